From an optimization exercise on the open Yosys and OpenROAD flow, aimed at small area; shortcuts taken in it are not production practice.
Where RTL was checked, it was by simulation tests only, not by an equivalence proof against the original.
Order is by start time. A run may have started before the one above it ended, and the first run may already hold edits.
Some runs may be left out. An edit can pass the tests and still lose a function that they never use.
For run 3, only the layout was checked, not whether the RTL still works.

[flow/run.sh]
#!/bin/bash
# synth_recipe.tcl (not shown) runs the flow's synth.tcl, then flattens the netlist and writes it again
# the make line also repeats each setting of config.mk as NAME=value (left out here)
make -C /OpenROAD-flow-scripts/flow DESIGN_CONFIG=/design/flow/config.mk WORK_HOME=/design/flow/orfs CLKGATE_MAP_FILE= SYNTH_SCRIPT=/design/flow/synth_recipe.tcl finish
[flow/config.mk]
export PLATFORM = sky130hd
export DESIGN_NAME = wdg9
export DESIGN_NICKNAME = wdg9
export VERILOG_FILES = /design/flow/design.v
export SDC_FILE = /design/flow/constraint.sdc
export NUM_CORES = 4
export LEC_CHECK = 0
export CAP_MARGIN = 20
export CORE_MARGIN = 2
export CORE_UTILIZATION = 30
export SLEW_MARGIN = 20
[flow/constraint.sdc]
create_clock -name core_clock -period 18.0 [get_ports {clk}]
set_input_delay 3.6000 -clock core_clock [delete_from_list [all_inputs] [get_ports {clk}]]
set_output_delay 3.6000 -clock core_clock [all_outputs]
set_load 0.01 [all_outputs]
[flow/design.v]
module wdg9 (
    input  wire         clk,
    input  wire         rst_n,
    input  wire         tick,           
    input  wire [8:0]   run,            
    input  wire [7:0]   held,           
    input  wire [8:0]   en,
    input  wire [8:0]   win_en,
    input  wire [8:0]   chal_en,
    input  wire [143:0] timeout_ms,     
    input  wire [143:0] first_ms,
    input  wire [143:0] open_ms,
    input  wire [8:0]   en_mask,        
    input  wire         wdo_pol,        
    input  wire [6:0]   width_ms,
    input  wire         kick_v,         
    input  wire [3:0]   kick_w,         
    input  wire [31:0]  kick_data,
    input  wire [4:0]   rd_sel,
    output reg  [8:0]   exp_v,          
    output reg  [26:0]  exp_cause,      
    output reg  [7:0]   exp_held,       
    output reg  [7:0]   wrst,           
    output reg          dev_rst,        
    output reg          wdo,
    output reg          wdo_oe,
    output reg  [31:0]  rd_data
);
    localparam [1:0] ST_STOP = 2'd0, ST_RUN = 2'd1, ST_EXP = 2'd3;
    reg  [15:0] lfsr;
    wire        lfsr_fb = lfsr[15] ^ lfsr[13] ^ lfsr[12] ^ lfsr[10];
    reg  [1:0]  st      [0:8];
    reg         first   [0:8];
    reg  [25:0] t_us    [0:8];
    reg  [15:0] seed    [0:8];
    reg  [15:0] exp_cnt [0:8];
    reg  [15:0] vio_cnt [0:8];
    reg         act_q   [0:8];
    reg  [31:0] total;
    reg         wdo_act;
    reg  [16:0] wdo_cnt;
    reg  [15:0] pulses;
    reg  [15:0] merged;
    function [15:0] new_seed(input [15:0] l, input [15:0] old);
        if (l != old)           new_seed = l;
        else if (l != 16'hFFFF) new_seed = l + 16'd1;
        else                    new_seed = 16'h0001;
    endfunction
    function [15:0] answer(input [15:0] s, input [3:0] k);
        answer = {s[10:0], s[15:11]} ^ ({4{k}});
    endfunction
    integer w;
    reg         act, start, svc, expire, early, wrong, ev, vio;
    reg  [15:0] lim_ms;
    reg  [25:0] lim_us, open_us;
    reg  [2:0]  cause;
    reg  [8:0]  wdo_req;
    reg  [31:0] rd_n;
    reg  [3:0]  n_ev;
    always @(posedge clk) begin
        if (!rst_n) begin
            lfsr    <= 16'hACE1;
            total   <= 32'd0;
            wdo_act <= 1'b0;
            wdo_cnt <= 17'd0;
            pulses  <= 16'd0;
            merged  <= 16'd0;
            exp_v   <= 9'd0;
            exp_cause <= 27'd0;
            exp_held  <= 8'd0;
            wrst    <= 8'd0;
            dev_rst <= 1'b0;
            wdo     <= 1'b0;
            wdo_oe  <= 1'b0;
            rd_data <= 32'd0;
            for (w = 0; w < 9; w = w + 1) begin
                st[w]      <= ST_STOP;
                first[w]   <= 1'b0;
                t_us[w]    <= 26'd0;
                seed[w]    <= 16'd0;
                exp_cnt[w] <= 16'd0;
                vio_cnt[w] <= 16'd0;
                act_q[w]   <= 1'b0;
            end
        end else begin
            lfsr    <= {lfsr[14:0], lfsr_fb};
            wdo_req = 9'd0;
            n_ev    = 4'd0;
            for (w = 0; w < 9; w = w + 1) begin
                act    = en[w] & run[w];
                start  = act & ~act_q[w];
                act_q[w] <= act;
                lim_ms = (first[w] && first_ms[w*16 +: 16] != 16'd0) ? first_ms[w*16 +: 16]
                                                                      : timeout_ms[w*16 +: 16];
                lim_us  = lim_ms * 26'd1000;
                open_us = open_ms[w*16 +: 16] * 26'd1000;
                svc    = kick_v && (kick_w == w) && (kick_data[15:0] == 16'h5A5A);
                expire = 1'b0;
                early  = 1'b0;
                wrong  = 1'b0;
                ev     = 1'b0;
                vio    = 1'b0;
                cause  = 3'd0;
                exp_v[w] <= 1'b0;
                if (w < 8) wrst[w] <= 1'b0;
                else       dev_rst <= 1'b0;
                if (!act) begin
                    st[w]   <= ST_STOP;
                    t_us[w] <= 26'd0;
                end else if (start) begin
                    st[w]    <= ST_RUN;
                    t_us[w]  <= 26'd0;
                    first[w] <= 1'b1;
                    seed[w]  <= new_seed(lfsr, seed[w]);
                end else if (st[w] == ST_RUN) begin
                    expire = tick && (t_us[w] + 26'd1 >= lim_us);
                    if (expire) begin
                        ev    = 1'b1;
                        cause = 3'd1;
                    end else if (svc) begin
                        early = win_en[w] && !first[w] && (t_us[w] < open_us);
                        wrong = chal_en[w] && (kick_data[31:16] != answer(seed[w], w[3:0]));
                        if (early) begin
                            ev = 1'b1; vio = 1'b1; cause = 3'd2;
                        end else if (wrong) begin
                            ev = 1'b1; vio = 1'b1; cause = 3'd3;
                        end else begin
                            t_us[w]  <= 26'd0;
                            first[w] <= 1'b0;
                            if (chal_en[w]) seed[w] <= new_seed(lfsr, seed[w]);
                        end
                    end else if (tick) begin
                        t_us[w] <= t_us[w] + 26'd1;
                    end
                    if (ev) begin
                        exp_v[w] <= 1'b1;
                        exp_cause[w*3 +: 3] <= cause;
                        if (exp_cnt[w] != 16'hFFFF) exp_cnt[w] <= exp_cnt[w] + 16'd1;
                        if (vio && vio_cnt[w] != 16'hFFFF) vio_cnt[w] <= vio_cnt[w] + 16'd1;
                        n_ev = n_ev + 4'd1;
                        wdo_req[w] = en_mask[w];
                        if (w < 8 && held[w]) begin
                            st[w]       <= ST_EXP;
                            exp_held[w] <= 1'b1;
                            if (vio) seed[w] <= new_seed(lfsr, seed[w]);
                        end else begin
                            if (w < 8) begin
                                wrst[w]     <= 1'b1;
                                exp_held[w] <= 1'b0;
                            end else begin
                                dev_rst <= 1'b1;
                            end
                            t_us[w]  <= 26'd0;
                            first[w] <= 1'b1;
                            seed[w]  <= new_seed(lfsr, seed[w]);
                        end
                    end
                end
            end
            if (total > 32'hFFFF_FFFF - {28'd0, n_ev}) total <= 32'hFFFF_FFFF;
            else                                       total <= total + {28'd0, n_ev};
            if (wdo_act) begin
                if (|wdo_req && merged != 16'hFFFF) merged <= merged + 16'd1;
                if (tick) begin
                    if (wdo_cnt <= 17'd1) wdo_act <= 1'b0;
                    wdo_cnt <= wdo_cnt - 17'd1;
                end
            end else if (|wdo_req) begin
                wdo_act <= 1'b1;
                wdo_cnt <= width_ms * 17'd1000;
                if (pulses != 16'hFFFF) pulses <= pulses + 16'd1;
            end
            wdo_oe <= |en_mask;
            wdo    <= wdo_pol ? wdo_act : ~wdo_act;
            rd_n = 32'd0;
            for (w = 0; w < 9; w = w + 1) begin
                if (rd_sel == w)     rd_n = {vio_cnt[w], exp_cnt[w]};
                if (rd_sel == w + 9) rd_n = {st[w], first[w], 13'd0, seed[w]};
            end
            if (rd_sel == 5'd18) rd_n = total;
            if (rd_sel == 5'd19) rd_n = {merged, pulses};
            rd_data <= rd_n;
        end
    end
endmodule
==> impl_metrics.yaml, run 1 <==
global_routing:
  grt_max_degree: 173
  grtUsageTotal: 0.184
  grt_pass1_wl_um: 517000
  grt.overflow.total: 0
  grt_pass1_vias: 87900
  antenna_found_initial: 64
setup_path:
  reg2reg_depth: 67
  rrSetupSlack_ps: 3780
  worstPathArrival_ps: 17530
  cp_max_fo: 12
  reg2reg_to: "total[27]"
  path_class: "in2reg"
  crit_path_end_kind: "register"
  start_kind: "input pin"
  timing.rr.start: "first[0]"
  timing.critical_path.mode_cell: "ha_1"
  max_stage_delay_ps: 550
  worstPathRequired_ps: 18600
  cp_slowest_cell: "clkdlybuf4s50_1"
drt:
  first_iter_violations: 6103
  drtAntennaViolNets: 0
  wl_per_cell_um: 18.9
  drc: 0
  routed_wl_um: 335000
  first_pass_iters: 7
  routed_via_density: 5.02
  vias: 88700
yosys:
  ys_ff_latch: 876
  ys_warn_count: 11
  synth-xor-area-share: 0.103
  synth_comb_area_leader: "adder cells"
  synth-simple-area-share: 0.148
  synthMuxAreaShare: 0.0313
  synthCells: 12300
  syn_area_um2: 107000
  synthAdderAreaFrac: 0.354
  seq_area_frac_synth: 0.165
  syn_area_per_cell_um2: 8.65
  synth_compound_area_frac: 0.133
  synth.largest_area_cell: "fa_1"
  synth-edff-count: 0
  synth.distinct_cells: 101
  synthFlopType: "dfxtp_1"
  async_reset_ff_frac: 0
  synth_top_area_frac: 0.186
  ys_top_cells_by_area: "fa_1 (19%), ha_1 (17%), dfxtp_1 (16%), xnor2_1 (5.6%), inv_1 (5.1%)"
clocking:
  worst_skew_pair.late_latency_ps: 770
  cts_made_buffers: 111
  cts-root-buf: "clkbuf_16"
  cts.hold.buffers_added: 0
  clockBufferDepth: 3
  cts_tree: "built"
  path_clk_slew_ps: 60
  cts.sinks: 876
  htreeDepth: 3
timing:
  setup_viol: 0
  maxSlewHeadroom: 0.267
  period_minus_slack_ps: 16930
  worstMarginPinSlew_ps: 1100
  clock.fmax_mhz: 59.1
  timing.final.ws_setup_ps: 1070
  fin_crit_sh: 0.941
  clock_skew_ps: 59.5
  worst_hold_slack_ps: 448
  slew_viol_final: 0
  hold_viol_final: 0
hold_path:
  hp-class: "reg2reg"
  worstHoldStart: "exp_cause[16]"
  worst_hold_path.num_cells: 2
  holdPathEnd: "exp_cause[16]"
placement:
  dp_worst_setup_slack_ps: -0.480
  gp_congestion: 0.933
  io_buffer_count: 615
  hpwl_um: 272000
cells_and_area:
  mostFrequentLayoutCells: "inv_1 (1,433), ha_1 (1,428), nor2_1 (1,029), fa_1 (989), dfxtp_1 (873)"
  final_common_cell: "inv_1"
  drive_gt1_frac: 0.0463
  syn_to_final_growth_pct: 15.2
  fin_nets: 15800
floorplanning:
  die-height_um: 600
  fp.coreArea_um2: 353000
  pin_count: 625
  start_util: 0.302
  die_w_um: 600
  die_area_um2: 360000
  num_rows: 218
flow_run:
  cap_violations: 0
outcome:
  status: "timing/DRC/antenna clean"
## layout make-up
class                      instances  area, µm²
clock inverter                    59        836
fill                           36800     230000
inverter                        1439       5410
clock buffer                     147       3140
multi-input combinational       9600      82400
antenna                           37       92.6
timing repair buffer             786       7470
tap                             4730       5920
sequential                       876      17500
## registers in the layout (all words and copies together) (netlist names), 16 cells and up
register,cells
t_us,234
exp_cnt,144
seed,144
vio_cnt,144
rd_data,32
total,32
exp_cause,18
st,17
wdo_cnt,17
lfsr,16
merged,16
pulses,16
## layer usage
layer  global-route usage  part of all wire
met1                0.234              0.42
met2                0.309              0.47
met3               0.0285             0.059
met4               0.0744             0.044
met5              0.00294            0.0014
## logic make-up after synthesis
kind of cell / after synthesis
mux: 311
simple gates: 3299
fa+ha+maj: 2418
compound gates: 2314
xor+xnor: 1249
flops: 876
buf+inv: 1847
other cells: 1
## worst max path at each step
| stage | startpoint | to | slack, ps | cells past startpoint |
|---|---|---|---|---|
| after CTS | first_ms[0] | total[27] | 740 | 68 |
| after global routing | first_ms[0] | total[25] | -10 | 68 |
| final | first_ms[0] | total[27] | 1070 | 68 |
| after detailed placement | first_ms[0] | total[27] | -0.5 | 68 |
| after floorplan | first_ms[14] | total[31] | 700 | 69 |
| after global placement | first_ms[0] | total[27] | 70 | 68 |
## synth_stat cells (63+ instances only)
cell / instances
nand4_1: 197
and3_1: 189
nor4_1: 104
a211oi_1: 142
nor3_1: 193
a22oi_1: 91
or3_1: 91
a21o_1: 145
nand2_1: 732
mux2_2: 109
nor2_1: 1035
nand3_1: 334
ha_1: 1428
xnor2_1: 678
mux2i_1: 195
nor2b_1: 63
fa_1: 989
o21ai_0: 587
nand2b_1: 117
clkbuf_1: 352
and2_1: 85
dfxtp_1: 876
a21oi_1: 815
xor2_1: 565
inv_1: 1435
## worst max-delay path: cells and delay by family
kind,cells,cell delay (ps)
multiplexers,4,910
AO/OA/AOI/OAI,27,4810
adder cells (fa/ha/maj),13,4540
AND/OR/NAND/NOR,9,1570
XOR/XNOR,3,390
buffers and inverters,12,1690
## stage by stage
stage / TNS, ps / std cells / util / instance area (µm²)
after floorplan: 0 / 12300 / - / 107000
after CTS: 0 / 17600 / 0.347 / 123000
after detailed placement: -0.480 / 17400 / 0.336 / 119000
after global routing: -10.9 / 17700 / 0.348 / 123000
final: 0 / 17700 / 0.348 / 123000
after global placement: 0 / 17400 / 0.336 / 119000
## timing repair
item                                    4_1_cts  5_1_grt
gates resized for setup                       0       15
setup buffers                                 0        1
endpoints found under the setup margin        0       32
Power of run 1 is not shown: the default activity estimate is doubtful for this run.
==> run 2, diff against run 1 <==
==> flow/design.v (replaced) <==
module wdg9 (
    input  wire         clk,
    input  wire         rst_n,
    input  wire         tick,           
    input  wire [8:0]   run,            
    input  wire [7:0]   held,           
    input  wire [8:0]   en,
    input  wire [8:0]   win_en,
    input  wire [8:0]   chal_en,
    input  wire [143:0] timeout_ms,     
    input  wire [143:0] first_ms,
    input  wire [143:0] open_ms,
    input  wire [8:0]   en_mask,        
    input  wire         wdo_pol,        
    input  wire [6:0]   width_ms,
    input  wire         kick_v,         
    input  wire [3:0]   kick_w,         
    input  wire [31:0]  kick_data,
    input  wire [4:0]   rd_sel,
    output reg  [8:0]   exp_v,          
    output reg  [26:0]  exp_cause,      
    output reg  [7:0]   exp_held,       
    output wire [7:0]   wrst,           
    output wire         dev_rst,        
    output reg          wdo,
    output reg          wdo_oe,
    output reg  [31:0]  rd_data
);
    assign wrst    = exp_v[7:0] & ~exp_held;
    assign dev_rst = exp_v[8];
    reg  [15:0] lfsr;
    wire        lfsr_fb = lfsr[15] ^ lfsr[13] ^ lfsr[12] ^ lfsr[10];
    wire [15:0] lfsr_p1 = (&lfsr) ? 16'h0001 : lfsr + 16'd1;
    wire        key_ok = kick_v && (kick_data[15:0] == 16'h5A5A);
    reg  [8:0]  st_a, st_x, first;
    reg  [9:0]  t_us    [0:8];
    reg  [15:0] t_ms    [0:8];
    reg  [15:0] seed    [0:8];
    reg  [15:0] exp_cnt [0:8];
    reg  [15:0] vio_cnt [0:8];
    wire [8:0]  ev, vio;
    genvar g;
    generate for (g = 0; g < 9; g = g + 1) begin : wd
        wire        act     = en[g] & run[g];
        wire        running = act & st_a[g] & ~st_x[g];
        wire [15:0] f_ms    = first_ms[g*16 +: 16];
        wire [15:0] lim     = (first[g] && f_ms != 16'd0) ? f_ms : timeout_ms[g*16 +: 16];
        wire        us_end  = (t_us[g] == 10'd999);
        wire [16:0] ms_inc  = {1'b0, t_ms[g]} + {16'd0, us_end};
        wire        tmo     = tick && (ms_inc >= {1'b0, lim});    
        wire        svc     = key_ok && (kick_w == g);
        wire        early   = win_en[g] && !first[g] && (t_ms[g] < open_ms[g*16 +: 16]);
        wire [15:0] ans     = {seed[g][10:0], seed[g][15:11]} ^ {4{g[3:0]}};
        wire        wrong   = chal_en[g] && (kick_data[31:16] != ans);
        wire        expire  = running & tmo;
        wire        bad     = running & ~tmo & svc & (early | wrong);
        wire        accept  = running & ~tmo & svc & ~early & ~wrong;
        wire        e       = expire | bad;
        wire        hold_e  = (g < 8) ? held[g % 8] : 1'b0;
        wire [15:0] nseed   = (lfsr != seed[g]) ? lfsr : lfsr_p1;
        assign ev[g]  = e;
        assign vio[g] = bad;
        always @(posedge clk) begin
            if (!st_a[g] || svc || tmo) begin
                t_us[g] <= 10'd0;
                t_ms[g] <= 16'd0;
            end else if (tick) begin
                t_us[g] <= us_end ? 10'd0 : t_us[g] + 10'd1;
                t_ms[g] <= ms_inc[15:0];
            end
        end
        always @(posedge clk) begin
            if (!rst_n) begin
                st_a[g]    <= 1'b0;
                st_x[g]    <= 1'b0;
                first[g]   <= 1'b0;
                seed[g]    <= 16'd0;
                exp_cnt[g] <= 16'd0;
                vio_cnt[g] <= 16'd0;
                exp_v[g]   <= 1'b0;
                exp_cause[g*3 +: 3] <= 3'd0;
                if (g < 8) exp_held[g % 8] <= 1'b0;
            end else begin
                exp_v[g] <= e;
                if (!act) begin
                    st_a[g] <= 1'b0;
                    st_x[g] <= 1'b0;
                end else if (!st_a[g]) begin
                    st_a[g]  <= 1'b1;
                    first[g] <= 1'b1;
                    seed[g]  <= nseed;
                end else if (e) begin
                    if (hold_e) begin
                        st_x[g] <= 1'b1;
                        if (bad) seed[g] <= nseed;
                    end else begin
                        first[g] <= 1'b1;
                        seed[g]  <= nseed;
                    end
                end else if (accept) begin
                    first[g] <= 1'b0;
                    if (chal_en[g]) seed[g] <= nseed;
                end
                if (e) begin
                    exp_cause[g*3 +: 3] <= expire ? 3'd1 : early ? 3'd2 : 3'd3;
                    if (g < 8) exp_held[g % 8] <= hold_e;
                    if (exp_cnt[g] != 16'hFFFF) exp_cnt[g] <= exp_cnt[g] + 16'd1;
                end
                if (bad && vio_cnt[g] != 16'hFFFF) vio_cnt[g] <= vio_cnt[g] + 16'd1;
            end
        end
    end endgenerate
    reg  [31:0] total;
    wire [3:0]  n_ev = ev[0] + ev[1] + ev[2] + ev[3] + ev[4] + ev[5] + ev[6] + ev[7] + ev[8];
    wire [32:0] tot_s = {1'b0, total} + {29'd0, n_ev};
    reg         wdo_act;
    reg  [6:0]  w_ms;
    reg  [9:0]  w_us;
    reg  [15:0] pulses, merged;
    wire        req = |(ev & en_mask);
    always @(posedge clk) begin
        if (!wdo_act) begin
            w_ms <= width_ms;
            w_us <= 10'd0;
        end else if (tick) begin
            if (w_us == 10'd0) begin
                w_us <= 10'd999;
                w_ms <= w_ms - 7'd1;
            end else begin
                w_us <= w_us - 10'd1;
            end
        end
    end
    integer w;
    reg  [31:0] rd_n;
    always @(posedge clk) begin
        if (!rst_n) begin
            lfsr    <= 16'hACE1;
            total   <= 32'd0;
            wdo_act <= 1'b0;
            pulses  <= 16'd0;
            merged  <= 16'd0;
            wdo     <= 1'b0;
            wdo_oe  <= 1'b0;
            rd_data <= 32'd0;
        end else begin
            lfsr  <= {lfsr[14:0], lfsr_fb};
            total <= tot_s[32] ? 32'hFFFF_FFFF : tot_s[31:0];
            if (wdo_act) begin
                if (req && merged != 16'hFFFF) merged <= merged + 16'd1;
                if (tick && w_ms == 7'd0 && w_us[9:1] == 9'd0) wdo_act <= 1'b0;
            end else if (req) begin
                wdo_act <= 1'b1;
                if (pulses != 16'hFFFF) pulses <= pulses + 16'd1;
            end
            wdo_oe <= |en_mask;
            wdo    <= wdo_pol ? wdo_act : ~wdo_act;
            rd_n = 32'd0;
            for (w = 0; w < 9; w = w + 1) begin
                if (rd_sel == w)     rd_n = {vio_cnt[w], exp_cnt[w]};
                if (rd_sel == w + 9) rd_n = {st_x[w], st_a[w], first[w], 13'd0, seed[w]};
            end
            if (rd_sel == 5'd18) rd_n = total;
            if (rd_sel == 5'd19) rd_n = {merged, pulses};
            rd_data <= rd_n;
        end
    end
endmodule
==> impl_metrics.yaml, run 2 <==
global_routing:
  grt_max_degree: 193
  grtUsageTotal: 0.235
  grt.overflow.total: 0
  grt_pass1_wl_um: 332000
  antenna_found_initial: 50
  grt_pass1_vias: 49900
setup_path:
  max_stage_delay_ps: 760
  rrSetupSlack_ps: 8750
  crit_path_end_kind: "register"
  reg2reg_depth: 35
  timing.rr.start: "t_us[4][0]"
  cp_max_fo: 29
  start_kind: "input pin"
  crit_path_start: "first_ms[75]"
  timing.critical_path.mode_cell: "fa_1"
  reg2reg_to: "total[6]"
  worstPathArrival_ps: 11940
  worstPathRequired_ps: 18570
  cp_slowest_cell: "or3_1"
  path_class: "in2reg"
yosys:
  synth.distinct_cells: 100
  seq_area_frac_synth: 0.311
  syn_area_um2: 55600
  yosysMostFrequentCell: "dfxtp_1"
  syn_area_per_cell_um2: 8.19
  synth_top_area_frac: 0.307
  synth.largest_area_cell: "dfxtp_1"
  ys_warn_count: 6
  async_reset_ff_frac: 0
  synthFlopType: "dfxtp_1"
  ys_top_cells_by_area: "dfxtp_1 (31%), ha_1 (7.6%), xor2_1 (7.5%), xnor2_1 (7.4%), nor2_1 (5.7%)"
  ys_ff_latch: 859
  synthCells: 6787
  synth-edff-count: 7
  synthTopCellsByCount: "dfxtp_1 (852), nor2_1 (844), nand2_1 (592)"
timing:
  setup_tns_ps: 0
  hold_viol_final: 0
  worstMarginPinSlew_ps: 1240
  worst_hold_slack_ps: 458
  clock.fmax_mhz: 87.9
  rsz0062_at_grt: "no"
  slew_viol_final: 0
  period_minus_slack_ps: 11380
  maxSlewHeadroom: 0.162
  clock_skew_ps: 51.3
  timing.final.ws_setup_ps: 6620
  setup_viol: 0
  fin_crit_sh: 0.632
drt:
  wl_met2_um: 104000
  routed_wl_um: 232000
  wl_per_cell_um: 23.5
  vias: 53200
  drtAntennaViolNets: 0
  routed_via_density: 5.41
  first_iter_violations: 5679
  wl_met3_um: 21200
  first_pass_iters: 6
  wirelength_met1_um: 94800
  top_layer_used: "met5"
  drc: 0
floorplanning:
  fp.coreArea_um2: 183000
  die_area_um2: 189000
  die_w_um: 434
  start_util: 0.303
  pin_count: 625
  num_rows: 157
  die-height_um: 434
clocking:
  postCtsSetupBuffers: 0
  path_clk_slew_ps: 60
  clockBufferDepth: 3
  worst_skew_pair.late_latency_ps: 750
  cts_made_buffers: 104
  htreeDepth: 3
  cts_tree: "built"
  cts-resized-gates: 0
  cts.hold.buffers_added: 0
  cts.sinks: 859
  cts-root-buf: "clkbuf_16"
cells_and_area:
  num-fill-cells: 18900
  register_area_um2: 17300
  multi_input_area_um2: 36200
  mostFrequentLayoutCells: "dfxtp_1 (846), nor2_1 (843), clkdlybuf4s50_1 (610), nand2_1 (592), xor2_1 (476)"
  final_common_cell: "dfxtp_1"
  syn_to_final_growth_pct: 22.5
  stdcell_area_um2: 68100
  drive_gt1_frac: 0.0564
  fin_nets: 8142
flow_run:
  cap_violations: 0
hold_path:
  hp-class: "reg2reg"
  worstHoldStart: "w_us[4]"
  holdPathEnd: "w_us[4]"
  worst_hold_path.num_cells: 2
placement:
  dpl-instance-area_um2: 64300
  io_buffer_count: 615
  gp_congestion: 0.997
  dp_worst_setup_slack_ps: 5860
  hpwl_um: 180000
outcome:
  status: "timing/DRC/antenna clean"
==> run 2: changes by cell type after synthesis, sizes merged, moves of 141 or more <==
cell	delta
nor2	-185
nand2	-141
fa	-983
inv	-1169
a21oi	-510
o21ai	-374
xnor2	-215
ha	-1091
==> run 2: worst max-delay path by stage <==
| stage | to | slack (ps) | depth (start not counted) |
|---|---|---|---|
| global placement | total[0] | 6050 | 28 |
| global route | total[15] | 5940 | 28 |
| floorplan | total[12] | 7570 | 29 |
| finish | total[6] | 6620 | 28 |
| CTS | total[6] | 6630 | 28 |
| detailed placement | total[6] | 5860 | 28 |
==> run 2: area by class of cell <==
cell class / instances / area share
Multi-Input combinational cell: 5330 / 0.532
Sequential cell: 859 / 0.254
Timing Repair Buffer: 697 / 0.0996
Tap cell: 2464 / 0.0453
Clock buffer: 148 / 0.0445
Inverter: 269 / 0.0149
Clock inverter: 40 / 0.00915
Antenna cell: 31 / 0.00114
==> run 2: kinds of logic after synthesis <==
logic type               count (synthesis)  share of synthesized area
AO/OA/AOI/OAI                         1050                      0.121
other                                    1                  0.0000675
multiplexers                           377                     0.0708
AND/OR/NAND/NOR                       2607                      0.226
buffers and inverters                  606                     0.0440
adder cells (fa/ha/maj)                343                     0.0780
flip-flops                             859                      0.311
XOR/XNOR                               944                      0.149
==> run 2: metrics by stage <==
step,std cells,util
finish,9838,0.371
global route,9829,0.371
CTS,9806,0.370
detailed placement,9618,0.350
global placement,9618,0.350
floorplan,6795,-
==> run 2: worst max-delay path: cells and delay by family <==
family,cells,cell delay (ps)
compound gates,10,2830
buf+inv,4,740
mux,1,500
fa+ha+maj,6,2370
simple gates,7,1870
==> run 2: routing by layer <==
layer  global-route usage  up-vias
met3               0.0546      477
li1                     -    24800
met2                0.374     2375
met5                    0        -
met4                0.116       22
met1                0.298    25500
Power of run 2 is not shown: the default activity estimate is doubtful for this run.
==> run 3, diff against run 2 <==
--- a/flow/design.v
+++ b/flow/design.v
@@ -31,13 +31,32 @@
     reg  [15:0] lfsr;
     wire        lfsr_fb = lfsr[15] ^ lfsr[13] ^ lfsr[12] ^ lfsr[10];
     wire [15:0] lfsr_p1 = (&lfsr) ? 16'h0001 : lfsr + 16'd1;
-    wire        key_ok = kick_v && (kick_data[15:0] == 16'h5A5A);
     reg  [8:0]  st_a, st_x, first;
     reg  [9:0]  t_us    [0:8];
     reg  [15:0] t_ms    [0:8];
     reg  [15:0] seed    [0:8];
     reg  [15:0] exp_cnt [0:8];
     reg  [15:0] vio_cnt [0:8];
+    wire        key_ok = kick_v && (kick_data[15:0] == 16'h5A5A);
+    reg  [15:0] k_ms, k_open, k_seed;
+    reg         k_win, k_chal, k_first;
+    integer     j;
+    always @* begin
+        k_ms = 16'd0; k_open = 16'd0; k_seed = 16'd0;
+        k_win = 1'b0; k_chal = 1'b0; k_first = 1'b0;
+        for (j = 0; j < 9; j = j + 1)
+            if (kick_w == j) begin
+                k_ms    = t_ms[j];
+                k_open  = open_ms[j*16 +: 16];
+                k_seed  = seed[j];
+                k_win   = win_en[j];
+                k_chal  = chal_en[j];
+                k_first = first[j];
+            end
+    end
+    wire        k_early = k_win && !k_first && (k_ms < k_open);
+    wire [15:0] k_ans   = {k_seed[10:0], k_seed[15:11]} ^ {4{kick_w}};
+    wire        k_wrong = k_chal && (kick_data[31:16] != k_ans);
     wire [8:0]  ev, vio;
     genvar g;
     generate for (g = 0; g < 9; g = g + 1) begin : wd
@@ -46,12 +65,12 @@
         wire [15:0] f_ms    = first_ms[g*16 +: 16];
         wire [15:0] lim     = (first[g] && f_ms != 16'd0) ? f_ms : timeout_ms[g*16 +: 16];
         wire        us_end  = (t_us[g] == 10'd999);
-        wire [16:0] ms_inc  = {1'b0, t_ms[g]} + {16'd0, us_end};
+        wire        ms_up   = tick & us_end;
+        wire [16:0] ms_inc  = {1'b0, t_ms[g]} + {16'd0, ms_up};
         wire        tmo     = tick && (ms_inc >= {1'b0, lim});    
         wire        svc     = key_ok && (kick_w == g);
-        wire        early   = win_en[g] && !first[g] && (t_ms[g] < open_ms[g*16 +: 16]);
-        wire [15:0] ans     = {seed[g][10:0], seed[g][15:11]} ^ {4{g[3:0]}};
-        wire        wrong   = chal_en[g] && (kick_data[31:16] != ans);
+        wire        early   = k_early;
+        wire        wrong   = k_wrong;
         wire        expire  = running & tmo;
         wire        bad     = running & ~tmo & svc & (early | wrong);
         wire        accept  = running & ~tmo & svc & ~early & ~wrong;
@@ -61,13 +80,10 @@
         assign ev[g]  = e;
         assign vio[g] = bad;
         always @(posedge clk) begin
-            if (!st_a[g] || svc || tmo) begin
-                t_us[g] <= 10'd0;
-                t_ms[g] <= 16'd0;
-            end else if (tick) begin
-                t_us[g] <= us_end ? 10'd0 : t_us[g] + 10'd1;
-                t_ms[g] <= ms_inc[15:0];
-            end
+            if (!st_a[g] || svc || tmo || ms_up) t_us[g] <= 10'd0;
+            else                                 t_us[g] <= t_us[g] + {9'd0, tick};
+            if (!st_a[g] || svc || tmo)          t_ms[g] <= 16'd0;
+            else                                 t_ms[g] <= ms_inc[15:0];
         end
         always @(posedge clk) begin
             if (!rst_n) begin
==> flow/flow/run.sh (new file) <==
#!/bin/bash
# Layout flow: the standard flow (standard.sh), with three changes:
#  - ABC maps the logic with an area-oriented script (flow/abc.script) in place of
#    ORFS's speed script; everything else in synthesis is the standard script.
#  - port buffers are buf_1 rather than clkdlybuf4s50_1;
#  - CTS inserts no dummy loads and uses smaller clock buffers.
set -euo pipefail
W=$(pwd)
rm -rf "$W/scripts"
cp -r "$FLOW_HOME/scripts" "$W/scripts"
cp "$W/flow/abc.script" "$W/scripts/abc_speed.script"
cp "$W/flow/abc.script" "$W/scripts/abc_area.script"
export SCRIPTS_DIR="$W/scripts"
export BUFFER_PORTS_ARGS="-buffer_cell sky130_fd_sc_hd__buf_1"
export CTS_ARGS="-sink_clustering_enable -repair_clock_nets -dont_use_dummy_load -buf_list {sky130_fd_sc_hd__clkbuf_4 sky130_fd_sc_hd__clkbuf_8}"
bash standard.sh > "$W/standard.log" 2>&1
==> flow/flow/abc.script (new file) <==
strash
&get -n
&fraig -x
&put
scorr
dc2
strash
&get -n
&dch -f
&nf -R 1000 -p -F 8 -A 4
&put
==> flow/standard.sh (new file) <==
#!/bin/bash
# synth_recipe.tcl (not shown) runs the flow's synth.tcl, then flattens the netlist and writes it again
# the make line also repeats each setting of config.mk as NAME=value (left out here)
make -C /OpenROAD-flow-scripts/flow DESIGN_CONFIG=/design/flow/config.mk WORK_HOME=/design/flow/orfs CLKGATE_MAP_FILE= SYNTH_SCRIPT=/design/flow/synth_recipe.tcl "${@:-finish}"
removed: flow/run.sh
==> impl_metrics.yaml, run 3 <==
yosys:
  synth-xor-area-share: 0.0679
  yosysMostFrequentCell: "dfxtp_1"
  synth_comb_area_leader: "simple AND/OR/NAND/NOR gates"
  seq_area_frac_synth: 0.366
  syn_area_um2: 47200
  synth.distinct_cells: 62
  ys_ff_latch: 859
  synth_compound_area_frac: 0.205
  ys_warn_count: 6
  syn_area_per_cell_um2: 8.70
  synthFlopType: "dfxtp_1"
  synthCells: 5423
  synthAdderAreaFrac: 0.0627
  synth.largest_area_cell: "dfxtp_1"
  ys_top_cells_by_area: "dfxtp_1 (36%), mux2i_1 (6.2%), ha_1 (6.0%), a21oi_1 (5.8%), nor2_1 (4.0%)"
  async_reset_ff_frac: 0
  synthTopCellsByCount: "dfxtp_1 (852), a21oi_1 (547), nor2_1 (505)"
  synth-edff-count: 7
  synth_top_area_frac: 0.361
  synth-simple-area-share: 0.228
  synthMuxAreaShare: 0.0636
floorplanning:
  pin_count: 625
  num_rows: 145
  fp.coreArea_um2: 156000
  die_w_um: 401
  die-height_um: 401
  start_util: 0.302
  die_area_um2: 161000
setup_path:
  crit_path_start: "kick_w[0]"
  worstPathArrival_ps: 14860
  reg2reg_depth: 40
  reg2reg_to: "total[25]"
  crit_path_end_kind: "register"
  start_kind: "input pin"
  max_stage_delay_ps: 690
  cp_slowest_cell: "a221oi_1"
  timing.critical_path.mode_cell: "fa_1"
  cp_max_fo: 34
  timing.rr.start: "t_us[2][6]"
  path_class: "in2reg"
  crit_end: "total[25]"
  worstPathRequired_ps: 18760
  rrSetupSlack_ps: 7560
drt:
  routed_wl_um: 230000
  drtAntennaViolNets: 0
  top_layer_used: "met5"
  wl_met2_um: 94000
  first_iter_violations: 7611
  vias: 50600
  wl_per_cell_um: 27.5
  first_pass_iters: 13
  drc: 0
  wl_met3_um: 28200
  routed_via_density: 6.05
  wirelength_met1_um: 96200
clocking:
  cts_tree: "built"
  htreeDepth: 4
  cts.hold.buffers_added: 0
  postCtsSetupBuffers: 0
  worst_skew_pair.late_latency_ps: 910
  cts-resized-gates: 0
  cts.sinks: 859
  clockBufferDepth: 3
  cts-root-buf: "clkbuf_8"
  path_clk_slew_ps: 60
  cts_made_buffers: 155
timing:
  hold_viol_final: 0
  rsz0062_at_grt: "no"
  clock_skew_ps: 105
  fin_crit_sh: 0.783
  maxSlewHeadroom: 0.189
  worstMarginPinSlew_ps: 1210
  clock.fmax_mhz: 70.9
  setup_tns_ps: 0
  period_minus_slack_ps: 14100
  slew_viol_final: 0
  setup_viol: 0
placement:
  hpwl_um: 176000
  io_buffer_count: 615
  gp_congestion: 1.02
cells_and_area:
  fin_nets: 7077
  final_common_cell: "dfxtp_1"
  mostFrequentLayoutCells: "dfxtp_1 (852), buf_1 (613), a21oi_1 (547), nor2_1 (491), nand2_1 (331)"
  drive_gt1_frac: 0.0516
  num-fill-cells: 16300
  multi_input_area_um2: 29900
  register_area_um2: 17300
  syn_to_final_growth_pct: 17.3
global_routing:
  grt_max_degree: 144
  grt.overflow.total: 0
  antenna_found_initial: 33
  grt_pass1_vias: 45700
  grt_pass1_wl_um: 325000
  grtUsageTotal: 0.274
hold_path:
  hp-class: "reg2reg"
  worst_hold_path.num_cells: 2
outcome:
  status: "timing/DRC/antenna clean"
flow_run:
  cap_violations: 0
run 3: changes by cell type in the layout (fill, tap and decap cells not counted), sizes merged, moves of 267 or more:
cell / previous run / this run
nor2: 850 / 505
xor2: 476 / 175
xnor2: 468 / 191
clkdlybuf4s50: 610 / 0
inv: 268 / 1
buf: 86 / 726
run 3: metrics by stage:
stage,cells,hold slack (ps),instance area [µm²],util,worst slack (ps)
after floorplan,5431,440,47200,-,1450
after global placement,8206,436,53200,0.340,3280
after detailed placement,8207,445,53200,0.341,3360
after CTS,8362,454,55300,0.354,4250
after global routing,8366,470,55300,0.354,3460
final,8371,455,55400,0.354,3900
run 3: logic make-up (layout without fill, tap and decap cells):
family | after synthesis | after routing
adder cells (fa/ha/maj) | 233 | 233
XOR/XNOR | 366 | 366
AND/OR/NAND/NOR | 2087 | 2087
multiplexers | 299 | 299
AO/OA/AOI/OAI | 1505 | 1505
flip-flops | 859 | 859
buffers and inverters | 73 | 946
other | 1 | 18
run 3: worst min-delay path by stage:
stage	startpoint	to	slack, ps
detailed placement	exp_cause[16]	exp_cause[16]	450
global placement	lfsr[13]	lfsr[14]	440
CTS	exp_cause[16]	exp_cause[16]	450
floorplan	first[8]	first[8]	440
finish	exp_cause[16]	exp_cause[16]	460
global route	exp_cause[16]	exp_cause[16]	470
run 3: worst max-delay path: cells and delay by family:
| family | cells | cell delay (ps) |
|---|---|---|
| adder cells (fa/ha/maj) | 6 | 2220 |
| AND/OR/NAND/NOR | 20 | 5110 |
| AO/OA/AOI/OAI | 7 | 1690 |
| buffers and inverters | 6 | 2170 |
run 3: cell type report:
type | instances | share of cell area
antenna | 9 | 0.000407
clock buffer | 155 | 0.0385
inverter | 63 | 0.00441
multi-input combinational | 4499 | 0.541
sequential | 859 | 0.312
tap | 2058 | 0.0465
timing repair buffer | 728 | 0.0574
run 3: layer usage:
| layer | global-route usage | vias up |
|---|---|---|
| met3 | 0.0712 | 568 |
| met4 | 0.124 | 14 |
| met5 | 0 | - |
| met2 | 0.394 | 3218 |
| met1 | 0.380 | 24300 |
| li1 | - | 22600 |
Power of run 3 is not shown: the default activity estimate is doubtful for this run.
==> run 4, diff against run 3 <==
--- a/flow/design.v
+++ b/flow/design.v
@@ -18,7 +18,7 @@
     input  wire [31:0]  kick_data,
     input  wire [4:0]   rd_sel,
     output reg  [8:0]   exp_v,          
-    output reg  [26:0]  exp_cause,      
+    output wire [26:0]  exp_cause,      
     output reg  [7:0]   exp_held,       
     output wire [7:0]   wrst,           
     output wire         dev_rst,        
@@ -31,12 +31,15 @@
     reg  [15:0] lfsr;
     wire        lfsr_fb = lfsr[15] ^ lfsr[13] ^ lfsr[12] ^ lfsr[10];
     wire [15:0] lfsr_p1 = (&lfsr) ? 16'h0001 : lfsr + 16'd1;
+    wire [15:0] ns_a    = lfsr    & {16{rst_n}};
+    wire [15:0] ns_b    = lfsr_p1 & {16{rst_n}};
     reg  [8:0]  st_a, st_x, first;
     reg  [9:0]  t_us    [0:8];
     reg  [15:0] t_ms    [0:8];
     reg  [15:0] seed    [0:8];
     reg  [15:0] exp_cnt [0:8];
     reg  [15:0] vio_cnt [0:8];
+    reg  [1:0]  cause   [0:8];
     wire        key_ok = kick_v && (kick_data[15:0] == 16'h5A5A);
     reg  [15:0] k_ms, k_open, k_seed;
     reg         k_win, k_chal, k_first;
@@ -57,7 +60,7 @@
     wire        k_early = k_win && !k_first && (k_ms < k_open);
     wire [15:0] k_ans   = {k_seed[10:0], k_seed[15:11]} ^ {4{kick_w}};
     wire        k_wrong = k_chal && (kick_data[31:16] != k_ans);
-    wire [8:0]  ev, vio;
+    wire [8:0]  ev;
     genvar g;
     generate for (g = 0; g < 9; g = g + 1) begin : wd
         wire        act     = en[g] & run[g];
@@ -69,16 +72,25 @@
         wire [16:0] ms_inc  = {1'b0, t_ms[g]} + {16'd0, ms_up};
         wire        tmo     = tick && (ms_inc >= {1'b0, lim});    
         wire        svc     = key_ok && (kick_w == g);
-        wire        early   = k_early;
-        wire        wrong   = k_wrong;
         wire        expire  = running & tmo;
-        wire        bad     = running & ~tmo & svc & (early | wrong);
-        wire        accept  = running & ~tmo & svc & ~early & ~wrong;
+        wire        bad     = running & ~tmo & svc & (k_early | k_wrong);
+        wire        accept  = running & ~tmo & svc & ~k_early & ~k_wrong;
         wire        e       = expire | bad;
         wire        hold_e  = (g < 8) ? held[g % 8] : 1'b0;
-        wire [15:0] nseed   = (lfsr != seed[g]) ? lfsr : lfsr_p1;
+        wire        ld_seed = act & (~st_a[g] | (e & (~hold_e | bad)) | (accept & chal_en[g]));
+        wire        same    = (lfsr == seed[g]);
+        wire        ce      = e & ~&exp_cnt[g];
+        wire        cv      = bad & ~&vio_cnt[g];
+        wire [15:0] car_e, car_v;
+        assign car_e[0] = ce;
+        assign car_v[0] = cv;
+        genvar b;
+        for (b = 1; b < 16; b = b + 1) begin : cc
+            assign car_e[b] = car_e[b-1] & exp_cnt[g][b-1];
+            assign car_v[b] = car_v[b-1] & vio_cnt[g][b-1];
+        end
         assign ev[g]  = e;
-        assign vio[g] = bad;
+        assign exp_cause[g*3 +: 3] = {1'b0, cause[g]};
         always @(posedge clk) begin
             if (!st_a[g] || svc || tmo || ms_up) t_us[g] <= 10'd0;
             else                                 t_us[g] <= t_us[g] + {9'd0, tick};
@@ -86,43 +98,38 @@
             else                                 t_ms[g] <= ms_inc[15:0];
         end
         always @(posedge clk) begin
+            if (!rst_n || ld_seed) seed[g] <= same ? ns_b : ns_a;
+        end
+        always @(posedge clk) begin
             if (!rst_n) begin
                 st_a[g]    <= 1'b0;
                 st_x[g]    <= 1'b0;
                 first[g]   <= 1'b0;
-                seed[g]    <= 16'd0;
                 exp_cnt[g] <= 16'd0;
                 vio_cnt[g] <= 16'd0;
                 exp_v[g]   <= 1'b0;
-                exp_cause[g*3 +: 3] <= 3'd0;
+                cause[g]   <= 2'd0;
                 if (g < 8) exp_held[g % 8] <= 1'b0;
             end else begin
-                exp_v[g] <= e;
+                exp_v[g]   <= e;
+                exp_cnt[g] <= exp_cnt[g] ^ car_e;
+                vio_cnt[g] <= vio_cnt[g] ^ car_v;
                 if (!act) begin
                     st_a[g] <= 1'b0;
                     st_x[g] <= 1'b0;
                 end else if (!st_a[g]) begin
                     st_a[g]  <= 1'b1;
                     first[g] <= 1'b1;
-                    seed[g]  <= nseed;
                 end else if (e) begin
-                    if (hold_e) begin
-                        st_x[g] <= 1'b1;
-                        if (bad) seed[g] <= nseed;
-                    end else begin
-                        first[g] <= 1'b1;
-                        seed[g]  <= nseed;
-                    end
+                    if (hold_e) st_x[g]  <= 1'b1;
+                    else        first[g] <= 1'b1;
                 end else if (accept) begin
                     first[g] <= 1'b0;
-                    if (chal_en[g]) seed[g] <= nseed;
                 end
                 if (e) begin
-                    exp_cause[g*3 +: 3] <= expire ? 3'd1 : early ? 3'd2 : 3'd3;
+                    cause[g] <= expire ? 2'd1 : k_early ? 2'd2 : 2'd3;
                     if (g < 8) exp_held[g % 8] <= hold_e;
-                    if (exp_cnt[g] != 16'hFFFF) exp_cnt[g] <= exp_cnt[g] + 16'd1;
                 end
-                if (bad && vio_cnt[g] != 16'hFFFF) vio_cnt[g] <= vio_cnt[g] + 16'd1;
             end
         end
     end endgenerate
@@ -149,6 +156,16 @@
     end
     integer w;
     reg  [31:0] rd_n;
+    always @* begin
+        rd_n = 32'd0;
+        for (w = 0; w < 9; w = w + 1) begin
+            if (rst_n && rd_sel == w)     rd_n = rd_n | {vio_cnt[w], exp_cnt[w]};
+            if (rst_n && rd_sel == w + 9) rd_n = rd_n | {st_x[w], st_a[w], first[w], 13'd0, seed[w]};
+        end
+        if (rst_n && rd_sel == 5'd18) rd_n = rd_n | total;
+        if (rst_n && rd_sel == 5'd19) rd_n = rd_n | {merged, pulses};
+    end
+    always @(posedge clk) rd_data <= rd_n;
     always @(posedge clk) begin
         if (!rst_n) begin
             lfsr    <= 16'hACE1;
@@ -158,7 +175,6 @@
             merged  <= 16'd0;
             wdo     <= 1'b0;
             wdo_oe  <= 1'b0;
-            rd_data <= 32'd0;
         end else begin
             lfsr  <= {lfsr[14:0], lfsr_fb};
             total <= tot_s[32] ? 32'hFFFF_FFFF : tot_s[31:0];
@@ -171,14 +187,6 @@
             end
             wdo_oe <= |en_mask;
             wdo    <= wdo_pol ? wdo_act : ~wdo_act;
-            rd_n = 32'd0;
-            for (w = 0; w < 9; w = w + 1) begin
-                if (rd_sel == w)     rd_n = {vio_cnt[w], exp_cnt[w]};
-                if (rd_sel == w + 9) rd_n = {st_x[w], st_a[w], first[w], 13'd0, seed[w]};
-            end
-            if (rd_sel == 5'd18) rd_n = total;
-            if (rd_sel == 5'd19) rd_n = {merged, pulses};
-            rd_data <= rd_n;
         end
     end
 endmodule
==> flow/flow/run.sh (replaced) <==
#!/bin/bash
# Layout flow: the standard flow (standard.sh) on a copy of the ORFS scripts, with
# these changes:
#  - synthesis leaves adders to ABC (no extract_fa half/full-adder cells), and ABC maps
#    the logic with an area-oriented script (flow/abc.script, with &deepsyn) instead of ORFS's speed
#    script; the rest of synthesis, and so every register, is the standard one;
#  - port buffers are buf_1 rather than clkdlybuf4s50_1;
#  - CTS inserts no dummy loads, clusters up to 16 sinks, and uses clkbuf_8.
# Every tool's output stays in this folder: standard.log and orfs/logs/.
set -euo pipefail
W=$(pwd)
rm -rf "$W/scripts"
cp -r "$FLOW_HOME/scripts" "$W/scripts"
cp "$W/flow/abc.script" "$W/scripts/abc_speed.script"
cp "$W/flow/abc.script" "$W/scripts/abc_area.script"
sed -i 's/^  \[env_var_exists_and_non_empty ADDER_MAP_FILE\] &&$/  0 \&\& [env_var_exists_and_non_empty ADDER_MAP_FILE] \&\&/' "$W/scripts/synth.tcl"
grep -q '^  0 && \[env_var_exists_and_non_empty ADDER_MAP_FILE\] &&$' "$W/scripts/synth.tcl"
export SCRIPTS_DIR="$W/scripts"
export BUFFER_PORTS_ARGS="-buffer_cell sky130_fd_sc_hd__buf_1"
export CTS_ARGS="-sink_clustering_enable -sink_clustering_size 16 -sink_clustering_max_diameter 60 -repair_clock_nets -dont_use_dummy_load -buf_list {sky130_fd_sc_hd__clkbuf_8}"
bash standard.sh > "$W/standard.log" 2>&1
==> flow/flow/abc.script (replaced) <==
strash
&get -n
&fraig -x
&put
scorr
dc2
strash
&get -n
&deepsyn -J 20 -T 600
&dch -f
&nf -R 1000 -p -F 8 -A 4
&put
--- a/flow/config.mk
+++ b/flow/config.mk
@@ -7,5 +7,5 @@
 export LEC_CHECK = 0
 export CAP_MARGIN = 20
 export CORE_MARGIN = 2
-export CORE_UTILIZATION = 30
+export CORE_UTILIZATION = 45
 export SLEW_MARGIN = 20
==> impl_metrics.yaml, run 4 <==
outcome:
  status: "timing/DRC/antenna clean"
yosys:
  ys_top_cells_by_area: "dfxtp_1 (33%), edfxtp_1 (11%), a222oi_1 (5.2%), a21oi_1 (5.1%), nor2_1 (4.3%)"
  synthCells: 4863
  async_reset_ff_frac: 0
  syn_area_per_cell_um2: 8.78
  seq_area_frac_synth: 0.438
  synth_top_area_frac: 0.332
  ys_warn_count: 7
  ys_ff_latch: 859
  syn_area_um2: 42700
  yosysMostFrequentCell: "dfxtp_1"
  synthFlopType: "dfxtp_1"
  synth.largest_area_cell: "dfxtp_1"
  synth.distinct_cells: 66
  synth-edff-count: 151
  synthTopCellsByCount: "dfxtp_1 (708), nor2_1 (486), a21oi_1 (431)"
hold_path:
  hp-class: "reg2reg"
cells_and_area:
  final_common_cell: "dfxtp_1"
  multi_input_area_um2: 23600
  num-fill-cells: 9123
  mostFrequentLayoutCells: "dfxtp_1 (708), buf_1 (613), nor2_1 (469), a21oi_1 (428), nand2_1 (378)"
  stdcell_area_um2: 48500
  syn_to_final_growth_pct: 13.7
  final_core_util: 0.518
  drive_gt1_frac: 0.0375
  register_area_um2: 18700
  fin_nets: 6186
drt:
  routed_wl_um: 215000
  drtAntennaViolNets: 0
  drc: 0
  first_iter_violations: 8124
  first_pass_iters: 12
  routed_via_density: 6.67
  vias: 46100
  wl_per_cell_um: 31.2
clocking:
  cts_made_buffers: 78
  cts.hold.buffers_added: 0
  htreeDepth: 3
  cts-root-buf: "clkbuf_8"
  cts_tree: "built"
  worst_skew_pair.late_latency_ps: 780
  clockBufferDepth: 3
  cts.sinks: 859
  postCtsSetupBuffers: 0
  cts-resized-gates: 0
  path_clk_slew_ps: 100
floorplanning:
  die_area_um2: 97400
  die_w_um: 312
  num_rows: 112
  die-height_um: 312
  start_util: 0.456
  fp.coreArea_um2: 93600
  pin_count: 625
timing:
  worst_hold_slack_ps: 472
  fin_crit_sh: 0.846
  maxSlewHeadroom: 0.220
  worstMarginPinSlew_ps: 1150
  period_minus_slack_ps: 15220
  setup_viol: 0
  clock_skew_ps: 134
  slew_viol_final: 0
  setup_tns_ps: 0
  clock.fmax_mhz: 65.7
  rsz0062_at_grt: "no"
  hold_viol_final: 0
flow_run:
  cap_violations: 0
setup_path:
  path_class: "in2reg"
  cp_max_fo: 28
  max_stage_delay_ps: 800
  worstPathRequired_ps: 18670
  cp_slowest_cell: "nand3_1"
  crit_path_end_kind: "register"
  timing.critical_path.mode_cell: "nand3_1"
  worstPathArrival_ps: 15890
  start_kind: "input pin"
global_routing:
  grt.overflow.total: 0
  grt_max_degree: 160
  grt_pass1_wl_um: 301000
  grt_pass1_vias: 41400
  grtUsageTotal: 0.423
  antenna_found_initial: 23
placement:
  io_buffer_count: 615
  hpwl_um: 166000
  dpl-instance-area_um2: 47400
  gp_congestion: 1.06
==> run 4: worst paths after layout <==
check               from           to  depth (start not counted)  slack, ps
min reg2reg  cause[3][1]  cause[3][1]                          2        470
max reg2reg   t_us[2][0]     total[3]                         50       6150
min          cause[3][1]  cause[3][1]                          2        470
max            kick_w[1]     total[3]                         49       2780
==> run 4: through the flow <==
step                      setup slack [ps]  instances
after detailed placement              2400       6822
after global placement                2750       6822
after CTS                             3210       6900
after global routing                  1810       6906
final                                 2780       6911
after floorplan                       1190       4871
==> run 4: kinds of logic (layout without fill, tap and decap cells) <==
family | Yosys count | after routing | synth area share
adder cells (fa/ha/maj) | 17 | 17 | 0.00399
multiplexers | 131 | 131 | 0.0314
buffers and inverters | 141 | 916 | 0.0133
XOR/XNOR | 236 | 236 | 0.0484
AO/OA/AOI/OAI | 1450 | 1450 | 0.227
other | 1 | 20 | 0.0000878
AND/OR/NAND/NOR | 2028 | 2028 | 0.237
flip-flops | 859 | 859 | 0.438
==> run 4: metal layers <==
| layer | part of all wire | GRT usage | vias up |
|---|---|---|---|
| met4 | 0.059 | 0.207 | 16 |
| met1 | 0.40 | 0.577 | 22100 |
| met3 | 0.13 | 0.108 | 623 |
| li1 | - | - | 20300 |
| met5 | 0.00045 | 0 | - |
| met2 | 0.42 | 0.624 | 3160 |
==> run 4: critical path: cells and delay by family <==
kind	cells	cell delay (ps)
AND/OR/NAND/NOR	27	6980
AO/OA/AOI/OAI	15	3130
buffers and inverters	3	1430
XOR/XNOR	4	680
==> run 4: cell type report <==
cell class                      instances  area share
Inverter                              131      0.0102
Multi-Input combinational cell       3871       0.487
Tap cell                             1254      0.0323
Antenna cell                           11    0.000567
Clock buffer                           78      0.0221
Timing Repair Buffer                  707      0.0622
Sequential cell                       859       0.385
Power of run 4 is not shown: the default activity estimate is doubtful for this run.
==> run 5, diff against run 4 <==
--- a/flow/design.v
+++ b/flow/design.v
@@ -31,8 +31,6 @@
     reg  [15:0] lfsr;
     wire        lfsr_fb = lfsr[15] ^ lfsr[13] ^ lfsr[12] ^ lfsr[10];
     wire [15:0] lfsr_p1 = (&lfsr) ? 16'h0001 : lfsr + 16'd1;
-    wire [15:0] ns_a    = lfsr    & {16{rst_n}};
-    wire [15:0] ns_b    = lfsr_p1 & {16{rst_n}};
     reg  [8:0]  st_a, st_x, first;
     reg  [9:0]  t_us    [0:8];
     reg  [15:0] t_ms    [0:8];
@@ -98,7 +96,7 @@
             else                                 t_ms[g] <= ms_inc[15:0];
         end
         always @(posedge clk) begin
-            if (!rst_n || ld_seed) seed[g] <= same ? ns_b : ns_a;
+            if (!rst_n) seed[g] <= 16'd0; else if (ld_seed) seed[g] <= same ? lfsr_p1 : lfsr;
         end
         always @(posedge clk) begin
             if (!rst_n) begin
==> impl_metrics.yaml, run 5 <==
placement:
  dp_worst_setup_slack_ps: 1760
  place_inst: 6701
  io_buffer_count: 615
  hpwl_um: 162000
  gp_congestion: 1.13
hold_path:
  worst_hold_path.num_cells: 2
  hp-class: "reg2reg"
drt:
  first_iter_violations: 8791
  wl_per_cell_um: 31.5
  routed_wl_um: 214000
  routed_via_density: 6.79
  vias: 46200
  first_pass_iters: 15
  drtAntennaViolNets: 0
  drc: 0
clocking:
  worst_skew_pair.late_latency_ps: 800
  clockBufferDepth: 3
  cts-resized-gates: 0
  cts-root-buf: "clkbuf_8"
  path_clk_slew_ps: 110
  htreeDepth: 3
  cts_tree: "built"
  cts.hold.buffers_added: 0
  postCtsSetupBuffers: 0
  cts_made_buffers: 82
  cts.sinks: 859
global_routing:
  antenna_found_initial: 26
  grt_pass1_vias: 41100
  grt.overflow.total: 0
  grtUsageTotal: 0.435
  grt_max_degree: 144
  grt_pass1_wl_um: 298000
yosys:
  synth_top_area_frac: 0.411
  synthFlopType: "dfxtp_1"
  seq_area_frac_synth: 0.416
  ys_warn_count: 7
  synthTopCellsByCount: "dfxtp_1 (852), nor2_1 (473), nand2_1 (392)"
  ys_ff_latch: 859
  synthCells: 4808
  synth-edff-count: 7
  syn_area_um2: 41500
  synth.distinct_cells: 67
  syn_area_per_cell_um2: 8.62
  yosysMostFrequentCell: "dfxtp_1"
  ys_top_cells_by_area: "dfxtp_1 (41%), a222oi_1 (6.5%), a21oi_1 (4.4%), nor2_1 (4.3%), o21ai_0 (3.7%)"
  synth.largest_area_cell: "dfxtp_1"
  async_reset_ff_frac: 0
timing:
  slew_viol_final: 0
  clock_skew_ps: 143
  clock.fmax_mhz: 63.4
  period_minus_slack_ps: 15780
  setup_viol: 0
  maxSlewHeadroom: 0.170
  worstMarginPinSlew_ps: 1240
  setup_tns_ps: 0
  rsz0062_at_grt: "no"
  timing.final.ws_setup_ps: 2220
  hold_viol_final: 0
  fin_crit_sh: 0.877
floorplanning:
  fp.coreArea_um2: 91500
  die_w_um: 308
  die-height_um: 308
  num_rows: 111
  start_util: 0.453
  pin_count: 625
  die_area_um2: 94600
cells_and_area:
  mostFrequentLayoutCells: "dfxtp_1 (852), buf_1 (613), nor2_1 (457), nand2_1 (392), a21oi_1 (362)"
  num-fill-cells: 8991
  fin_nets: 6138
  drive_gt1_frac: 0.0386
  syn_to_final_growth_pct: 14.1
  final_common_cell: "dfxtp_1"
  register_area_um2: 17300
  final_cells: 6805
  multi_input_area_um2: 23900
outcome:
  status: "timing/DRC/antenna clean"
setup_path:
  worstPathRequired_ps: 18700
  worstPathArrival_ps: 16480
  cp.depth: 53
  path_class: "in2reg"
  crit_buf_inv: 5
  start_kind: "input pin"
  crit_path_end_kind: "register"
  max_stage_delay_ps: 670
  cp_max_fo: 50
  crit_family: "simple AND/OR/NAND/NOR gates"
  reg2reg_depth: 51
  timing.critical_path.mode_cell: "nor2b_1"
  cp_slowest_cell: "buf_4"
flow_run:
  cap_violations: 0
[run 5: layout make-up]
type                       count  area share
clock buffer                  82      0.0239
multi-input combinational   3842       0.506
antenna                       21     0.00111
timing repair buffer         710      0.0641
sequential                   859       0.365
tap                         1186      0.0314
inverter                     105     0.00844
[run 5: per-stage QoR]
step | hold WS (ps) | area, µm² | utilization
final | 467 | 47300 | 0.517
after floorplan | 429 | 41500 | -
after CTS | 442 | 47200 | 0.516
after global routing | 464 | 47300 | 0.517
after global placement | 453 | 46100 | 0.504
after detailed placement | 458 | 46100 | 0.504
[run 5: worst min-delay path: stages (launching register included)]
cell	delay, ps
dfxtp_1	320
nand2_1	40
a21boi_0	70
[run 5: final timing paths]
path | startpoint | to | slack, ps
hold reg to reg | w_us[7] | w_us[7] | 470
setup reg to reg | t_us[2][0] | total[2] | 5460
hold / removal | w_us[7] | w_us[7] | 470
setup / recovery | kick_w[1] | total[2] | 2220
[run 5: logic make-up after synthesis]
kind of cell / after synthesis / share of synthesized area
buffers and inverters: 115 / 0.0113
XOR/XNOR: 231 / 0.0488
flip-flops: 859 / 0.416
adder cells (fa/ha/maj): 27 / 0.00652
multiplexers: 144 / 0.0356
AND/OR/NAND/NOR: 1957 / 0.235
AO/OA/AOI/OAI: 1474 / 0.246
other: 1 / 0.0000904
[run 5: routing by layer]
metal	vias to the layer above	GRT usage	share of wire
met5	-	0	0.00059
met4	18	0.240	0.065
met1	22100	0.589	0.40
met2	3260	0.609	0.40
li1	20200	-	-
met3	674	0.137	0.14
Power of run 5 is not shown: the default activity estimate is doubtful for this run.
==> run 6, diff against run 5 <==
--- a/flow/flow/run.sh
+++ b/flow/flow/run.sh
@@ -17,5 +17,5 @@
 grep -q '^  0 && \[env_var_exists_and_non_empty ADDER_MAP_FILE\] &&$' "$W/scripts/synth.tcl"
 export SCRIPTS_DIR="$W/scripts"
 export BUFFER_PORTS_ARGS="-buffer_cell sky130_fd_sc_hd__buf_1"
-export CTS_ARGS="-sink_clustering_enable -sink_clustering_size 16 -sink_clustering_max_diameter 60 -repair_clock_nets -dont_use_dummy_load -buf_list {sky130_fd_sc_hd__clkbuf_8}"
+export CTS_ARGS="-sink_clustering_enable -sink_clustering_size 16 -sink_clustering_max_diameter 80 -repair_clock_nets -dont_use_dummy_load -buf_list {sky130_fd_sc_hd__clkbuf_8}"
 bash standard.sh > "$W/standard.log" 2>&1
==> impl_metrics.yaml, run 6 <==
yosys:
  ys_warn_count: 7
  ys_ff_latch: 859
  ys_top_cells_by_area: "dfxtp_1 (41%), a222oi_1 (6.5%), a21oi_1 (4.4%), nor2_1 (4.3%), o21ai_0 (3.7%)"
  synthTopCellsByCount: "dfxtp_1 (852), nor2_1 (473), nand2_1 (392)"
  yosysMostFrequentCell: "dfxtp_1"
  synthCells: 4808
  synth-edff-count: 7
  async_reset_ff_frac: 0
  seq_area_frac_synth: 0.416
  syn_area_um2: 41500
  synth.largest_area_cell: "dfxtp_1"
  synthFlopType: "dfxtp_1"
  syn_area_per_cell_um2: 8.62
  synth.distinct_cells: 67
  synth_top_area_frac: 0.411
clocking:
  postCtsSetupBuffers: 0
  cts_tree: "built"
  cts.sinks: 859
  cts-resized-gates: 0
  cts.hold.buffers_added: 0
  path_clk_slew_ps: 100
  cts-root-buf: "clkbuf_8"
  cts_made_buffers: 66
  htreeDepth: 3
  clockBufferDepth: 3
  worst_skew_pair.late_latency_ps: 730
floorplanning:
  start_util: 0.453
  die_area_um2: 94600
  die_w_um: 308
  die-height_um: 308
  pin_count: 625
  num_rows: 111
  fp.coreArea_um2: 91500
cells_and_area:
  final_common_cell: "dfxtp_1"
  num-fill-cells: 9031
  syn_to_final_growth_pct: 13.6
  final_core_util: 0.514
  drive_gt1_frac: 0.0358
  mostFrequentLayoutCells: "dfxtp_1 (852), buf_1 (613), nor2_1 (457), nand2_1 (392), a21oi_1 (362)"
  fin_nets: 6122
  final_cells: 6786
setup_path:
  reg2reg_to: "total[2]"
  reg2reg_depth: 51
  rrSetupSlack_ps: 5410
  worstPathRequired_ps: 18640
  path_class: "in2reg"
  cp_slowest_cell: "buf_4"
  start_kind: "input pin"
  timing.critical_path.mode_cell: "nor2b_1"
  crit_path_end_kind: "register"
  crit_path_start: "kick_w[1]"
  cp_max_fo: 50
  max_stage_delay_ps: 660
  timing.rr.start: "t_us[2][0]"
  worstPathArrival_ps: 16440
drt:
  first_iter_violations: 8753
  drtAntennaViolNets: 0
  vias: 46200
  wl_per_cell_um: 31.6
  first_pass_iters: 13
  routed_wl_um: 214000
  routed_via_density: 6.81
  drc: 0
hold_path:
  holdPathEnd: "w_us[7]"
  worst_hold_path.num_cells: 2
  hp-class: "reg2reg"
  worstHoldStart: "w_us[7]"
timing:
  setup_viol: 0
  worstMarginPinSlew_ps: 1270
  clock.fmax_mhz: 63.3
  fin_crit_sh: 0.878
  rsz0062_at_grt: "no"
  hold_viol_final: 0
  clock_skew_ps: 83.2
  maxSlewHeadroom: 0.152
  slew_viol_final: 0
  setup_tns_ps: 0
  period_minus_slack_ps: 15800
placement:
  io_buffer_count: 615
  hpwl_um: 162000
  gp_congestion: 1.13
  place_inst: 6701
outcome:
  status: "timing/DRC/antenna clean"
global_routing:
  antenna_found_initial: 30
  grt_pass1_vias: 41000
  grt.overflow.total: 0
  grtUsageTotal: 0.434
  grt_pass1_wl_um: 298000
  grt_max_degree: 144
flow_run:
  cap_violations: 0
-- run 6: cell types whose count changed in the layout (fill, tap and decap cells not counted) --
| cell | before | now |
|---|---|---|
| diode_2 | 21 | 18 |
| buf_2 | 2 | 1 |
| buf_4 | 92 | 93 |
| clkbuf_8 | 82 | 66 |
-- run 6: worst max-delay path by stage --
stage	endpoint	slack, ps
after floorplan	total[26]	630
after global placement	total[26]	1910
after detailed placement	total[12]	1760
after CTS	total[2]	2510
after global routing	total[13]	1210
final	total[2]	2200
-- run 6: kinds of logic (layout without fill, tap and decap cells) --
logic type / after synthesis / after routing / synth area share
and+or+nand+nor: 1957 / 1957 / 0.235
AOI/OAI and AO/OA: 1474 / 1474 / 0.246
DFF: 859 / 859 / 0.416
xor gates and xnor gates: 231 / 231 / 0.0488
muxes: 144 / 144 / 0.0356
buffers and inverters: 115 / 881 / 0.0113
adders and majority gates: 27 / 27 / 0.00652
other: 1 / 27 / 0.0000904
-- run 6: final cells by class --
class,instances,area (µm²),area share
Multi-Input combinational cell,3842,23900,0.509
Antenna cell,18,45.0,0.000957
Tap cell,1186,1480,0.0315
Clock buffer,66,908,0.0193
Sequential cell,859,17300,0.367
Inverter,105,399,0.00848
Timing Repair Buffer,710,3040,0.0645
-- run 6: worst max-delay path, delay by kind of cell --
family / cells / cell delay (ps)
adders and majority gates: 4 / 1530
AOI/OAI and AO/OA: 17 / 2810
and+or+nand+nor: 24 / 5770
xor gates and xnor gates: 3 / 720
buffers and inverters: 5 / 1960
-- run 6: metal layers --
metal | share of wire | track usage
met1 | 0.40 | 0.584
met2 | 0.40 | 0.609
met3 | 0.14 | 0.143
met4 | 0.066 | 0.233
met5 | 0.00068 | 0
-- run 6: per-stage QoR --
stage / setup slack [ps] / hold WS (ps) / instance area (µm²)
after floorplan: 634 / 429 / 41500
after global placement: 1910 / 453 / 46100
after detailed placement: 1760 / 458 / 46100
after CTS: 2510 / 472 / 47000
after global routing: 1210 / 498 / 47100
final: 2200 / 468 / 47100
Power of run 6 is not shown: the default activity estimate is doubtful for this run.
==> run 7, diff against run 6 <==
--- a/flow/design.v
+++ b/flow/design.v
@@ -31,6 +31,7 @@
     reg  [15:0] lfsr;
     wire        lfsr_fb = lfsr[15] ^ lfsr[13] ^ lfsr[12] ^ lfsr[10];
     wire [15:0] lfsr_p1 = (&lfsr) ? 16'h0001 : lfsr + 16'd1;
+    localparam [9:0] US_END = 10'h2B2;
     reg  [8:0]  st_a, st_x, first;
     reg  [9:0]  t_us    [0:8];
     reg  [15:0] t_ms    [0:8];
@@ -65,7 +66,7 @@
         wire        running = act & st_a[g] & ~st_x[g];
         wire [15:0] f_ms    = first_ms[g*16 +: 16];
         wire [15:0] lim     = (first[g] && f_ms != 16'd0) ? f_ms : timeout_ms[g*16 +: 16];
-        wire        us_end  = (t_us[g] == 10'd999);
+        wire        us_end  = (t_us[g] == US_END);
         wire        ms_up   = tick & us_end;
         wire [16:0] ms_inc  = {1'b0, t_ms[g]} + {16'd0, ms_up};
         wire        tmo     = tick && (ms_inc >= {1'b0, lim});    
@@ -91,7 +92,7 @@
         assign exp_cause[g*3 +: 3] = {1'b0, cause[g]};
         always @(posedge clk) begin
             if (!st_a[g] || svc || tmo || ms_up) t_us[g] <= 10'd0;
-            else                                 t_us[g] <= t_us[g] + {9'd0, tick};
+            else if (tick)                       t_us[g] <= {t_us[g][8:0], ~(t_us[g][9] ^ t_us[g][6])};
             if (!st_a[g] || svc || tmo)          t_ms[g] <= 16'd0;
             else                                 t_ms[g] <= ms_inc[15:0];
         end
--- a/flow/flow/run.sh
+++ b/flow/flow/run.sh
@@ -17,5 +17,5 @@
 grep -q '^  0 && \[env_var_exists_and_non_empty ADDER_MAP_FILE\] &&$' "$W/scripts/synth.tcl"
 export SCRIPTS_DIR="$W/scripts"
 export BUFFER_PORTS_ARGS="-buffer_cell sky130_fd_sc_hd__buf_1"
-export CTS_ARGS="-sink_clustering_enable -sink_clustering_size 16 -sink_clustering_max_diameter 80 -repair_clock_nets -dont_use_dummy_load -buf_list {sky130_fd_sc_hd__clkbuf_8}"
+export CTS_ARGS="-sink_clustering_enable -sink_clustering_size 16 -sink_clustering_max_diameter 60 -repair_clock_nets -dont_use_dummy_load -buf_list {sky130_fd_sc_hd__clkbuf_8}"
 bash standard.sh > "$W/standard.log" 2>&1
==> impl_metrics.yaml, run 7 <==
hold_path:
  hp-class: "reg2reg"
  worstHoldStart: "vio_cnt[6][15]"
drt:
  routed_wl_um: 222000
  drc: 0
  wirelength_met1_um: 85100
  wl_per_cell_um: 32.6
  wl_met2_um: 91300
  first_iter_violations: 7985
  routed_via_density: 6.79
  wl_met3_um: 29000
  first_pass_iters: 17
  drtAntennaViolNets: 0
  top_layer_used: "met5"
  vias: 46100
global_routing:
  antenna_found_initial: 42
  grtUsageTotal: 0.447
  grt_pass1_wl_um: 305000
  grt_max_degree: 164
  grt_pass1_vias: 41300
  grt.overflow.total: 0
clocking:
  cts-root-buf: "clkbuf_8"
  cts.sinks: 859
  worst_skew_pair.late_latency_ps: 760
  clockBufferDepth: 3
  cts-resized-gates: 0
  path_clk_slew_ps: 110
  cts_made_buffers: 83
  cts.hold.buffers_added: 0
  cts_tree: "built"
  htreeDepth: 3
  postCtsSetupBuffers: 0
setup_path:
  timing.rr.start: "t_us[4][2]"
  worstPathRequired_ps: 18650
  worstPathArrival_ps: 16240
  crit_path_start: "kick_w[0]"
  max_stage_delay_ps: 650
  cp_max_fo: 27
  crit_end: "total[23]"
  rrSetupSlack_ps: 5540
  cp_slowest_cell: "nor3_2"
  reg2reg_depth: 47
  path_class: "in2reg"
  reg2reg_to: "total[23]"
  timing.critical_path.mode_cell: "nand3_1"
  crit_path_end_kind: "register"
  start_kind: "input pin"
timing:
  setup_tns_ps: 0
  setup_viol: 0
  slew_viol_final: 0
  clock.fmax_mhz: 64.1
  worstMarginPinSlew_ps: 1260
  timing.final.ws_setup_ps: 2410
  period_minus_slack_ps: 15590
  rsz0062_at_grt: "no"
  hold_viol_final: 0
  maxSlewHeadroom: 0.154
  fin_crit_sh: 0.866
  clock_skew_ps: 83.9
yosys:
  synth.largest_area_cell: "dfxtp_1"
  async_reset_ff_frac: 0
  syn_area_um2: 41800
  synthCells: 4738
  synth_top_area_frac: 0.408
  synth.distinct_cells: 63
  synth-edff-count: 7
  yosysMostFrequentCell: "dfxtp_1"
  syn_area_per_cell_um2: 8.82
  seq_area_frac_synth: 0.413
  synthFlopType: "dfxtp_1"
  ys_ff_latch: 859
  ys_top_cells_by_area: "dfxtp_1 (41%), a222oi_1 (7.4%), a21oi_1 (4.0%), nor2b_1 (3.8%), nor2_1 (3.5%)"
  synthTopCellsByCount: "dfxtp_1 (852), nor2_1 (391), a21oi_1 (330)"
  ys_warn_count: 7
floorplanning:
  start_util: 0.455
  num_rows: 111
  fp.coreArea_um2: 91800
  die-height_um: 309
  die_area_um2: 95300
  die_w_um: 309
  pin_count: 625
placement:
  hpwl_um: 170000
  gp_congestion: 1.08
  io_buffer_count: 615
  dp_worst_setup_slack_ps: 2000
cells_and_area:
  mostFrequentLayoutCells: "dfxtp_1 (852), buf_1 (613), nor2_1 (377), a21oi_1 (330), nand2_1 (322)"
  fin_nets: 6071
  final_common_cell: "dfxtp_1"
  syn_to_final_growth_pct: 14.4
  drive_gt1_frac: 0.0405
flow_run:
  cap_violations: 0
outcome:
  status: "timing/DRC/antenna clean"
[run 7: cell count changes in the layout (fill, tap and decap cells not counted), moves of 42 or more]
cell      previous run  this run
a22o_1              24       111
o21ai_0            302       260
clkinv_1           104       180
a22oi_1            173        97
nor2_1             457       377
nand2_1            392       322
[run 7: worst min-delay path by stage]
stage	end	slack [ps]	cells past startpoint
2_1_floorplan	vio_cnt[2][15]	430	2
5_1_grt	vio_cnt[0][15]	480	2
3_5_place_dp	vio_cnt[6][15]	450	2
3_3_place_gp	vio_cnt[6][15]	450	2
4_1_cts	vio_cnt[6][15]	470	2
6_report	vio_cnt[6][15]	470	2
[run 7: layout make-up]
class | instances | area, µm²
clock buffer | 83 | 1140
tap | 1243 | 1560
sequential | 859 | 17300
fill | 8946 | 44000
antenna | 24 | 60.1
multi-input combinational | 3696 | 24000
timing repair buffer | 712 | 3050
inverter | 181 | 684
[run 7: worst max-delay path: cells and delay by family]
family	cells	cell delay [ps]
AND/OR/NAND/NOR	25	6610
AO/OA/AOI/OAI	16	2550
adder cells (fa/ha/maj)	4	1540
buffers and inverters	4	1160
XOR/XNOR	3	740
[run 7: per-layer routing]
metal | vias up | GRT usage
li1 | 20000 | -
met1 | 22100 | 0.568
met2 | 3329 | 0.657
met3 | 684 | 0.141
met4 | 18 | 0.276
met5 | - | 0
[run 7: cells by family (layout without fill, tap and decap cells)]
family / count (synthesis) / after routing / synth area share
and+or+nand+nor: 1807 / 1807 / 0.222
adders and majority gates: 30 / 30 / 0.00719
xor gates and xnor gates: 234 / 234 / 0.0491
buffers and inverters: 191 / 976 / 0.0181
muxes: 140 / 140 / 0.0342
AOI/OAI and AO/OA: 1476 / 1476 / 0.256
other: 1 / 33 / 0.0000898
DFF: 859 / 859 / 0.413
[run 7: stage by stage]
stage | utilization | hold WS [ps] | instances | instance area (µm²)
finish | 0.520 | 467 | 6798 | 47800
global route | 0.520 | 477 | 6785 | 47700
CTS | 0.519 | 467 | 6774 | 47700
detailed placement | 0.507 | 453 | 6691 | 46500
global placement | 0.507 | 445 | 6691 | 46500
floorplan | - | 433 | 4746 | 41800
Power of run 7 is not shown: the default activity estimate is doubtful for this run.
==> run 8, diff against run 7 <==
--- a/flow/flow/run.sh
+++ b/flow/flow/run.sh
@@ -17,5 +17,5 @@
 grep -q '^  0 && \[env_var_exists_and_non_empty ADDER_MAP_FILE\] &&$' "$W/scripts/synth.tcl"
 export SCRIPTS_DIR="$W/scripts"
 export BUFFER_PORTS_ARGS="-buffer_cell sky130_fd_sc_hd__buf_1"
-export CTS_ARGS="-sink_clustering_enable -sink_clustering_size 16 -sink_clustering_max_diameter 60 -repair_clock_nets -dont_use_dummy_load -buf_list {sky130_fd_sc_hd__clkbuf_8}"
+export CTS_ARGS="-sink_clustering_enable -sink_clustering_size 16 -sink_clustering_max_diameter 80 -repair_clock_nets -dont_use_dummy_load -buf_list {sky130_fd_sc_hd__clkbuf_8}"
 bash standard.sh > "$W/standard.log" 2>&1
==> impl_metrics.yaml, run 8 <==
outcome:
  status: "timing/DRC/antenna clean"
timing:
  setup_tns_ps: 0
  hold_viol_final: 0
  period_minus_slack_ps: 15590
  rsz0062_at_grt: "no"
  clock_skew_ps: 109
  worstMarginPinSlew_ps: 1310
  fin_crit_sh: 0.866
  setup_viol: 0
  clock.fmax_mhz: 64.2
  maxSlewHeadroom: 0.127
  slew_viol_final: 0
global_routing:
  grt_pass1_vias: 41100
  grt_pass1_wl_um: 304000
  antenna_found_initial: 39
  grt.overflow.total: 0
  grtUsageTotal: 0.445
  grt_max_degree: 164
yosys:
  ys_top_cells_by_area: "dfxtp_1 (41%), a222oi_1 (7.4%), a21oi_1 (4.0%), nor2b_1 (3.8%), nor2_1 (3.5%)"
  synthCells: 4738
  ys_ff_latch: 859
  seq_area_frac_synth: 0.413
  synth.distinct_cells: 63
  syn_area_um2: 41800
  synthFlopType: "dfxtp_1"
  synth-edff-count: 7
  syn_area_per_cell_um2: 8.82
  synth.largest_area_cell: "dfxtp_1"
  ys_warn_count: 7
  synthTopCellsByCount: "dfxtp_1 (852), nor2_1 (391), a21oi_1 (330)"
  synth_top_area_frac: 0.408
  async_reset_ff_frac: 0
  yosysMostFrequentCell: "dfxtp_1"
cells_and_area:
  num-fill-cells: 8967
  mostFrequentLayoutCells: "dfxtp_1 (852), buf_1 (613), nor2_1 (377), a21oi_1 (330), nand2_1 (322)"
  stdcell_area_um2: 47600
  register_area_um2: 17300
  fin_nets: 6055
  multi_input_area_um2: 24000
  syn_to_final_growth_pct: 13.9
  drive_gt1_frac: 0.0375
  final_common_cell: "dfxtp_1"
setup_path:
  rrSetupSlack_ps: 5630
  start_kind: "input pin"
  cp.depth: 52
  crit_end: "total[23]"
  path_class: "in2reg"
  crit_path_start: "kick_w[0]"
  crit_family: "simple AND/OR/NAND/NOR gates"
  crit_buf_inv: 3
  reg2reg_depth: 47
  worstPathArrival_ps: 16270
  timing.rr.start: "t_us[4][2]"
  crit_path_end_kind: "register"
  worstPathRequired_ps: 18680
  max_stage_delay_ps: 840
  cp_slowest_cell: "nor3_2"
  cp_max_fo: 27
  reg2reg_to: "total[23]"
floorplanning:
  pin_count: 625
  die_w_um: 309
  fp.coreArea_um2: 91800
  die_area_um2: 95300
  start_util: 0.455
  die-height_um: 309
  num_rows: 111
drt:
  drc: 0
  vias: 45900
  routed_wl_um: 221000
  routed_via_density: 6.76
  drtAntennaViolNets: 0
  first_iter_violations: 7820
  first_pass_iters: 15
  wl_per_cell_um: 32.5
clocking:
  worst_skew_pair.late_latency_ps: 770
  path_clk_slew_ps: 110
  cts.sinks: 859
  cts_tree: "built"
  postCtsSetupBuffers: 0
  htreeDepth: 3
  clockBufferDepth: 3
  cts_made_buffers: 67
  cts.hold.buffers_added: 0
  cts-resized-gates: 0
  cts-root-buf: "clkbuf_8"
placement:
  gp_congestion: 1.08
  dpl-instance-area_um2: 46500
  io_buffer_count: 615
  hpwl_um: 170000
flow_run:
  cap_violations: 0
hold_path:
  hp-class: "reg2reg"
-- run 8: cell counts after synthesis --
No cell type changed its count.
-- run 8: cells by family (layout without fill, tap and decap cells) --
family,Yosys count,after routing,synth area share
other cells,1,41,0.0000898
xor+xnor,234,234,0.0491
fa+ha+maj,30,30,0.00719
buf+inv,191,960,0.0181
simple gates,1807,1807,0.222
flops,859,859,0.413
compound gates,1476,1476,0.256
mux,140,140,0.0342
-- run 8: worst min path at each step --
| stage | startpoint | end | slack (ps) | cells past startpoint |
|---|---|---|---|---|
| 3_3_place_gp | vio_cnt[6][15] | vio_cnt[6][15] | 450 | 2 |
| 2_1_floorplan | vio_cnt[2][15] | vio_cnt[2][15] | 430 | 2 |
| 3_5_place_dp | vio_cnt[6][15] | vio_cnt[6][15] | 450 | 2 |
| 5_1_grt | vio_cnt[0][15] | vio_cnt[0][15] | 480 | 2 |
| 6_report | exp_cnt[0][15] | exp_cnt[0][15] | 470 | 2 |
| 4_1_cts | vio_cnt[6][15] | vio_cnt[6][15] | 470 | 2 |
-- run 8: cell type report --
class | count | area share
diodes | 32 | 0.00168
flip-flops and latches | 859 | 0.363
clock buffers | 67 | 0.0194
repair buffers | 712 | 0.0642
multi-input cells | 3696 | 0.505
well taps | 1243 | 0.0327
inverters | 181 | 0.0144
-- run 8: worst register-to-register path, delay by kind of cell, from the launching register on --
family | cells | cell delay, ps
buffers and inverters | 1 | 110
AOI/OAI and AO/OA | 8 | 1530
DFF | 1 | 340
adders and majority gates | 3 | 1130
and+or+nand+nor | 30 | 8290
xor gates and xnor gates | 5 | 960
-- run 8: through the flow --
| step | hold slack, ps | cells | setup WS [ps] | utilization |
|---|---|---|---|---|
| after detailed placement | 453 | 6691 | 2000 | 0.507 |
| final | 470 | 6790 | 2410 | 0.518 |
| after global routing | 477 | 6769 | 1530 | 0.518 |
| after global placement | 445 | 6691 | 2220 | 0.507 |
| after CTS | 468 | 6758 | 2690 | 0.517 |
| after floorplan | 433 | 4746 | 944 | - |
-- run 8: per-layer routing --
| layer | vias to the layer above | track usage | routed length, µm |
|---|---|---|---|
| li1 | 20000 | - | - |
| met1 | 22100 | 0.573 | 85900 |
| met2 | 3165 | 0.660 | 91900 |
| met3 | 637 | 0.128 | 27500 |
| met4 | 10 | 0.267 | 15400 |
| met5 | - | 0 | 74 |
Power of run 8 is not shown: the default activity estimate is doubtful for this run.

re-timing with driven ports:
No port has a modelled driver above. Below, the same layouts with a new extraction and two added sets of constraints.
Step 1: set_driving_cell puts a clkbuf_16 on clk and a buf_2 on each other input, an assumption about the parent block.
Step 2 also shifts input and output timing later by t, the mid clock arrival at the registers, as if the neighbouring blocks saw the same clock.
Three values: no drivers, after step 1, after step 2; two values: the first two.
run | t, ns | setup slack, ns | slew at the worst register clock pin (ns)
run 1 | 0.825 | 1.066 / 1.094 / 0.269 | 0.07 / 0.07
run 2 | 0.793 | 6.624 / 6.668 / 5.875 | 0.06 / 0.06
run 3 | 0.947 | 3.903 / 3.951 / 3.004 | 0.07 / 0.07
run 4 | 0.783 | 2.776 / 2.812 / 2.029 | 0.11 / 0.11
run 5 | 0.794 | 2.223 / 2.264 / 1.469 | 0.11 / 0.11
run 6 | 0.762 | 2.202 / 2.245 / 1.483 | 0.12 / 0.12
run 7 | 0.786 | 2.408 / 2.406 / 1.620 | 0.11 / 0.11
run 8 | 0.785 | 2.413 / 2.386 / 1.601 | 0.12 / 0.12
After both steps every run listed still meets setup and hold. The setup slack of run 3, which loses most, moves by +0.048 ns with the drivers and by -0.899 ns with both steps.
